Source: an optimization exercise on an open RTL-to-GDS flow (aim: small area). Production flows keep margins and buffers that such runs may drop.
At most, simulation tests tie the RTL to the original design; equivalence was not proved.
The runs stand in the order in which they began. Some may have run side by side, so a run need not build on the results above it, and the first need not be the original design.
The series may have gaps, and a smaller design here may also do less where the tests do not look.
Only the layout flow was run in runs 1 to 4; the RTL was not checked for function there.

`flow/config.mk`:
```
export PLATFORM = sky130hd
export DESIGN_NAME = qfb_if
export DESIGN_NICKNAME = qfb_if
export VERILOG_FILES = /design/flow/design.v
export SDC_FILE = /design/flow/constraint.sdc
export NUM_CORES = 8
export LEC_CHECK = 0
export CAP_MARGIN = 20
export CORE_MARGIN = 2
export CORE_UTILIZATION = 40
export SLEW_MARGIN = 20
```
`flow/constraint.sdc`:
```
create_clock -name core_clock -period 200.0 [get_ports {clk}]
set_input_delay 40.0000 -clock core_clock [delete_from_list [all_inputs] [get_ports {clk}]]
set_output_delay 40.0000 -clock core_clock [all_outputs]
set_load 0.01 [all_outputs]
```
`flow/design.v`:
```
module qfb_if (
    input  wire        clk,
    input  wire        rst,         
    input  wire        a,
    input  wire        b,
    input  wire        z,
    input  wire        en,          
    input  wire        dirinv,      
    input  wire        zinv,        
    input  wire [1:0]  idxqual,     
    input  wire [9:0]  cwin,        
    input  wire [31:0] chg_hi,      
    input  wire [31:0] chg_lo,      
    input  wire [9:0]  zto,         
    input  wire [15:0] enc_cpr,     
    input  wire        wr,
    input  wire [2:0]  waddr,
    input  wire [31:0] wdata,
    input  wire        rearm,       
    output reg  [31:0] count,
    output reg  [31:0] idxcnt,
    output reg  [31:0] fbspeed,
    output reg  [15:0] idxdev,
    output reg  [15:0] hits,
    output reg  [15:0] merged,
    output reg  [15:0] phcnt,
    output reg  [7:0]  fbstat,
    output reg  [31:0] cmp,
    output reg         arm,
    output reg  [1:0]  idxmode,
    output reg         cntmeth,
    output reg         rev,
    output wire        hit
);
    localparam [2:0] A_CMP = 3'd0, A_SPACING = 3'd1, A_CTRL = 3'd2, A_IDXMODE = 3'd3,
                     A_PRESET = 3'd4, A_FBSTAT = 3'd5, A_MERGED = 3'd6, A_PHCNT = 3'd7;
    localparam [31:0] RATE_K   = 32'd3200000000;   
    localparam [31:0] SPD_MAX  = 32'h7FFFFFFF;
    reg [31:0] now;           
    reg [4:0]  stepc;         
    wire       step_end = (stepc == 5'd19);
    always @(posedge clk) begin
        if (rst) begin
            now   <= 32'd0;
            stepc <= 5'd0;
        end else begin
            now   <= now + 32'd1;
            stepc <= step_end ? 5'd0 : stepc + 5'd1;
        end
    end
    reg        a_s, b_s, z_s;       
    reg        a_p, b_p, zact_p;    
    reg        en_s;                
    always @(posedge clk) begin
        if (rst) begin
            a_s <= 1'b0; b_s <= 1'b0; z_s <= 1'b0; en_s <= 1'b0;
        end else begin
            a_s <= a; b_s <= b; z_s <= z; en_s <= en;
        end
    end
    reg        en_d;                
    wire       first = en_s & ~en_d;
    wire       zact  = z_s ^ zinv;
    wire       a_ch = a_s ^ a_p;
    wire       b_ch = b_s ^ b_p;
    wire       live = en_s & ~first;
    wire       d_step = live & (a_ch ^ b_ch);
    wire       d_pherr = live & a_ch & b_ch;
    wire       d_up_raw = a_ch ? (a_s ^ b_s) : ~(a_s ^ b_s);
    wire       d_up = d_up_raw ^ dirinv;
    reg        qual;
    always @(*) begin
        case (idxqual)
            2'd0: qual = 1'b1;
            2'd1: qual = a_s;
            2'd2: qual = b_s;
            default: qual = a_s & b_s;
        endcase
    end
    wire       d_idx = live & zact & ~zact_p & qual;
    always @(posedge clk) begin
        if (rst) begin
            a_p <= 1'b0; b_p <= 1'b0; zact_p <= 1'b0; en_d <= 1'b0;
        end else begin
            en_d <= en_s;
            if (en_s) begin
                a_p    <= a_s;
                b_p    <= b_s;
                zact_p <= zact;
            end
        end
    end
    reg        p1_step, p1_up, p1_pherr, p1_idx;
    reg        p2_step, p2_up, p2_pherr, p2_idx;
    always @(posedge clk) begin
        if (rst) begin
            p1_step <= 1'b0; p1_up <= 1'b0; p1_pherr <= 1'b0; p1_idx <= 1'b0;
            p2_step <= 1'b0; p2_up <= 1'b0; p2_pherr <= 1'b0; p2_idx <= 1'b0;
        end else begin
            p1_step <= d_step; p1_up <= d_up; p1_pherr <= d_pherr; p1_idx <= d_idx;
            p2_step <= p1_step; p2_up <= p1_up; p2_pherr <= p1_pherr; p2_idx <= p1_idx;
        end
    end
    wire [31:0] stepv = p2_step ? (p2_up ? 32'd1 : 32'hFFFFFFFF) : 32'd0;
    wire w_cmp     = wr & (waddr == A_CMP);
    wire w_spacing = wr & (waddr == A_SPACING);
    wire w_ctrl    = wr & (waddr == A_CTRL);
    wire w_idxmode = wr & (waddr == A_IDXMODE) & (wdata[1:0] != 2'd3);
    wire w_preset  = wr & (waddr == A_PRESET);
    wire w_fbstat  = wr & (waddr == A_FBSTAT);
    wire w_merged  = wr & (waddr == A_MERGED);
    wire w_phcnt   = wr & (waddr == A_PHCNT);
    reg  [31:0] spacing;
    reg         oneshot;
    reg  [7:0]  hitw;
    reg  [13:0] hitc;            
    reg  [31:0] idxnet;          
    reg         idxrev;          
    reg         idxseen;         
    reg         lastdir_up;      
    reg         anystep;         
    wire [31:0] base     = w_preset ? wdata : count;
    wire [31:0] newcount = base + stepv;
    wire        sp_up    = ~spacing[31];
    wire        do_hit   = p2_step & arm & (spacing != 32'd0) & (newcount == cmp) & (p2_up == sp_up);
    wire        do_clear = p2_idx & ((idxmode == 2'd1) | (idxmode == 2'd2));
    wire        reversal = p2_step & anystep & (p2_up != lastdir_up);
    wire [31:0] netnow   = idxnet + stepv;
    wire signed [32:0] devfull = $signed({netnow[31], netnow}) - $signed({17'd0, enc_cpr});
    wire [15:0] devsat = (devfull > 33'sd32767)  ? 16'h7FFF :
                         (devfull < -33'sd32767) ? 16'h8001 : devfull[15:0];
    wire [7:0]  hitw_eff = (hitw == 8'd0) ? 8'd1 : hitw;
    always @(posedge clk) begin
        if (rst) begin
            count   <= 32'd0;
            idxcnt  <= 32'd0;
            idxdev  <= 16'd0;
            hits    <= 16'd0;
            merged  <= 16'd0;
            phcnt   <= 16'd0;
            cmp     <= 32'd0;
            spacing <= 32'd0;
            arm     <= 1'b0;
            oneshot <= 1'b0;
            hitw    <= 8'd0;
            idxmode <= 2'd0;
            hitc    <= 14'd0;
            idxnet  <= 32'd0;
            idxrev  <= 1'b0;
            idxseen <= 1'b0;
            lastdir_up <= 1'b0;
            anystep <= 1'b0;
            rev     <= 1'b0;
        end else begin
            count <= do_clear ? 32'd0 : newcount;
            if (p2_idx) begin
                idxcnt <= newcount;
                if (idxseen && !(idxrev || reversal) && enc_cpr != 16'd0)
                    idxdev <= devsat;
                idxnet  <= 32'd0;
                idxrev  <= 1'b0;
                idxseen <= 1'b1;
            end else begin
                idxnet <= netnow;
                if (reversal)
                    idxrev <= 1'b1;
            end
            if (first)
                idxseen <= 1'b0;
            if (p2_step) begin
                lastdir_up <= p2_up;
                anystep    <= 1'b1;
                rev        <= ~p2_up;
            end
            if (first)
                anystep <= 1'b0;
            if (w_idxmode)
                idxmode <= wdata[1:0];
            else if (p2_idx && idxmode == 2'd2)
                idxmode <= 2'd0;
            if (do_hit)
                hits <= hits + 16'd1;
            if (w_cmp)
                cmp <= wdata;
            else if (do_hit)
                cmp <= cmp + spacing;
            if (w_spacing)
                spacing <= wdata;
            if (w_ctrl) begin
                arm     <= wdata[0];
                oneshot <= wdata[1];
                hitw    <= wdata[15:8];
            end else if (rearm)
                arm <= 1'b1;
            else if (do_hit && oneshot)
                arm <= 1'b0;
            if (do_hit)
                hitc <= hitw_eff * 14'd20;
            else if (hitc != 14'd0)
                hitc <= hitc - 14'd1;
            if (do_hit && hitc != 14'd0)
                merged <= (w_merged ? 16'd0 : merged) + ((merged == 16'hFFFF && !w_merged) ? 16'd0 : 16'd1);
            else if (w_merged)
                merged <= 16'd0;
            if (p2_pherr)
                phcnt <= (w_phcnt ? 16'd0 : phcnt) + ((phcnt == 16'hFFFF && !w_phcnt) ? 16'd0 : 16'd1);
            else if (w_phcnt)
                phcnt <= 16'd0;
        end
    end
    assign hit = (hitc != 14'd0);
    reg [31:0] st0, st1, st2, st3, st4;    
    reg [2:0]  nedge;                      
    reg        sdir_up;                    
    always @(posedge clk) begin
        if (rst) begin
            st0 <= 32'd0; st1 <= 32'd0; st2 <= 32'd0; st3 <= 32'd0; st4 <= 32'd0;
            nedge <= 3'd0;
            sdir_up <= 1'b0;
        end else if (first) begin
            nedge <= 3'd0;
        end else if (p2_step) begin
            st0 <= now;
            st1 <= st0; st2 <= st1; st3 <= st2; st4 <= st3;
            sdir_up <= p2_up;
            if (nedge == 3'd0 || p2_up != sdir_up)
                nedge <= 3'd1;
            else if (nedge != 3'd5)
                nedge <= nedge + 3'd1;
        end
    end
    wire [2:0]  k = (nedge >= 3'd5) ? 3'd4 : (nedge - 3'd1);
    reg  [31:0] stk;
    always @(*) begin
        case (k)
            3'd1:    stk = st1;
            3'd2:    stk = st2;
            3'd3:    stk = st3;
            default: stk = st4;
        endcase
    end
    wire [31:0] dt     = st0 - stk;
    wire [31:0] tsince = now - st0;
    wire [9:0]  zto_eff = (zto == 10'd0) ? 10'd100 : zto;
    wire [31:0] zto_ticks = zto_eff * 32'd200000;
    wire [34:0] tsince_k = tsince * k;
    wire [33:0] num_k    = RATE_K * k;
    wire [33:0] q_edges  = num_k / dt;           
    wire [31:0] q_since  = RATE_K / tsince;      
    wire [33:0] mag_sel  = (tsince_k > {3'd0, dt}) ? {2'd0, q_since} : q_edges;
    wire [31:0] mag      = (mag_sel > {2'd0, SPD_MAX}) ? SPD_MAX : mag_sel[31:0];
    wire        p_zero   = ~en_s | (nedge < 3'd2) | (tsince >= zto_ticks);
    wire [31:0] p_speed  = p_zero ? 32'd0 : (sdir_up ? mag : (~mag + 32'd1));
    wire [9:0]  cwin_eff = (cwin == 10'd0) ? 10'd100 : cwin;
    wire [20:0] wlen     = cwin_eff * 21'd2000;
    reg  [20:0] wcnt;
    reg  [21:0] wnet;             
    wire        win_end  = en_s & (wcnt == wlen - 21'd1);
    wire [21:0] wabs     = wnet[21] ? (~wnet + 22'd1) : wnet;
    wire [42:0] c_num    = wabs * 43'd1600000;
    wire [42:0] c_q      = c_num / cwin_eff;
    wire [31:0] c_mag    = (c_q > {11'd0, SPD_MAX}) ? SPD_MAX : c_q[31:0];
    wire [31:0] c_speed  = wnet[21] ? (~c_mag + 32'd1) : c_mag;
    wire [35:0] hi_units = ((chg_hi == 32'd0) ? 32'd1000000 : chg_hi) * 36'd16;
    wire [35:0] lo_units = ((chg_lo == 32'd0) ? 32'd750000  : chg_lo) * 36'd16;
    wire [31:0] fb_abs   = fbspeed[31] ? (~fbspeed + 32'd1) : fbspeed;
    always @(posedge clk) begin
        if (rst) begin
            wcnt    <= 21'd0;
            wnet    <= 22'd0;
            fbspeed <= 32'd0;
            cntmeth <= 1'b0;
        end else if (!en_s) begin
            wcnt    <= 21'd0;
            wnet    <= 22'd0;
            fbspeed <= 32'd0;
            cntmeth <= 1'b0;
        end else begin
            if (first || win_end) begin
                wcnt <= 21'd0;
                wnet <= stepv[21:0];
            end else begin
                wcnt <= wcnt + 21'd1;
                wnet <= wnet + stepv[21:0];
            end
            if (!cntmeth) begin
                if (step_end)
                    fbspeed <= p_speed;
                if (win_end && {4'd0, fb_abs} > hi_units)
                    cntmeth <= 1'b1;
            end else if (win_end) begin
                fbspeed <= c_speed;
                if ({4'd0, c_mag} < lo_units)
                    cntmeth <= 1'b0;
            end
        end
    end
    wire [7:0] st_set = {1'b0,
                         en_s & ((win_end & ~cntmeth & ({4'd0, fb_abs} > hi_units)) |
                                 (win_end & cntmeth & ({4'd0, c_mag} < lo_units))),
                         do_hit & (hitc != 14'd0),
                         do_hit,
                         p2_idx & do_clear,
                         p2_idx,
                         1'b0,
                         p2_pherr};
    always @(posedge clk) begin
        if (rst)
            fbstat <= 8'd0;
        else
            fbstat <= (fbstat & ~(w_fbstat ? wdata[7:0] : 8'd0)) | st_set;
    end
endmodule
```
`flow/run.sh`:
```
#!/bin/bash
# synth_recipe.tcl (not shown) runs the flow's synth.tcl, then flattens the netlist and writes it again
# the make line also repeats each setting of config.mk as NAME=value (left out here)
make -C /OpenROAD-flow-scripts/flow DESIGN_CONFIG=/design/flow/config.mk WORK_HOME=/design/flow/orfs CLKGATE_MAP_FILE= SYNTH_SCRIPT=/design/flow/synth_recipe.tcl finish
```
==> metrics.md, run 1 <==
| Metric | Value |
|---|---|
| Worst-path clk slew | 0.06 ns |
| Top cell by count, worst path | o21a_1 |
| Fin crit share | 93.6% |
| Worst Path Buf+Inv | 33 |
| Pin count of the biggest net entering global routing | 91 |
| Die ar. | 345000 µm² |
| Primary FF master, synth | dfxtp_1 |
| Worst hold start | st3[2] |
| CTS sink cnt | 556 |
| FF+latch count, synth | 556 |
| Post-synth cell types | 179 |
| Sequential area share after synthesis | 8.18% |
| Min cycle time layout | 187.22 ns |
| Remaining DRCs | 0 |
| CP Launch Type | primary input |
| Area of the mapped netlist | 136000 µm² |
| TritonRoute pass-1 iters | 8 |
| CP Capture Type | flop |
| CP peak stage delay | 0.73 ns |
| Clk buf depth | 4 |
| Initial antenna violation count | 8 |
| CP Class | in2reg |
| Max FO, Critical Path | 43 |
| Slew headroom | 21.7% |
| Mapped Avg Cell Area | 7.12 µm² |
| CP Data Required Time | 200.61 ns |
| Min Hold Slack | 0.407 ns |
| Layout fillers | 35300 |
| Worst Hold Depth | 2 |
| First-pass GRT wire length | 710 mm |
| FMAX | 5.34 MHz |
| Die width | 587 µm |
| Total grt overflow | 0 |
| # nets final | approximately 22000 |
| Number of flops mapped to enable cells by yosys | 0 |
| Max-cap violations | 0 |
| FF/Latch Area | 11100 µm² |
| Worst-Skew Late Latency | 0.80 ns |
| WL per Instance | around 19 µm |
| CP top delay family | compound AO/OA/AOI/OAI gates |
| Share of layout cells above drive strength 1 | 6.16% |
| Initial Utilization | 40.1% |
| Routed vias | 138000 |
| Final wirelength | around 450 mm |
| Initial DRC count | between 10000 and 15000 |
| Worst Setup SP | cwin[0] |
| Most common cell after layout, fill and taps aside | ha_1 |
| Core area | 339000 µm² |
| RSZ-0062 raised after global routing | no |
| Root Buffer | clkbuf_16 |
| Asr flop ratio synth | 0% |
| Slowest CP cell | or4_1 |
| Cts bufs inserted | 72 |
| Final HPWL DP | 365 mm |
| Most frequent cells in the layout | ha_1, nor2_1, a21oi_1, nand2_1, inv_1 |
| Reg2reg start | wnet[0] |
| Critical path arrival | 187.84 ns |
| Vias in the first global route | 127000 |
| H-tree levels | 3 |
| RR Endpoint | fbspeed[30] |
| DR vias/cell | 5.78 |
| Port bufs | 352 |
| GPL Wtd Cong | about 0.96 |
| Synth Warn # | 1 |
| # IOs | 353 |
| Cells after Synth | around 19000 |
| CTS tree | done |
| Area grow syn2layout | 8.14% |
| R2r worst-path depth | 676 |
| GRT Util Overall | 25.0% |
| Clock skew | 0.0696 ns |
| Area of the multi-input gates | ~120000 µm² |
| # rows | roughly 210 |
| Final setup viols | 0 |
| Hold Path End | st4[2] |
| Fin Setup TNS | 0 ns |
| Status | timing/DRC/antenna clean |
| CP endpoint | fbspeed[30] |
| Stages on worst setup path | ~660 |
| Slew @ Worst Pin | 1.16 ns |
| Flop-to-flop setup slack | 46.67 ns |
| Hold crit path type | reg2reg |
| Slew Viols, Final | 0 |
| Die Y | 587 µm |
| Final hold viol count | 0 |
| Routed Antenna Nets | 0 |
==> cell type report <==
| cell class | count | share of cell area, % |
|---|---|---|
| tap | 4536 | 3.85 |
| multi-input combinational | 16700 | 80.1 |
| antenna | 5 | 0.00850 |
| clock inverter | 18 | 0.156 |
| clock buffer | 99 | 1.38 |
| inverter | 1252 | 3.19 |
| sequential | 556 | 7.56 |
| timing repair buffer | 620 | 3.76 |
==> per-layer routing <==
layer	routed length, µm	share of wire, %	track usage, %	vias up
met4	16700	3.7	8.26	2
met5	17	0.0037	0	-
met1	208000	46	33.4	64300
met3	23600	5.2	2.70	588
li1	-	-	-	69400
met2	205000	45	41.6	3290
==> Yosys cell counts (all sizes together) (304+ instances only) <==
| library cell | n | share of area [%] |
|---|---|---|
| dfxtp | 556 | 8.2 |
| o31ai | 345 | 1.9 |
| nand3 | 374 | 1.4 |
| ha | 2076 | 19 |
| xor2 | 474 | 3.1 |
| nor3 | 796 | 3.0 |
| xnor2 | 1035 | 6.7 |
| o21ai | 909 | 3.4 |
| nand4 | 310 | 1.5 |
| nor2 | 1995 | 5.5 |
| o21bai | 430 | 2.4 |
| a21oi | 1862 | 6.9 |
| clkbuf | 466 | 1.3 |
| mux2 | 304 | 2.5 |
| o21a | 706 | 3.9 |
| nand2 | 1811 | 5.0 |
| inv | 1246 | 3.4 |
| a21o | 412 | 2.3 |
==> state kept, by name, summed over array words and instances, names as in the netlist, 8 cells and up <==
| register | count |
|---|---|
| fbstat | 8 |
| wcnt | 21 |
| st2 | 32 |
| idxcnt | 32 |
| idxdev | 16 |
| hitw | 8 |
| st0 | 32 |
| spacing | 32 |
| hits | 16 |
| wnet | 22 |
| phcnt | 16 |
| st4 | 32 |
| now | 32 |
| count | 32 |
| hitc | 14 |
| st3 | 32 |
| merged | 16 |
| cmp | 32 |
| st1 | 32 |
| fbspeed | 32 |
| idxnet | 32 |
==> through the flow <==
step | std cells | setup slack (ns) | cell area [µm²] | util [%]
3_3_place_gp | 23600 | 12.66 | 145000 | 42.7
3_5_place_dp | 23600 | 9.11 | 145000 | 42.7
2_1_floorplan | 19100 | 24.96 | 136000 | -
5_1_grt | 23800 | 0.125 | 147000 | 43.4
4_1_cts | 23800 | 9.35 | 147000 | 43.3
6_report | 23800 | 12.78 | 147000 | 43.4
==> repair_timing <==
item,CTS,global route
gates resized for setup,0,21
setup endpoints to repair,0,32
hold buffers,0,0
setup buffers,0,9
==> kinds of logic after synthesis <==
group	share of synthesized area [%]
compound gates	27.2
xor+xnor	9.82
fa+ha+maj	21.2
buf+inv	5.56
flops	8.18
mux	3.74
other cells	0.00275
simple gates	24.3
Power of run 1 is not shown: the default activity estimate is doubtful for this run.
==> run 2: changes to the inputs <==
==> flow/design.v (replaced) <==
module qfb_if (
    input  wire        clk,
    input  wire        rst,         
    input  wire        a,
    input  wire        b,
    input  wire        z,
    input  wire        en,          
    input  wire        dirinv,      
    input  wire        zinv,        
    input  wire [1:0]  idxqual,     
    input  wire [9:0]  cwin,        
    input  wire [31:0] chg_hi,      
    input  wire [31:0] chg_lo,      
    input  wire [9:0]  zto,         
    input  wire [15:0] enc_cpr,     
    input  wire        wr,
    input  wire [2:0]  waddr,
    input  wire [31:0] wdata,
    input  wire        rearm,       
    output reg  [31:0] count,
    output reg  [31:0] idxcnt,
    output reg  [31:0] fbspeed,
    output reg  [15:0] idxdev,
    output reg  [15:0] hits,
    output reg  [15:0] merged,
    output reg  [15:0] phcnt,
    output wire [7:0]  fbstat,
    output reg  [31:0] cmp,
    output reg         arm,
    output reg  [1:0]  idxmode,
    output reg         cntmeth,
    output reg         rev,
    output wire        hit
);
    localparam [2:0] A_CMP = 3'd0, A_SPACING = 3'd1, A_CTRL = 3'd2, A_IDXMODE = 3'd3,
                     A_PRESET = 3'd4, A_FBSTAT = 3'd5, A_MERGED = 3'd6, A_PHCNT = 3'd7;
    reg  [4:0] stepc;         
    wire       step_end = (stepc == 5'd19);
    always @(posedge clk) begin
        if (rst)
            stepc <= 5'd0;
        else
            stepc <= step_end ? 5'd0 : stepc + 5'd1;
    end
    reg        a_s, b_s, z_s, en_s;
    reg        a_p, b_p, zact_p, en_d;
    always @(posedge clk) begin
        a_s  <= a;
        b_s  <= b;
        z_s  <= z;
        en_s <= ~rst & en;
        en_d <= en_s;
    end
    wire       first = en_s & ~en_d;
    wire       zact  = z_s ^ zinv;
    wire       a_ch  = a_s ^ a_p;
    wire       b_ch  = b_s ^ b_p;
    wire       live  = en_s & en_d;
    wire       d_step  = live & (a_ch ^ b_ch);
    wire       d_pherr = live & a_ch & b_ch;
    wire       d_up    = (a_ch ? (a_s ^ b_s) : ~(a_s ^ b_s)) ^ dirinv;
    reg        qual;
    always @(*) begin
        case (idxqual)
            2'd0: qual = 1'b1;
            2'd1: qual = a_s;
            2'd2: qual = b_s;
            default: qual = a_s & b_s;
        endcase
    end
    wire       d_idx = live & zact & ~zact_p & qual;
    always @(posedge clk) begin
        if (en_s) begin
            a_p    <= a_s;
            b_p    <= b_s;
            zact_p <= zact;
        end
    end
    reg        p1_step, p1_up, p1_pherr, p1_idx;
    reg        p2_step, p2_up, p2_pherr, p2_idx;
    always @(posedge clk) begin
        p1_up <= d_up;
        p2_up <= p1_up;
        if (rst) begin
            p1_step <= 1'b0; p1_pherr <= 1'b0; p1_idx <= 1'b0;
            p2_step <= 1'b0; p2_pherr <= 1'b0; p2_idx <= 1'b0;
        end else begin
            p1_step <= d_step; p1_pherr <= d_pherr; p1_idx <= d_idx;
            p2_step <= p1_step; p2_pherr <= p1_pherr; p2_idx <= p1_idx;
        end
    end
    wire [31:0] stepv = p2_step ? (p2_up ? 32'd1 : 32'hFFFFFFFF) : 32'd0;
    wire w_cmp     = wr & (waddr == A_CMP);
    wire w_spacing = wr & (waddr == A_SPACING);
    wire w_ctrl    = wr & (waddr == A_CTRL);
    wire w_idxmode = wr & (waddr == A_IDXMODE) & (wdata[1:0] != 2'd3);
    wire w_preset  = wr & (waddr == A_PRESET);
    wire w_fbstat  = wr & (waddr == A_FBSTAT);
    wire w_merged  = wr & (waddr == A_MERGED);
    wire w_phcnt   = wr & (waddr == A_PHCNT);
    reg  [31:0] spacing;
    reg         oneshot;
    reg  [7:0]  hitw;
    reg  [7:0]  hitu;            
    reg  [4:0]  hits20;          
    reg  [31:0] idxnet;          
    reg         idxrev;          
    reg         idxseen;         
    reg         lastdir_up;      
    reg         anystep;         
    wire        hit_on   = (hitu != 8'd0) | (hits20 != 5'd0);
    wire [31:0] base     = w_preset ? wdata : count;
    wire [31:0] newcount = base + stepv;
    wire        do_hit   = p2_step & arm & (spacing != 32'd0) & (newcount == cmp) & (p2_up == ~spacing[31]);
    wire        do_clear = p2_idx & (idxmode[0] ^ idxmode[1]);
    wire        reversal = p2_step & anystep & (p2_up != lastdir_up);
    wire [31:0] netnow   = idxnet + stepv;
    wire signed [32:0] devfull = $signed({netnow[31], netnow}) - $signed({17'd0, enc_cpr});
    wire [15:0] devsat = (devfull > 33'sd32767)  ? 16'h7FFF :
                         (devfull < -33'sd32767) ? 16'h8001 : devfull[15:0];
    wire        hitm     = do_hit & hit_on;
    always @(posedge clk) begin
        if (rst) begin
            count   <= 32'd0;
            idxcnt  <= 32'd0;
            idxdev  <= 16'd0;
            hits    <= 16'd0;
            merged  <= 16'd0;
            phcnt   <= 16'd0;
            cmp     <= 32'd0;
            spacing <= 32'd0;
            arm     <= 1'b0;
            oneshot <= 1'b0;
            hitw    <= 8'd0;
            idxmode <= 2'd0;
            hitu    <= 8'd0;
            hits20  <= 5'd0;
            idxseen <= 1'b0;
            anystep <= 1'b0;
            rev     <= 1'b0;
        end else begin
            count <= do_clear ? 32'd0 : newcount;
            if (p2_idx) begin
                idxcnt <= newcount;
                if (idxseen && !(idxrev || reversal) && enc_cpr != 16'd0)
                    idxdev <= devsat;
                idxseen <= 1'b1;
            end
            if (first)
                idxseen <= 1'b0;
            if (p2_step) begin
                anystep <= 1'b1;
                rev     <= ~p2_up;
            end
            if (first)
                anystep <= 1'b0;
            if (w_idxmode)
                idxmode <= wdata[1:0];
            else if (p2_idx && idxmode == 2'd2)
                idxmode <= 2'd0;
            if (do_hit)
                hits <= hits + 16'd1;
            if (w_cmp)
                cmp <= wdata;
            else if (do_hit)
                cmp <= cmp + spacing;
            if (w_spacing)
                spacing <= wdata;
            if (w_ctrl) begin
                arm     <= wdata[0];
                oneshot <= wdata[1];
                hitw    <= wdata[15:8];
            end else if (rearm)
                arm <= 1'b1;
            else if (do_hit && oneshot)
                arm <= 1'b0;
            if (do_hit) begin
                hitu   <= (hitw == 8'd0) ? 8'd1 : hitw;
                hits20 <= 5'd0;
            end else if (hits20 != 5'd0)
                hits20 <= hits20 - 5'd1;
            else if (hitu != 8'd0) begin
                hitu   <= hitu - 8'd1;
                hits20 <= 5'd19;
            end
            if (hitm)
                merged <= w_merged ? 16'd1 : merged + {15'd0, merged != 16'hFFFF};
            else if (w_merged)
                merged <= 16'd0;
            if (p2_pherr)
                phcnt <= w_phcnt ? 16'd1 : phcnt + {15'd0, phcnt != 16'hFFFF};
            else if (w_phcnt)
                phcnt <= 16'd0;
        end
    end
    always @(posedge clk) begin
        if (p2_idx) begin
            idxnet <= 32'd0;
            idxrev <= 1'b0;
        end else begin
            idxnet <= netnow;
            if (reversal)
                idxrev <= 1'b1;
        end
        if (p2_step)
            lastdir_up <= p2_up;
    end
    assign hit = hit_on;
    reg  [31:0] tsl, cl1, cl2, cl3, cl4;
    wire [31:0] tsl_n = d_step ? 32'd1 : tsl + 32'd1;
    wire [31:0] cl1_n = d_step ? tsl : cl1;
    wire [31:0] cl2_n = d_step ? tsl + cl1 : cl2;
    wire [31:0] cl3_n = d_step ? tsl + cl2 : cl3;
    wire [31:0] cl4_n = d_step ? tsl + cl3 : cl4;
    always @(posedge clk) begin
        tsl <= tsl_n;
        cl1 <= cl1_n;
        cl2 <= cl2_n;
        cl3 <= cl3_n;
        cl4 <= cl4_n;
    end
    reg [2:0]  nedge;             
    reg        sdir_up;           
    always @(posedge clk) begin
        if (rst) begin
            nedge <= 3'd0;
        end else if (first) begin
            nedge <= 3'd0;
        end else if (p2_step) begin
            sdir_up <= p2_up;
            if (nedge == 3'd0 || p2_up != sdir_up)
                nedge <= 3'd1;
            else if (nedge != 3'd5)
                nedge <= nedge + 3'd1;
        end
    end
    function [3:0] nupd(input [3:0] sn, input st, input up);
        begin
            if (!st)
                nupd = sn;
            else if (sn[2:0] == 3'd0 || up != sn[3])
                nupd = {up, 3'd1};
            else if (sn[2:0] == 3'd5)
                nupd = {up, 3'd5};
            else
                nupd = {up, sn[2:0] + 3'd1};
        end
    endfunction
    wire [3:0] pn1 = first ? {sdir_up, 3'd0} : nupd({sdir_up, nedge}, p2_step, p2_up);
    wire [3:0] pn2 = nupd(pn1, p1_step, p1_up);
    wire [3:0] pn3 = nupd(pn2, d_step, d_up);
    wire [1:0] kc  = (pn3[2:0] >= 3'd5) ? 2'd3 : (pn3[1:0] - 2'd2);    
    reg  [31:0] dt_t;
    always @(*) begin
        case (kc)
            2'd0: dt_t = cl1_n;
            2'd1: dt_t = cl2_n;
            2'd2: dt_t = cl3_n;
            default: dt_t = cl4_n;
        endcase
    end
    wire [33:0] tk_t = tsl_n * ({1'b0, kc} + 3'd1);
    wire        sel_t = tk_t > {2'd0, dt_t};
    wire [31:0] pd_t  = sel_t ? tsl_n : dt_t;
    wire [1:0]  pk_t  = sel_t ? 2'd0 : kc;                    
    wire        pstart = (stepc == 5'd16);
    reg  [31:0] pd_r, pr_r;
    reg  [1:0]  pk_r;
    reg  [23:0] pq_r;
    reg         psat_r;
    wire [31:0] pd  = pstart ? pd_t : pd_r;
    wire [1:0]  pk  = pstart ? pk_t : pk_r;
    reg  [2:0]  pf;                  
    always @(*) begin
        case (pk)
            2'd0: pf = 3'd1;
            2'd1: pf = 3'd2;
            2'd2: pf = 3'd4;
            default: pf = 3'd5;
        endcase
    end
    wire        psat = pstart ? (pd_t <= {29'd0, pf}) : psat_r;
    wire [31:0] pr   = pstart ? {29'd0, pf} : pr_r;
    reg  [33:0] pn;
    always @(*) begin
        case (pk)
            2'd0: pn = 34'h0BEBC2000;
            2'd1: pn = 34'h17D784000;
            2'd2: pn = 34'h23C346000;
            default: pn = 34'h2FAF08000;
        endcase
    end
    reg  [7:0]  pnb;
    always @(*) begin
        case (stepc[1:0])
            2'd0: pnb = pn[30:23];
            2'd1: pnb = pn[22:15];
            2'd2: pnb = pn[14:7];
            default: pnb = {pn[6:0], 1'b0};
        endcase
    end
    function [39:0] prows(input [31:0] r, input [31:0] d, input [7:0] nb);
        integer i;
        reg [33:0] t;
        reg [31:0] rr;
        reg [7:0]  q;
        begin
            rr = r;
            for (i = 7; i >= 0; i = i - 1) begin
                t = {1'b0, rr, nb[i]} - {2'd0, d};
                q[i] = ~t[33];
                rr = t[33] ? {rr[30:0], nb[i]} : t[31:0];
            end
            prows = {q, rr};
        end
    endfunction
    wire [39:0] prow_o = prows(pr, pd, pnb);
    always @(posedge clk) begin
        pd_r   <= pd;
        pk_r   <= pk;
        psat_r <= psat;
        pr_r   <= prow_o[31:0];
        pq_r   <= {pq_r[15:0], prow_o[39:32]};
    end
    wire [31:0] pmag = psat ? 32'h7FFFFFFF : {1'b0, pq_r, prow_o[39:33]};
    reg  [31:0] tsx;
    reg  [1:0]  tso;
    always @(*) begin
        case ({p2_step, p1_step})
            2'b00: begin tsx = tsl; tso = 2'd2; end
            2'b01: begin tsx = cl1; tso = 2'd1; end
            2'b10: begin tsx = cl1; tso = 2'd0; end
            default: begin tsx = cl2; tso = 2'd1; end
        endcase
    end
    wire [21:0] zto_u = ((zto == 10'd0) ? 10'd100 : zto) * 22'd3125;    
    wire        p_zto  = (tsx < {30'd0, tso}) | (tsx >= {4'd0, zto_u, 4'd0, tso});
    wire        p_zero = ~en_s | (nedge < 3'd2) | p_zto;
    reg  [10:0] wblk;
    reg  [10:0] wsub;
    reg  [21:0] wnet;
    wire [10:0] cwin_eff = (cwin == 10'd0) ? 11'd100 : {1'b0, cwin};
    wire        win_end  = en_s & (wsub == 11'd1999) & (wblk == cwin_eff);
    always @(posedge clk) begin
        if (!en_s || first || win_end) begin
            wblk <= 11'd1;
            wsub <= 11'd0;
        end else if (wblk == 11'd1049 && wsub == 11'd1151) begin    
            wblk <= 11'd1;
            wsub <= 11'd0;
        end else if (wsub == 11'd1999) begin
            wblk <= wblk + 11'd1;
            wsub <= 11'd0;
        end else
            wsub <= wsub + 11'd1;
        if (!en_s)
            wnet <= 22'd0;
        else if (first || win_end)
            wnet <= stepv[21:0];
        else
            wnet <= wnet + stepv[21:0];
    end
    wire        cstart = (wsub == 11'd1996);
    wire [21:0] sv1 = p1_step ? (p1_up ? 22'd1 : 22'h3FFFFF) : 22'd0;
    wire [21:0] sv2 = d_step ? (d_up ? 22'd1 : 22'h3FFFFF) : 22'd0;
    wire [21:0] wnet_t = wnet + stepv[21:0] + sv1 + sv2;
    wire [21:0] wabs_t = wnet_t[21] ? (~wnet_t + 22'd1) : wnet_t;
    wire [32:0] cy_t   = wabs_t * 33'd3125;
    reg  [10:0] cr_r;
    reg  [23:0] cq_r;
    reg  [13:0] cy_r;
    reg         csat_r, cneg_r;
    wire        csat = cstart ? (cy_t[32:22] >= wblk) : csat_r;
    wire        cneg = cstart ? wnet_t[21] : cneg_r;
    wire [10:0] cr   = cstart ? cy_t[32:22] : cr_r;
    wire [7:0]  cnb  = cstart ? cy_t[21:14] : cy_r[13:6];
    function [18:0] crows(input [10:0] r, input [10:0] d, input [7:0] nb);
        integer i;
        reg [12:0] t;
        reg [10:0] rr;
        reg [7:0]  q;
        begin
            rr = r;
            for (i = 7; i >= 0; i = i - 1) begin
                t = {1'b0, rr, nb[i]} - {2'd0, d};
                q[i] = ~t[12];
                rr = t[12] ? {rr[9:0], nb[i]} : t[10:0];
            end
            crows = {q, rr};
        end
    endfunction
    wire [18:0] crow_o = crows(cr, wblk, cnb);
    always @(posedge clk) begin
        csat_r <= csat;
        cneg_r <= cneg;
        cr_r   <= crow_o[10:0];
        cq_r   <= {cq_r[15:0], crow_o[18:11]};
        cy_r   <= cstart ? {cy_t[13:0]} : {cy_r[5:0], 8'd0};
    end
    wire [31:0] cmag = csat ? 32'h7FFFFFFF : {1'b0, cq_r, crow_o[18:12]};
    wire        fneg  = fbspeed[31];
    wire [31:0] fbx   = fbspeed ^ {32{fneg}};        
    wire        fbt   = (fbx[3:0] != 4'd0) | fneg;
    wire        gt_hi = (chg_hi == 32'd0) ? ({4'd0, fbx[31:4], fbt} > {32'd1000000, 1'b0})
                                          : ({4'd0, fbx[31:4], fbt} > {chg_hi, 1'b0});
    wire        lt_lo = (chg_lo == 32'd0) ? ({4'd0, cmag[31:4]} < 32'd750000)
                                          : ({4'd0, cmag[31:4]} < chg_lo);
    wire [31:0] smag = cntmeth ? cmag : pmag;
    wire        sneg = cntmeth ? cneg : ~sdir_up;
    wire [31:0] sval = (~cntmeth & p_zero) ? 32'd0 : (sneg ? (~smag + 32'd1) : smag);
    always @(posedge clk) begin
        if (rst || !en_s) begin
            fbspeed <= 32'd0;
            cntmeth <= 1'b0;
        end else if (!cntmeth) begin
            if (step_end)
                fbspeed <= sval;
            if (win_end && gt_hi)
                cntmeth <= 1'b1;
        end else if (win_end) begin
            fbspeed <= sval;
            if (lt_lo)
                cntmeth <= 1'b0;
        end
    end
    reg  [5:0] fst;     
    wire [5:0] st_set = {win_end & (cntmeth ? lt_lo : gt_hi),
                         hitm,
                         do_hit,
                         do_clear,
                         p2_idx,
                         p2_pherr};
    wire [5:0] st_clr = w_fbstat ? {wdata[6:2], wdata[0]} : 6'd0;
    always @(posedge clk) begin
        if (rst)
            fst <= 6'd0;
        else
            fst <= (fst & ~st_clr) | st_set;
    end
    assign fbstat = {1'b0, fst[5:1], 1'b0, fst[0]};
endmodule
==> metrics.md, run 2 <==
| Metric | Value |
|---|---|
| RSZ-0062 raised after global routing | no |
| H-tree levels | 3 |
| Post-synth cell types | 109 |
| Largest cells by area after synthesis | dfxtp_1, ha_1, xnor2_1, nand2_1, a21oi_1 |
| Pin count of the biggest net entering global routing | 75 |
| Max-cap violations | 0 |
| Area of the multi-input gates | 56500 µm² |
| Post CTS Setup Buffer Count | 0 |
| FMAX | 12.7 MHz |
| Port bufs | between 300 and 400 |
| Slew headroom | 17.2% |
| Total grt overflow | 0 |
| Dpl ws | 121.23 ns |
| CTS tree | done |
| Final hold viol count | 0 |
| Flop-to-flop setup slack | 159.25 ns |
| Worst-Skew Late Latency | 0.74 ns |
| Status | timing/DRC/antenna clean |
| Top routing layer used | met5 |
| XOR/XNOR Fraction of Synth Area | 8.86% |
| CP top delay family | compound AO/OA/AOI/OAI gates |
| Final worst slack | 121.48 ns |
| Root Buffer | clkbuf_16 |
| Fin Setup TNS | 0 ns |
| Met3 routed WL | about 13 mm |
| # nets final | 10800 |
| Worst-path clk slew | 0.06 ns |
| Share of layout cells above drive strength 1 | around 6.5% |
| Initial antenna violation count | 12 |
| FF+latch count, synth | around 660 |
| WL per Instance | between 20 and 25 µm |
| Die width | approximately 430 µm |
| # IOs | 353 |
| PostCTS Resize Cnt | 0 |
| Slowest CP cell | o31ai_1 |
| Most frequent cell after synthesis | ha_1 |
| CP Capture Type | flop |
| Leading area contributor after synthesis | dfxtp_1 |
| Asr flop ratio synth | 0% |
| Final setup viols | 0 |
| Layout fillers | roughly 18000 |
| Cts bufs inserted | 83 |
| Die ar. | 187000 µm² |
| CP Class | in2reg |
| Clk buf depth | 3 |
| Slew Viols, Final | 0 |
| Max FO, Critical Path | 66 |
| TritonRoute pass-1 iters | 6 |
| Number of flops mapped to enable cells by yosys | 5 |
| GRT Util Overall | 25.4% |
| Cells after Synth | 9354 |
| Vias in the first global route | 66300 |
| Sequential area share after synthesis | 18.2% |
| Die Y | 432 µm |
| Compound-cell area share of the yosys netlist | a little over a fifth |
| Stages on worst setup path | 148 |
| CTS sink cnt | 664 |
| RR Endpoint | pr_r[18] |
| # rows | 157 |
| DR vias/cell | 5.76 |
| First-pass GRT wire length | 378 mm |
| Synth Warn # | 1 |
| WL met2 | 114 mm |
| Worst Hold Depth | 0 |
| CP Launch Type | primary input |
| Core area | between 150000 and 200000 µm² |
| Largest family of logic cells by synthesized area | compound AO/OA/AOI/OAI gates |
| Initial Utilization | 40.2% |
| Final HPWL DP | 198 mm |
| Remaining DRCs | 0 |
| GPL Wtd Cong | approximately 0.97 |
| Final core occ | roughly 45% |
| Final wirelength | between 200 and 250 mm |
| Multiplexer share of the synthesized area | 5.29% |
| Reg2reg start | nedge[0] |
| Hold crit path type | reg2reg |
| Mapped Avg Cell Area | ~7.9 µm² |
| CTS Hold Bufs | 0 |
| R2r worst-path depth | ~150 |
| Slew @ Worst Pin | approximately 1.2 ns |
| Worst Path Buf+Inv | 16 |
| CP peak stage delay | slightly above 0.8 ns |
| Fin crit share | 39.3% |
| M1 wire length | 109 mm |
| Synth top area share | between 10% and 20% |
| Min Hold Slack | 0.342 ns |
| Adder-cell share of the synthesized area | 20.9% |
| Most frequent cells in the layout | ha_1, nand2_1, nor2_1, a21oi_1, dfxtp_1 |
| Hold Path End | cq_r[9] |
| Most common cell after layout, fill and taps aside | ha_1 |
| CP Data Required Time | approximately 200 ns |
| Worst hold start | cq_r[1] |
| Primary FF master, synth | dfxtp_1 |
| Simple-Gate Fraction of Synth Area | 19.9% |
| FF/Latch Area | 13300 µm² |
| Routed Antenna Nets | 0 |
| Routed vias | approximately 69000 |
| Top post-synthesis cells by count | ha_1, nand2_1, nor2_1 |
| Min cycle time layout | 78.52 ns |
| Clock skew | 0.0602 ns |
| Critical path arrival | ~80 ns |
| Area of the mapped netlist | about 73000 µm² |
| Area grow syn2layout | 12.3% |
| Initial DRC count | a little over 5000 |
[run 2: routing by layer]
| metal | vias up | track usage [%] |
|---|---|---|
| met5 | - | 0 |
| met4 | 6 | 9.37 |
| met3 | 375 | 2.95 |
| met2 | 1968 | 42.3 |
| met1 | 32900 | 33.5 |
| li1 | 33900 | - |
[run 2: cell type report]
| type | count | area share (%) |
|---|---|---|
| antenna | 9 | 0.0273 |
| sequential | 664 | 16.2 |
| clock inverter | 46 | 0.709 |
| inverter | 650 | 2.97 |
| clock buffer | 107 | 2.80 |
| multi-input combinational | 7720 | 68.6 |
| timing repair buffer | 442 | 5.09 |
| tap | 2385 | 3.62 |
[run 2: worst max path at each step]
stage | start | end | slack (ns)
4_1_cts | dirinv | pr_r[18] | 121.82
2_1_floorplan | dirinv | pr_r[10] | 127.07
3_5_place_dp | dirinv | pr_r[1] | 121.23
6_report | dirinv | pr_r[18] | 121.48
5_1_grt | dirinv | pr_r[18] | 118.78
3_3_place_gp | dirinv | pr_r[1] | 121.72
[run 2: kinds of logic (layout without fill, tap and decap cells)]
family          after synthesis  count (layout)
xor+xnor                    736             736
flops                       664             664
other cells                   1              11
mux                         355             355
buf+inv                     971            1245
compound gates             2459            2459
fa+ha+maj                  1131            1131
simple gates               3037            3037
[run 2: stage by stage]
stage / std cells / instance area (µm²)
2_1_floorplan: 9355 / 73400
3_3_place_gp: 11900 / 79500
3_5_place_dp: 11900 / 79500
4_1_cts: 12000 / 82400
5_1_grt: 12000 / 82400
6_report: 12000 / 82400
Power of run 2 is left out: the tool's default activity adds up to more than one toggle a clock period on the data nets, which glitch-free logic cannot reach.
==> run 3: changes to the inputs <==
--- a/flow/config.mk
+++ b/flow/config.mk
@@ -5,6 +5,7 @@
 export SDC_FILE = /design/flow/constraint.sdc
 export NUM_CORES = 8
 export LEC_CHECK = 0
+export ABC_AREA = 1
 export CAP_MARGIN = 20
 export CORE_MARGIN = 2
 export CORE_UTILIZATION = 40
==> metrics.md, run 3 <==
| Metric | Value |
|---|---|
| TritonRoute pass-1 iters | 6 |
| Die Y | 436 µm |
| CP Capture Type | flop |
| Worst Setup SP | dirinv |
| First-pass GRT wire length | 440 mm |
| Slowest CP cell | inv_1 |
| Synth top area share | ~18% |
| Fin Setup TNS | 0 ns |
| Multiplexer share of the synthesized area | 0.163% |
| Number of flops mapped to enable cells by yosys | 5 |
| XOR/XNOR Fraction of Synth Area | 8.13% |
| Compound-cell area share of the yosys netlist | between 15 and 20% |
| Area grow syn2layout | 12.1% |
| H-tree levels | 3 |
| Root Buffer | clkbuf_16 |
| Cts bufs inserted | 84 |
| Largest family of logic cells by synthesized area | simple AND/OR/NAND/NOR gates |
| CP endpoint | pr_r[19] |
| # rows | between 150 and 200 |
| Critical path arrival | 77.04 ns |
| Top post-synthesis cells by count | nand2_1, inv_1, a21oi_1 |
| GRT Util Overall | a little under 30% |
| Max FO, Critical Path | 49 |
| Simple-Gate Fraction of Synth Area | 26.3% |
| Remaining DRCs | 0 |
| Reg2reg start | b_s |
| Worst-path clk slew | 0.06 ns |
| CP peak stage delay | 0.75 ns |
| Hold crit path type | reg2reg |
| Placed Cells | 13900 |
| Routed Antenna Nets | 0 |
| Post-synth cell types | 79 |
| R2r worst-path depth | 192 |
| Clock skew | between 0.07 and 0.08 ns |
| Fin crit share | between 30% and 40% |
| Slew Viols, Final | 0 |
| # nets final | roughly 13000 |
| Largest cells by area after synthesis | dfxtp_1, ha_1, nand2_1, inv_1, a21oi_1 |
| Initial DRC count | 5695 |
| # IOs | 353 |
| WL per Instance | 20.7 µm |
| CP Launch Type | primary input |
| GPL Wtd Cong | 1.02 |
| Slew headroom | between 20% and 30% |
| Top cell by count, worst path | nand2_1 |
| Synth Warn # | 1 |
| Worst-Skew Late Latency | 0.76 ns |
| Most common cell after layout, fill and taps aside | nand2_1 |
| Post CTS Setup Buffer Count | 0 |
| CTS sink cnt | 664 |
| Most frequent cell after synthesis | nand2_1 |
| Dpl ws | 123.35 ns |
| Clk buf depth | 3 |
| FMAX | 13.1 MHz |
| CP Data Required Time | 200.56 ns |
| Min cycle time layout | around 76 ns |
| CTS Hold Bufs | 0 |
| Final hold viol count | 0 |
| Initial antenna violation count | 5 |
| Final setup viols | 0 |
| RSZ-0062 raised after global routing | no |
| DR vias/cell | ~5.4 |
| Asr flop ratio synth | 0% |
| Max-cap violations | 0 |
| PostCTS Resize Cnt | 0 |
| Most frequent cells in the layout | nand2_1, inv_1, a21oi_1, ha_1, nor2_1 |
| Port bufs | 350 |
| Sequential area share after synthesis | 17.9% |
| Flop-to-flop setup slack | 161.41 ns |
| FF+latch count, synth | approximately 660 |
| Vias in the first global route | 72900 |
| Routed vias | 75900 |
| Final worst slack | 123.52 ns |
| Non-filler instance count after layout | 14100 |
| Initial Utilization | roughly two fifths |
| Cells after Synth | between 10000 and 15000 |
| Final HPWL DP | 241 mm |
| Area of the mapped netlist | about 75000 µm² |
| Final wirelength | 292 mm |
| CP Class | in2reg |
| Pin count of the biggest net entering global routing | between 90 and 100 |
| Share of layout cells above drive strength 1 | 3.81% |
| Status | timing/DRC/antenna clean |
| Core area | 185000 µm² |
| Final core occ | 45.1% |
| CTS tree | done |
| Slew @ Worst Pin | 1.06 ns |
| Total grt overflow | 0 |
| Adder-cell share of the synthesized area | between 20% and 30% |
| Die width | 436 µm |
| Die ar. | ~190000 µm² |
| Primary FF master, synth | dfxtp_1 |
| Leading area contributor after synthesis | dfxtp_1 |
| RR Endpoint | pr_r[19] |
| Mapped Avg Cell Area | about 6.6 µm² |
## run 3: cell count changes in the layout (fill, tap and decap cells not counted), moves of 91 or more
cell / previous run / this run
a21o_1: 269 / 48
a21oi_1: 699 / 983
and3_1: 95 / 4
inv_1: 642 / 1590
mux2_2: 267 / 1
nand2_1: 939 / 2565
nand2b_1: 136 / 0
nand3_1: 169 / 601
nor2b_1: 148 / 0
o21a_1: 142 / 34
o21ai_0: 488 / 787
or3_1: 98 / 1
xnor2_1: 444 / 270
xor2_1: 287 / 423
## run 3: worst min path at each step
stage	cells after the start	start	endpoint
floorplan	0	cq_r[4]	cq_r[12]
global placement	0	cq_r[1]	cq_r[9]
detailed placement	0	pq_r[7]	pq_r[15]
CTS	0	pq_r[7]	pq_r[15]
global route	0	cq_r[0]	cq_r[8]
finish	0	pq_r[7]	pq_r[15]
## run 3: worst max-delay path, delay by kind of cell
family	cells	cell delay, ns
buffers and inverters	24	6.37
AND/OR/NAND/NOR	84	11.79
XOR/XNOR	4	0.81
adder cells (fa/ha/maj)	14	4.95
AO/OA/AOI/OAI	65	12.85
## run 3: final cells by class
type,instances,area [µm²]
multi-input combinational,8747,54100
fill,19500,102000
sequential,664,13300
timing repair buffer,428,4090
antenna,3,7.51
inverter,1620,6090
tap,2480,3100
clock inverter,38,577
clock buffer,115,2390
## run 3: cell families after synthesis
| kind of cell | Yosys count |
|---|---|
| and+or+nand+nor | 4599 |
| adders and majority gates | 1131 |
| other | 1 |
| muxes | 12 |
| AOI/OAI and AO/OA | 2310 |
| buffers and inverters | 1898 |
| xor gates and xnor gates | 693 |
| DFF | 664 |
## run 3: per-stage QoR
step / hold WS, ns / instance area, µm²
floorplan: 0.331 / 74700
global placement: 0.336 / 80700
detailed placement: 0.340 / 80700
CTS: 0.352 / 83700
global route: 0.367 / 83700
finish: 0.354 / 83700
## run 3: layer usage
| metal | GRT usage (%) | vias up | part of all wire [%] |
|---|---|---|---|
| met5 | 0 | - | 0 |
| met4 | 14.7 | 0 | 5.6 |
| met3 | 3.00 | 499 | 4.8 |
| met2 | 50.1 | 2077 | 46 |
| met1 | 38.0 | 35500 | 43 |
| li1 | - | 37800 | - |
Power of run 3 is left out for the same reason.
==> run 4: changes to the inputs <==
--- a/flow/design.v
+++ b/flow/design.v
@@ -36,11 +36,13 @@
                      A_PRESET = 3'd4, A_FBSTAT = 3'd5, A_MERGED = 3'd6, A_PHCNT = 3'd7;
     reg  [4:0] stepc;         
     wire       step_end = (stepc == 5'd19);
+    wire [4:0] stepc_inc;
+    qfb_inc #(5) u_stepc (.a(stepc), .ci(1'b1), .s(stepc_inc), .co());
     always @(posedge clk) begin
         if (rst)
             stepc <= 5'd0;
         else
-            stepc <= step_end ? 5'd0 : stepc + 5'd1;
+            stepc <= step_end ? 5'd0 : stepc_inc;
     end
     reg        a_s, b_s, z_s, en_s;
     reg        a_p, b_p, zact_p, en_d;
@@ -90,6 +92,8 @@
         end
     end
     wire [31:0] stepv = p2_step ? (p2_up ? 32'd1 : 32'hFFFFFFFF) : 32'd0;
+    wire        st_dn = p2_step & ~p2_up;       
+    wire        st_up = p2_step & p2_up;
     wire w_cmp     = wr & (waddr == A_CMP);
     wire w_spacing = wr & (waddr == A_SPACING);
     wire w_ctrl    = wr & (waddr == A_CTRL);
@@ -110,15 +114,30 @@
     reg         anystep;         
     wire        hit_on   = (hitu != 8'd0) | (hits20 != 5'd0);
     wire [31:0] base     = w_preset ? wdata : count;
-    wire [31:0] newcount = base + stepv;
+    wire [31:0] newcount;
+    qfb_add #(32) u_count (.a(base), .b({32{st_dn}}), .ci(st_up), .s(newcount), .co());
     wire        do_hit   = p2_step & arm & (spacing != 32'd0) & (newcount == cmp) & (p2_up == ~spacing[31]);
     wire        do_clear = p2_idx & (idxmode[0] ^ idxmode[1]);
     wire        reversal = p2_step & anystep & (p2_up != lastdir_up);
-    wire [31:0] netnow   = idxnet + stepv;
-    wire signed [32:0] devfull = $signed({netnow[31], netnow}) - $signed({17'd0, enc_cpr});
-    wire [15:0] devsat = (devfull > 33'sd32767)  ? 16'h7FFF :
-                         (devfull < -33'sd32767) ? 16'h8001 : devfull[15:0];
+    wire [31:0] netnow;
+    qfb_add #(32) u_idxnet (.a(idxnet), .b({32{st_dn}}), .ci(st_up), .s(netnow), .co());
+    wire        dev_far  = (netnow[31:17] != {15{netnow[17]}});
+    wire [18:0] dev_lo;
+    qfb_add #(19) u_dev (.a({netnow[17], netnow[17:0]}), .b({3'b111, ~enc_cpr}), .ci(1'b1), .s(dev_lo), .co());
+    wire        dev_hi_s = dev_far ? ~netnow[31] : (~dev_lo[18] & (dev_lo[17:15] != 3'd0));    
+    wire        dev_lo_s = dev_far ?  netnow[31] : (dev_lo[18] & ((dev_lo[17:15] != 3'b111) | (dev_lo[14:0] == 15'd0)));   
+    wire [15:0] devsat   = dev_hi_s ? 16'h7FFF : dev_lo_s ? 16'h8001 : dev_lo[15:0];
     wire        hitm     = do_hit & hit_on;
+    wire [15:0] hits_inc, merged_inc, phcnt_inc;
+    wire [31:0] cmp_add;
+    wire [4:0]  hits20_dec;
+    wire [7:0]  hitu_dec;
+    qfb_inc #(16) u_hits   (.a(hits),   .ci(1'b1),              .s(hits_inc),   .co());
+    qfb_inc #(16) u_merged (.a(merged), .ci(merged != 16'hFFFF), .s(merged_inc), .co());
+    qfb_inc #(16) u_phcnt  (.a(phcnt),  .ci(phcnt != 16'hFFFF),  .s(phcnt_inc),  .co());
+    qfb_add #(32) u_cmp    (.a(cmp), .b(spacing), .ci(1'b0), .s(cmp_add), .co());
+    qfb_dec #(5)  u_hits20 (.a(hits20), .s(hits20_dec));
+    qfb_dec #(8)  u_hitu   (.a(hitu),   .s(hitu_dec));
     always @(posedge clk) begin
         if (rst) begin
             count   <= 32'd0;
@@ -159,11 +178,11 @@
             else if (p2_idx && idxmode == 2'd2)
                 idxmode <= 2'd0;
             if (do_hit)
-                hits <= hits + 16'd1;
+                hits <= hits_inc;
             if (w_cmp)
                 cmp <= wdata;
             else if (do_hit)
-                cmp <= cmp + spacing;
+                cmp <= cmp_add;
             if (w_spacing)
                 spacing <= wdata;
             if (w_ctrl) begin
@@ -178,17 +197,17 @@
                 hitu   <= (hitw == 8'd0) ? 8'd1 : hitw;
                 hits20 <= 5'd0;
             end else if (hits20 != 5'd0)
-                hits20 <= hits20 - 5'd1;
+                hits20 <= hits20_dec;
             else if (hitu != 8'd0) begin
-                hitu   <= hitu - 8'd1;
+                hitu   <= hitu_dec;
                 hits20 <= 5'd19;
             end
             if (hitm)
-                merged <= w_merged ? 16'd1 : merged + {15'd0, merged != 16'hFFFF};
+                merged <= w_merged ? 16'd1 : merged_inc;
             else if (w_merged)
                 merged <= 16'd0;
             if (p2_pherr)
-                phcnt <= w_phcnt ? 16'd1 : phcnt + {15'd0, phcnt != 16'hFFFF};
+                phcnt <= w_phcnt ? 16'd1 : phcnt_inc;
             else if (w_phcnt)
                 phcnt <= 16'd0;
         end
@@ -207,11 +226,16 @@
     end
     assign hit = hit_on;
     reg  [31:0] tsl, cl1, cl2, cl3, cl4;
-    wire [31:0] tsl_n = d_step ? 32'd1 : tsl + 32'd1;
+    wire [31:0] tsl_inc, cl2_add, cl3_add, cl4_add;
+    qfb_inc #(32) u_tsl (.a(tsl), .ci(1'b1), .s(tsl_inc), .co());
+    qfb_add #(32) u_cl2 (.a(tsl), .b(cl1), .ci(1'b0), .s(cl2_add), .co());
+    qfb_add #(32) u_cl3 (.a(tsl), .b(cl2), .ci(1'b0), .s(cl3_add), .co());
+    qfb_add #(32) u_cl4 (.a(tsl), .b(cl3), .ci(1'b0), .s(cl4_add), .co());
+    wire [31:0] tsl_n = d_step ? 32'd1 : tsl_inc;
     wire [31:0] cl1_n = d_step ? tsl : cl1;
-    wire [31:0] cl2_n = d_step ? tsl + cl1 : cl2;
-    wire [31:0] cl3_n = d_step ? tsl + cl2 : cl3;
-    wire [31:0] cl4_n = d_step ? tsl + cl3 : cl4;
+    wire [31:0] cl2_n = d_step ? cl2_add : cl2;
+    wire [31:0] cl3_n = d_step ? cl3_add : cl3;
+    wire [31:0] cl4_n = d_step ? cl4_add : cl4;
     always @(posedge clk) begin
         tsl <= tsl_n;
         cl1 <= cl1_n;
@@ -259,8 +283,20 @@
             default: dt_t = cl4_n;
         endcase
     end
-    wire [33:0] tk_t = tsl_n * ({1'b0, kc} + 3'd1);
-    wire        sel_t = tk_t > {2'd0, dt_t};
+    wire [33:0] ts3_t;                     
+    wire        dt_ge;
+    qfb_add #(33) u_ts3 (.a({1'b0, tsl_n}), .b({tsl_n, 1'b0}), .ci(1'b0), .s(ts3_t[32:0]), .co(ts3_t[33]));
+    reg  [33:0] tk_t;                      
+    always @(*) begin
+        case (kc)
+            2'd0: tk_t = {2'd0, tsl_n};
+            2'd1: tk_t = {1'd0, tsl_n, 1'b0};
+            2'd2: tk_t = ts3_t;
+            default: tk_t = {tsl_n, 2'b0};
+        endcase
+    end
+    qfb_ge #(34) u_sel (.a({2'd0, dt_t}), .b(tk_t), .ge(dt_ge));
+    wire        sel_t = ~dt_ge;
     wire [31:0] pd_t  = sel_t ? tsl_n : dt_t;
     wire [1:0]  pk_t  = sel_t ? 2'd0 : kc;                    
     wire        pstart = (stepc == 5'd16);
@@ -279,7 +315,7 @@
             default: pf = 3'd5;
         endcase
     end
-    wire        psat = pstart ? (pd_t <= {29'd0, pf}) : psat_r;
+    wire        psat = pstart ? (pd_t[31:3] == 29'd0 && pd_t[2:0] <= pf) : psat_r;
     wire [31:0] pr   = pstart ? {29'd0, pf} : pr_r;
     reg  [33:0] pn;
     always @(*) begin
@@ -299,22 +335,14 @@
             default: pnb = {pn[6:0], 1'b0};
         endcase
     end
-    function [39:0] prows(input [31:0] r, input [31:0] d, input [7:0] nb);
-        integer i;
-        reg [33:0] t;
-        reg [31:0] rr;
-        reg [7:0]  q;
-        begin
-            rr = r;
-            for (i = 7; i >= 0; i = i - 1) begin
-                t = {1'b0, rr, nb[i]} - {2'd0, d};
-                q[i] = ~t[33];
-                rr = t[33] ? {rr[30:0], nb[i]} : t[31:0];
-            end
-            prows = {q, rr};
-        end
-    endfunction
-    wire [39:0] prow_o = prows(pr, pd, pnb);
+    wire [31:0] prr [0:8];
+    wire [7:0]  pqb;
+    assign prr[0] = pr;
+    genvar pi;
+    generate for (pi = 0; pi < 8; pi = pi + 1) begin : prow
+        qfb_drow #(32) u (.r(prr[pi]), .n(pnb[7 - pi]), .d(pd), .ro(prr[pi + 1]), .q(pqb[7 - pi]));
+    end endgenerate
+    wire [39:0] prow_o = {pqb, prr[8]};
     always @(posedge clk) begin
         pd_r   <= pd;
         pk_r   <= pk;
@@ -333,14 +361,29 @@
             default: begin tsx = cl2; tso = 2'd1; end
         endcase
     end
-    wire [21:0] zto_u = ((zto == 10'd0) ? 10'd100 : zto) * 22'd3125;    
-    wire        p_zto  = (tsx < {30'd0, tso}) | (tsx >= {4'd0, zto_u, 4'd0, tso});
+    wire [9:0]  zeff   = (zto == 10'd0) ? 10'd100 : zto;
+    wire [11:0] z3;
+    wire [12:0] z5;
+    wire [16:0] z35;
+    wire [21:0] zto_u;
+    wire        ts_ge;
+    qfb_add #(11) u_z3  (.a({1'b0, zeff}), .b({zeff, 1'b0}), .ci(1'b0), .s(z3[10:0]), .co(z3[11]));
+    qfb_add #(12) u_z5  (.a({2'b0, zeff}), .b({zeff, 2'b0}), .ci(1'b0), .s(z5[11:0]), .co(z5[12]));
+    qfb_add #(16) u_z35 (.a({z3, 4'd0}), .b({3'd0, z5}), .ci(1'b0), .s(z35[15:0]), .co(z35[16]));
+    qfb_add #(22) u_zu  (.a({z3, 10'd0}), .b({5'd0, z35}), .ci(1'b0), .s(zto_u), .co());
+    qfb_ge  #(32) u_zge (.a(tsx), .b({4'd0, zto_u, 4'd0, tso}), .ge(ts_ge));
+    wire        p_zto  = (tsx[31:2] == 30'd0 && tsx[1:0] < tso) | ts_ge;
     wire        p_zero = ~en_s | (nedge < 3'd2) | p_zto;
     reg  [10:0] wblk;
     reg  [10:0] wsub;
     reg  [21:0] wnet;
     wire [10:0] cwin_eff = (cwin == 10'd0) ? 11'd100 : {1'b0, cwin};
     wire        win_end  = en_s & (wsub == 11'd1999) & (wblk == cwin_eff);
+    wire [10:0] wblk_inc, wsub_inc;
+    wire [21:0] wnet_add;
+    qfb_inc #(11) u_wblk (.a(wblk), .ci(1'b1), .s(wblk_inc), .co());
+    qfb_inc #(11) u_wsub (.a(wsub), .ci(1'b1), .s(wsub_inc), .co());
+    qfb_add #(22) u_wnet (.a(wnet), .b({22{st_dn}}), .ci(st_up), .s(wnet_add), .co());
     always @(posedge clk) begin
         if (!en_s || first || win_end) begin
             wblk <= 11'd1;
@@ -349,47 +392,50 @@
             wblk <= 11'd1;
             wsub <= 11'd0;
         end else if (wsub == 11'd1999) begin
-            wblk <= wblk + 11'd1;
+            wblk <= wblk_inc;
             wsub <= 11'd0;
         end else
-            wsub <= wsub + 11'd1;
+            wsub <= wsub_inc;
         if (!en_s)
             wnet <= 22'd0;
         else if (first || win_end)
             wnet <= stepv[21:0];
         else
-            wnet <= wnet + stepv[21:0];
+            wnet <= wnet_add;
     end
     wire        cstart = (wsub == 11'd1996);
-    wire [21:0] sv1 = p1_step ? (p1_up ? 22'd1 : 22'h3FFFFF) : 22'd0;
-    wire [21:0] sv2 = d_step ? (d_up ? 22'd1 : 22'h3FFFFF) : 22'd0;
-    wire [21:0] wnet_t = wnet + stepv[21:0] + sv1 + sv2;
-    wire [21:0] wabs_t = wnet_t[21] ? (~wnet_t + 22'd1) : wnet_t;
-    wire [32:0] cy_t   = wabs_t * 33'd3125;
+    wire [1:0]  sc_u   = {1'b0, st_up} + {1'b0, p1_step & p1_up} + {1'b0, d_step & d_up};
+    wire [1:0]  sc_d   = {1'b0, st_dn} + {1'b0, p1_step & ~p1_up} + {1'b0, d_step & ~d_up};
+    wire [2:0]  sc     = {1'b0, sc_u} - {1'b0, sc_d};
+    wire [21:0] wnet_t, wabs_t;
+    qfb_add #(22) u_wnt (.a(wnet), .b({{19{sc[2]}}, sc}), .ci(1'b0), .s(wnet_t), .co());
+    qfb_inc #(22) u_wab (.a(wnet_t ^ {22{wnet_t[21]}}), .ci(wnet_t[21]), .s(wabs_t), .co());
+    wire [23:0] w3;
+    wire [24:0] w5;
+    wire [28:0] w35;
+    wire [32:0] cy_t;
+    qfb_add #(23) u_w3  (.a({1'b0, wabs_t}), .b({wabs_t, 1'b0}), .ci(1'b0), .s(w3[22:0]), .co(w3[23]));
+    qfb_add #(24) u_w5  (.a({2'b0, wabs_t}), .b({wabs_t, 2'b0}), .ci(1'b0), .s(w5[23:0]), .co(w5[24]));
+    qfb_add #(28) u_w35 (.a({w3, 4'd0}), .b({3'd0, w5}), .ci(1'b0), .s(w35[27:0]), .co(w35[28]));
+    qfb_add #(33) u_cy  (.a({w3[22:0], 10'd0}), .b({4'd0, w35}), .ci(1'b0), .s(cy_t), .co());
     reg  [10:0] cr_r;
     reg  [23:0] cq_r;
     reg  [13:0] cy_r;
     reg         csat_r, cneg_r;
-    wire        csat = cstart ? (cy_t[32:22] >= wblk) : csat_r;
+    wire        cy_ge;
+    qfb_ge #(11) u_csat (.a(cy_t[32:22]), .b(wblk), .ge(cy_ge));
+    wire        csat = cstart ? cy_ge : csat_r;
     wire        cneg = cstart ? wnet_t[21] : cneg_r;
     wire [10:0] cr   = cstart ? cy_t[32:22] : cr_r;
     wire [7:0]  cnb  = cstart ? cy_t[21:14] : cy_r[13:6];
-    function [18:0] crows(input [10:0] r, input [10:0] d, input [7:0] nb);
-        integer i;
-        reg [12:0] t;
-        reg [10:0] rr;
-        reg [7:0]  q;
-        begin
-            rr = r;
-            for (i = 7; i >= 0; i = i - 1) begin
-                t = {1'b0, rr, nb[i]} - {2'd0, d};
-                q[i] = ~t[12];
-                rr = t[12] ? {rr[9:0], nb[i]} : t[10:0];
-            end
-            crows = {q, rr};
-        end
-    endfunction
-    wire [18:0] crow_o = crows(cr, wblk, cnb);
+    wire [10:0] crr [0:8];
+    wire [7:0]  cqb;
+    assign crr[0] = cr;
+    genvar ci;
+    generate for (ci = 0; ci < 8; ci = ci + 1) begin : crow
+        qfb_drow #(11) u (.r(crr[ci]), .n(cnb[7 - ci]), .d(wblk), .ro(crr[ci + 1]), .q(cqb[7 - ci]));
+    end endgenerate
+    wire [18:0] crow_o = {cqb, crr[8]};
     always @(posedge clk) begin
         csat_r <= csat;
         cneg_r <= cneg;
@@ -401,13 +447,16 @@
     wire        fneg  = fbspeed[31];
     wire [31:0] fbx   = fbspeed ^ {32{fneg}};        
     wire        fbt   = (fbx[3:0] != 4'd0) | fneg;
-    wire        gt_hi = (chg_hi == 32'd0) ? ({4'd0, fbx[31:4], fbt} > {32'd1000000, 1'b0})
-                                          : ({4'd0, fbx[31:4], fbt} > {chg_hi, 1'b0});
-    wire        lt_lo = (chg_lo == 32'd0) ? ({4'd0, cmag[31:4]} < 32'd750000)
-                                          : ({4'd0, cmag[31:4]} < chg_lo);
+    wire        hi_ge, lo_ge;
+    qfb_ge #(33) u_hi (.a({chg_hi, 1'b0}), .b({4'd0, fbx[31:4], fbt}), .ge(hi_ge));
+    qfb_ge #(32) u_lo (.a({4'd0, cmag[31:4]}), .b(chg_lo), .ge(lo_ge));
+    wire        gt_hi = (chg_hi == 32'd0) ? ({4'd0, fbx[31:4], fbt} > {32'd1000000, 1'b0}) : ~hi_ge;
+    wire        lt_lo = (chg_lo == 32'd0) ? ({4'd0, cmag[31:4]} < 32'd750000) : ~lo_ge;
     wire [31:0] smag = cntmeth ? cmag : pmag;
     wire        sneg = cntmeth ? cneg : ~sdir_up;
-    wire [31:0] sval = (~cntmeth & p_zero) ? 32'd0 : (sneg ? (~smag + 32'd1) : smag);
+    wire [31:0] sneg_v;
+    qfb_inc #(32) u_neg (.a(smag ^ {32{sneg}}), .ci(sneg), .s(sneg_v), .co());
+    wire [31:0] sval = (~cntmeth & p_zero) ? 32'd0 : sneg_v;
     always @(posedge clk) begin
         if (rst || !en_s) begin
             fbspeed <= 32'd0;
@@ -439,3 +488,72 @@
     end
     assign fbstat = {1'b0, fst[5:1], 1'b0, fst[0]};
 endmodule
+module qfb_add #(parameter W = 32) (
+    input  wire [W-1:0] a,
+    input  wire [W-1:0] b,
+    input  wire         ci,
+    output wire [W-1:0] s,
+    output wire         co
+);
+    wire [W:0] c;
+    assign c[0] = ci;
+    genvar i;
+    generate for (i = 0; i < W; i = i + 1) begin : g
+        assign s[i]   = a[i] ^ b[i] ^ c[i];
+        assign c[i+1] = (a[i] & b[i]) | (a[i] & c[i]) | (b[i] & c[i]);
+    end endgenerate
+    assign co = c[W];
+endmodule
+module qfb_inc #(parameter W = 32) (         
+    input  wire [W-1:0] a,
+    input  wire         ci,
+    output wire [W-1:0] s,
+    output wire         co
+);
+    wire [W:0] c;
+    assign c[0] = ci;
+    genvar i;
+    generate for (i = 0; i < W; i = i + 1) begin : g
+        assign s[i]   = a[i] ^ c[i];
+        assign c[i+1] = a[i] & c[i];
+    end endgenerate
+    assign co = c[W];
+endmodule
+module qfb_dec #(parameter W = 8) (          
+    input  wire [W-1:0] a,
+    output wire [W-1:0] s
+);
+    wire [W:0] c;
+    assign c[0] = 1'b1;
+    genvar i;
+    generate for (i = 0; i < W; i = i + 1) begin : g
+        assign s[i]   = a[i] ^ c[i];
+        assign c[i+1] = ~a[i] & c[i];
+    end endgenerate
+endmodule
+module qfb_ge #(parameter W = 32) (          
+    input  wire [W-1:0] a,
+    input  wire [W-1:0] b,
+    output wire         ge
+);
+    wire [W:0] c;
+    assign c[0] = 1'b1;
+    genvar i;
+    generate for (i = 0; i < W; i = i + 1) begin : g
+        assign c[i+1] = (a[i] & ~b[i]) | (a[i] & c[i]) | (~b[i] & c[i]);
+    end endgenerate
+    assign ge = c[W];
+endmodule
+module qfb_drow #(parameter W = 32) (
+    input  wire [W-1:0] r,
+    input  wire         n,
+    input  wire [W-1:0] d,
+    output wire [W-1:0] ro,
+    output wire         q
+);
+    wire [W:0] t;
+    wire       co;
+    qfb_add #(W + 1) u_sub (.a({r, n}), .b({1'b1, ~d}), .ci(1'b1), .s(t), .co(co));
+    assign q  = co;
+    assign ro = q ? t[W-1:0] : {r[W-2:0], n};
+endmodule
--- a/flow/config.mk
+++ b/flow/config.mk
@@ -5,7 +5,6 @@
 export SDC_FILE = /design/flow/constraint.sdc
 export NUM_CORES = 8
 export LEC_CHECK = 0
-export ABC_AREA = 1
 export CAP_MARGIN = 20
 export CORE_MARGIN = 2
 export CORE_UTILIZATION = 40
==> metrics.md, run 4 <==
| Metric | Value |
|---|---|
| FF+latch count, synth | 664 |
| CP peak stage delay | about 0.73 ns |
| Critical path arrival | 155.17 ns |
| Pin count of the biggest net entering global routing | 107 |
| GPL Wtd Cong | 0.942 |
| Routed vias | 40900 |
| Post-synth cell types | 115 |
| Slew headroom | 27.8% |
| Asr flop ratio synth | 0% |
| Final HPWL DP | 119 mm |
| Most frequent cell after synthesis | nand2_1 |
| Final worst slack | 45.36 ns |
| CTS Hold Bufs | 0 |
| CP top delay family | adder cells |
| Remaining DRCs | 0 |
| CP Class | in2reg |
| Area grow syn2layout | 15.5% |
| Share of layout cells above drive strength 1 | 7.85% |
| WL per Instance | 19.9 µm |
| # rows | 133 |
| Leading area contributor after synthesis | fa_1 |
| RSZ-0062 raised after global routing | no |
| Synth Warn # | 1 |
| CP Capture Type | flop |
| Hold crit path type | reg2reg |
| Initial antenna violation count | 6 |
| Layout fillers | 12700 |
| Most frequent cells in the layout | nand2_1, fa_1, dfxtp_1, inv_1, nor2_1 |
| Root Buffer | clkbuf_16 |
| Min cycle time layout | about 150 ns |
| Clock skew | 0.0543 ns |
| Worst-path clk slew | 0.06 ns |
| Mapped Avg Cell Area | about 9.6 µm² |
| FMAX | 6.47 MHz |
| Max FO, Critical Path | 47 |
| Synth top area share | 26.4% |
| CP Launch Type | primary input |
| TritonRoute pass-1 iters | 7 |
| Slew @ Worst Pin | roughly 1.1 ns |
| Initial Utilization | between 40% and 50% |
| Largest cells by area after synthesis | fa_1, dfxtp_1, ha_1, nand2_1, mux2i_1 |
| Post CTS Setup Buffer Count | 0 |
| Fin Setup TNS | 0 ns |
| CTS sink cnt | between 600 and 700 |
| Worst Path Buf+Inv | 38 |
| Fin crit share | 77.3% |
| Final hold viol count | 0 |
| PostCTS Resize Cnt | 0 |
| Primary FF master, synth | dfxtp_1 |
| Initial DRC count | 2852 |
| Slew Viols, Final | 0 |
| Slowest CP cell | or4_1 |
| Port bufs | 350 |
| GRT Util Overall | 22.4% |
| CP Data Required Time | approximately 200 ns |
| First-pass GRT wire length | 241 mm |
| H-tree levels | 3 |
| Top cell by count, worst path | fa_1 |
| Final setup viols | 0 |
| Worst-Skew Late Latency | 0.69 ns |
| Number of flops mapped to enable cells by yosys | 5 |
| CTS tree | done |
| Core area | 131000 µm² |
| Clk buf depth | 3 |
| Cts bufs inserted | 81 |
| Sequential area share after synthesis | 25.3% |
| Dpl ws | between 40 and 50 ns |
| Final wirelength | 151 mm |
| Routed Antenna Nets | 0 |
| Cells after Synth | 5517 |
| DR vias/cell | about 5.4 |
| Status | timing/DRC/antenna clean |
| Vias in the first global route | around 42000 |
| Max-cap violations | 0 |
| Area of the mapped netlist | 52700 µm² |
| # nets final | 6855 |
| Most common cell after layout, fill and taps aside | nand2_1 |
| Top post-synthesis cells by count | nand2_1, fa_1, dfxtp_1 |
| Total grt overflow | 0 |
| Die width | 367 µm |
| Die ar. | 135000 µm² |
| Placed Cells | 7441 |
| # IOs | 353 |
| Die Y | 367 µm |
| Non-filler instance count after layout | 7591 |
==> run 4: cell types whose count changed in the layout (fill, tap and decap cells not counted), moves of 393 or more <==
cell     change
a21oi_1    -730
xor2_1     -393
nand3_1    -548
inv_1     -1117
nand2_1   -1805
ha_1       -724
o21ai_0    -608
fa_1       +532
==> run 4: kinds of logic (layout without fill, tap and decap cells) <==
kind of cell	count (synthesis)	after routing	share of synthesized area [%]
and+or+nand+nor	1633	1633	13.6
other	1	6	0.00711
AOI/OAI and AO/OA	1016	1016	13.5
xor gates and xnor gates	145	145	2.46
muxes	347	347	6.95
adders and majority gates	959	959	32.6
DFF	664	664	25.3
buffers and inverters	752	1066	5.63
==> run 4: metrics by stage <==
step	util (%)	hold slack (ns)	area, µm²
6_report	46.5	0.337	60900
5_1_grt	46.5	0.334	60900
3_5_place_dp	44.3	0.356	58100
3_3_place_gp	44.3	0.352	58100
4_1_cts	46.4	0.335	60900
2_1_floorplan	-	0.349	52700
==> run 4: area by class of cell <==
cell class | instances | area, µm² | share of cell area (%)
diodes | 4 | 10.0 | 0.0164
clock inverters | 34 | 522 | 0.856
clock buffers | 112 | 2280 | 3.75
multi-input cells | 4102 | 36600 | 60.0
flip-flops and latches | 664 | 13300 | 21.9
well taps | 1755 | 2200 | 3.60
inverters | 480 | 1800 | 2.96
repair buffers | 440 | 4180 | 6.86
==> run 4: layer usage <==
| metal | vias up | track usage [%] | wire (µm) |
|---|---|---|---|
| met2 | 1019 | 39.0 | 75300 |
| met1 | 20400 | 29.1 | 64300 |
| li1 | 19300 | - | - |
| met4 | 0 | 7.13 | 4900 |
| met3 | 255 | 2.55 | 6550 |
| met5 | - | 0 | 0 |
==> run 4: final timing paths <==
| check | start | endpoint | slack, ns | depth (start not counted) |
|---|---|---|---|---|
| min reg2reg | pq_r[2] | pq_r[10] | 0.34 | 0 |
| max reg2reg | b_s | pr_r[3] | 73.89 | 354 |
| max | dirinv | pr_r[3] | 45.36 | 323 |
| min | pq_r[2] | pq_r[10] | 0.34 | 0 |
Power of run 4 is left out for the same reason.
==> run 5: changes to the inputs <==
--- a/flow/design.v
+++ b/flow/design.v
@@ -300,7 +300,8 @@
     wire [31:0] pd_t  = sel_t ? tsl_n : dt_t;
     wire [1:0]  pk_t  = sel_t ? 2'd0 : kc;                    
     wire        pstart = (stepc == 5'd16);
-    reg  [31:0] pd_r, pr_r;
+    reg  [31:0] pd_r;
+    reg  [32:0] pr_r;
     reg  [1:0]  pk_r;
     reg  [23:0] pq_r;
     reg         psat_r;
@@ -316,7 +317,7 @@
         endcase
     end
     wire        psat = pstart ? (pd_t[31:3] == 29'd0 && pd_t[2:0] <= pf) : psat_r;
-    wire [31:0] pr   = pstart ? {29'd0, pf} : pr_r;
+    wire [32:0] pr   = pstart ? {30'd0, pf} : pr_r;
     reg  [33:0] pn;
     always @(*) begin
         case (pk)
@@ -335,22 +336,22 @@
             default: pnb = {pn[6:0], 1'b0};
         endcase
     end
-    wire [31:0] prr [0:8];
+    wire [32:0] prr [0:8];
     wire [7:0]  pqb;
     assign prr[0] = pr;
     genvar pi;
     generate for (pi = 0; pi < 8; pi = pi + 1) begin : prow
         qfb_drow #(32) u (.r(prr[pi]), .n(pnb[7 - pi]), .d(pd), .ro(prr[pi + 1]), .q(pqb[7 - pi]));
     end endgenerate
-    wire [39:0] prow_o = {pqb, prr[8]};
+    wire [40:0] prow_o = {pqb, prr[8]};
     always @(posedge clk) begin
         pd_r   <= pd;
         pk_r   <= pk;
         psat_r <= psat;
-        pr_r   <= prow_o[31:0];
-        pq_r   <= {pq_r[15:0], prow_o[39:32]};
+        pr_r   <= prow_o[32:0];
+        pq_r   <= {pq_r[15:0], prow_o[40:33]};
     end
-    wire [31:0] pmag = psat ? 32'h7FFFFFFF : {1'b0, pq_r, prow_o[39:33]};
+    wire [31:0] pmag = psat ? 32'h7FFFFFFF : {1'b0, pq_r, prow_o[40:34]};
     reg  [31:0] tsx;
     reg  [1:0]  tso;
     always @(*) begin
@@ -376,14 +377,47 @@
     wire        p_zero = ~en_s | (nedge < 3'd2) | p_zto;
     reg  [10:0] wblk;
     reg  [10:0] wsub;
-    reg  [21:0] wnet;
     wire [10:0] cwin_eff = (cwin == 10'd0) ? 11'd100 : {1'b0, cwin};
     wire        win_end  = en_s & (wsub == 11'd1999) & (wblk == cwin_eff);
     wire [10:0] wblk_inc, wsub_inc;
-    wire [21:0] wnet_add;
     qfb_inc #(11) u_wblk (.a(wblk), .ci(1'b1), .s(wblk_inc), .co());
     qfb_inc #(11) u_wsub (.a(wsub), .ci(1'b1), .s(wsub_inc), .co());
-    qfb_add #(22) u_wnet (.a(wnet), .b({22{st_dn}}), .ci(st_up), .s(wnet_add), .co());
+    reg         wn_s;
+    reg  [32:0] wn_m;
+    localparam [32:0] WN_MAXN = 33'h186A00000;    
+    localparam [32:0] WN_MAXP = 33'h1869FF3CB;    
+    wire        n1_up = p1_step & p1_up, n1_dn = p1_step & ~p1_up;
+    wire        n0_up = d_step & d_up,   n0_dn = d_step & ~d_up;
+    wire [1:0]  s2_u = {1'b0, n1_up} + {1'b0, n0_up};
+    wire [1:0]  s2_d = {1'b0, n1_dn} + {1'b0, n0_dn};
+    wire [1:0]  s3_u = s2_u + {1'b0, st_up};
+    wire [1:0]  s3_d = s2_d + {1'b0, st_dn};
+    wire [2:0]  s2_v = {1'b0, s2_u} - {1'b0, s2_d};
+    wire [2:0]  s3_v = {1'b0, s3_u} - {1'b0, s3_d};
+    wire [2:0]  sr_v = en_s ? s3_v : s2_v;
+    wire [1:0]  sr_a = sr_v[2] ? (2'd0 - sr_v[1:0]) : sr_v[1:0];
+    reg  [32:0] sr_m;
+    always @(*) begin
+        case (sr_a)
+            2'd0: sr_m = 33'd0;
+            2'd1: sr_m = 33'd3125;
+            2'd2: sr_m = 33'd6250;
+            default: sr_m = 33'd9375;
+        endcase
+    end
+    wire        wn_zero = (wn_m == 33'd0);
+    wire        wn_ismn = (wn_m == WN_MAXN);
+    wire        wn_away = wn_zero | (n0_up & ~wn_s) | (n0_dn & wn_s);
+    wire        wn_add  = wn_away & ~(n0_dn & wn_s & wn_ismn);
+    wire        wn_sn   = (n0_up & ~wn_s & (wn_m == WN_MAXP)) ? 1'b1 :
+                          (n0_dn & wn_s & wn_ismn) ? 1'b0 :
+                          (wn_zero & d_step) ? n0_dn : wn_s;
+    wire [32:0] wn_sum;
+    qfb_add #(33) u_wn (.a(wn_m), .b({33{d_step}} & ({33{~wn_add}} ^ 33'd3125)),
+                        .ci(d_step & ~wn_add), .s(wn_sum), .co());
+    wire        wn_rs   = ~en_s | first | win_end;
+    wire        wn_s_n  = wn_rs ? sr_v[2] : wn_sn;
+    wire [32:0] wn_m_n  = wn_rs ? sr_m : wn_sum;
     always @(posedge clk) begin
         if (!en_s || first || win_end) begin
             wblk <= 11'd1;
@@ -396,54 +430,37 @@
             wsub <= 11'd0;
         end else
             wsub <= wsub_inc;
-        if (!en_s)
-            wnet <= 22'd0;
-        else if (first || win_end)
-            wnet <= stepv[21:0];
-        else
-            wnet <= wnet_add;
+        wn_s <= wn_s_n;
+        wn_m <= wn_m_n;
     end
     wire        cstart = (wsub == 11'd1996);
-    wire [1:0]  sc_u   = {1'b0, st_up} + {1'b0, p1_step & p1_up} + {1'b0, d_step & d_up};
-    wire [1:0]  sc_d   = {1'b0, st_dn} + {1'b0, p1_step & ~p1_up} + {1'b0, d_step & ~d_up};
-    wire [2:0]  sc     = {1'b0, sc_u} - {1'b0, sc_d};
-    wire [21:0] wnet_t, wabs_t;
-    qfb_add #(22) u_wnt (.a(wnet), .b({{19{sc[2]}}, sc}), .ci(1'b0), .s(wnet_t), .co());
-    qfb_inc #(22) u_wab (.a(wnet_t ^ {22{wnet_t[21]}}), .ci(wnet_t[21]), .s(wabs_t), .co());
-    wire [23:0] w3;
-    wire [24:0] w5;
-    wire [28:0] w35;
-    wire [32:0] cy_t;
-    qfb_add #(23) u_w3  (.a({1'b0, wabs_t}), .b({wabs_t, 1'b0}), .ci(1'b0), .s(w3[22:0]), .co(w3[23]));
-    qfb_add #(24) u_w5  (.a({2'b0, wabs_t}), .b({wabs_t, 2'b0}), .ci(1'b0), .s(w5[23:0]), .co(w5[24]));
-    qfb_add #(28) u_w35 (.a({w3, 4'd0}), .b({3'd0, w5}), .ci(1'b0), .s(w35[27:0]), .co(w35[28]));
-    qfb_add #(33) u_cy  (.a({w3[22:0], 10'd0}), .b({4'd0, w35}), .ci(1'b0), .s(cy_t), .co());
-    reg  [10:0] cr_r;
+    wire [32:0] cy_t = wn_m_n;
+    reg  [11:0] cr_r;
     reg  [23:0] cq_r;
     reg  [13:0] cy_r;
     reg         csat_r, cneg_r;
     wire        cy_ge;
     qfb_ge #(11) u_csat (.a(cy_t[32:22]), .b(wblk), .ge(cy_ge));
     wire        csat = cstart ? cy_ge : csat_r;
-    wire        cneg = cstart ? wnet_t[21] : cneg_r;
-    wire [10:0] cr   = cstart ? cy_t[32:22] : cr_r;
+    wire        cneg = cstart ? wn_s_n : cneg_r;
+    wire [11:0] cr   = cstart ? {1'b0, cy_t[32:22]} : cr_r;
     wire [7:0]  cnb  = cstart ? cy_t[21:14] : cy_r[13:6];
-    wire [10:0] crr [0:8];
+    wire [11:0] crr [0:8];
     wire [7:0]  cqb;
     assign crr[0] = cr;
     genvar ci;
     generate for (ci = 0; ci < 8; ci = ci + 1) begin : crow
         qfb_drow #(11) u (.r(crr[ci]), .n(cnb[7 - ci]), .d(wblk), .ro(crr[ci + 1]), .q(cqb[7 - ci]));
     end endgenerate
-    wire [18:0] crow_o = {cqb, crr[8]};
+    wire [19:0] crow_o = {cqb, crr[8]};
     always @(posedge clk) begin
         csat_r <= csat;
         cneg_r <= cneg;
-        cr_r   <= crow_o[10:0];
-        cq_r   <= {cq_r[15:0], crow_o[18:11]};
+        cr_r   <= crow_o[11:0];
+        cq_r   <= {cq_r[15:0], crow_o[19:12]};
         cy_r   <= cstart ? {cy_t[13:0]} : {cy_r[5:0], 8'd0};
     end
-    wire [31:0] cmag = csat ? 32'h7FFFFFFF : {1'b0, cq_r, crow_o[18:12]};
+    wire [31:0] cmag = csat ? 32'h7FFFFFFF : {1'b0, cq_r, crow_o[19:13]};
     wire        fneg  = fbspeed[31];
     wire [31:0] fbx   = fbspeed ^ {32{fneg}};        
     wire        fbt   = (fbx[3:0] != 4'd0) | fneg;
@@ -545,15 +562,13 @@
     assign ge = c[W];
 endmodule
 module qfb_drow #(parameter W = 32) (
-    input  wire [W-1:0] r,
+    input  wire [W:0]   r,
     input  wire         n,
     input  wire [W-1:0] d,
-    output wire [W-1:0] ro,
+    output wire [W:0]   ro,
     output wire         q
 );
-    wire [W:0] t;
-    wire       co;
-    qfb_add #(W + 1) u_sub (.a({r, n}), .b({1'b1, ~d}), .ci(1'b1), .s(t), .co(co));
-    assign q  = co;
-    assign ro = q ? t[W-1:0] : {r[W-2:0], n};
+    wire s = r[W];
+    qfb_add #(W + 1) u_as (.a({r[W-1:0], n}), .b({1'b0, d} ^ {(W + 1){~s}}), .ci(~s), .s(ro), .co());
+    assign q = ~ro[W];
 endmodule
==> metrics.md, run 5 <==
| Metric | Value |
|---|---|
| CP Data Required Time | 200.55 ns |
| RR Endpoint | pr_r[32] |
| TritonRoute pass-1 iters | 6 |
| Top flop regs | pr_r: 33 flops, wn_m: 33 flops |
| Total grt overflow | 0 |
| Most frequent cell after synthesis | dfxtp_1 |
| Area grow syn2layout | 15.5% |
| Number of flops mapped to enable cells by yosys | 5 |
| Mapped Avg Cell Area | 9.59 µm² |
| CP peak stage delay | 0.72 ns |
| Slowest CP cell | a21o_1 |
| CP Launch Type | primary input |
| Initial antenna violation count | 7 |
| Hold crit path type | reg2reg |
| Area of the mapped netlist | 51400 µm² |
| Status | timing/DRC/antenna clean |
| Final HPWL DP | 120 mm |
| First-pass GRT wire length | 240 mm |
| Clock skew | 0.0458 ns |
| Leading area contributor after synthesis | dfxtp_1 |
| Sequential area share after synthesis | 26.5% |
| GPL Wtd Cong | 0.939 |
| Worst Path Buf+Inv | 34 |
| Critical path arrival | 155.11 ns |
| Initial Utilization | 40.3% |
| Most common cell after layout, fill and taps aside | dfxtp_1 |
| RSZ-0062 raised after global routing | no |
| Flop-to-flop setup slack | 73.74 ns |
| Max FO, Critical Path | 36 |
| Min cycle time layout | 154.56 ns |
| Simple-Gate Fraction of Synth Area | approximately an eighth |
| Pin count of the biggest net entering global routing | a little over 80 |
| Vias in the first global route | 40100 |
| CP top delay family | adder cells |
| Worst Hold Depth | 0 |
| Root Buffer | clkbuf_16 |
| FF+latch count, synth | 678 |
| Synth top area share | 26.2% |
| H-tree levels | 3 |
| # nets final | 6540 |
| Slew headroom | 28.1% |
| XOR/XNOR Fraction of Synth Area | ~8.3% |
| Worst-Skew Late Latency | around 0.7 ns |
| Largest cells by area after synthesis | dfxtp_1, fa_1, xnor2_1, ha_1, inv_1 |
| Stages on worst setup path | 321 |
| Initial DRC count | 3001 |
| Post-synth cell types | ~110 |
| CTS sink cnt | 678 |
| Fin Setup TNS | 0 ns |
| Max-cap violations | 0 |
| Worst-path clk slew | 0.06 ns |
| Adder-cell share of the synthesized area | 28.7% |
| Layout fillers | about 12000 |
| R2r worst-path depth | 352 |
| CTS Hold Bufs | 0 |
| Asr flop ratio synth | 0% |
| FF/Latch Area | 13600 µm² |
| Top post-synthesis cells by count | dfxtp_1, fa_1, inv_1 |
| CP Class | in2reg |
| Cts bufs inserted | 83 |
| Slew Viols, Final | 0 |
| Area of the multi-input gates | between 30000 and 40000 µm² |
| Cells after Synth | about 5400 |
| CP Capture Type | flop |
| Final wirelength | 153 mm |
| WL per Instance | 20.9 µm |
| Hold Path End | pq_r[17] |
| Final setup viols | 0 |
| Core area | 128000 µm² |
| Slew @ Worst Pin | 1.08 ns |
| Primary FF master, synth | dfxtp_1 |
| Worst hold start | pq_r[9] |
| Port bufs | 350 |
| GRT Util Overall | 23.4% |
| Die ar. | 131000 µm² |
| CTS tree | done |
| Routed vias | 39500 |
| Remaining DRCs | 0 |
| Die width | 362 µm |
| DR vias/cell | between 5 and 6 |
| Top cell by count, worst path | fa_1 |
| Routed Antenna Nets | 0 |
| Share of layout cells above drive strength 1 | approximately 6% |
| Post CTS Setup Buffer Count | 0 |
| Synth Warn # | 1 |
| Largest family of logic cells by synthesized area | adder cells |
| Compound-cell area share of the yosys netlist | approximately 14% |
| Multiplexer share of the synthesized area | 4.66% |
| Most frequent cells in the layout | dfxtp_1, fa_1, inv_1, nor2_1, nand2_1 |
| PostCTS Resize Cnt | 0 |
| FMAX | 6.47 MHz |
| Reg2reg start | a_p |
| # IOs | 353 |
| Fin crit share | 77.3% |
| # rows | 131 |
| Final hold viol count | 0 |
| Die Y | around 360 µm |
| Clk buf depth | 3 |
[run 5: cell count changes in the layout (fill, tap and decap cells not counted), sizes merged, moves of 21 or more]
cell,before,now
o22ai,58,82
inv,485,540
and2,45,76
nor2,447,470
nand2,764,412
fa,695,612
o21a,45,17
ha,244,193
xor2,31,145
xnor2,114,332
a211oi,84,105
mux2,153,36
a21oi,256,227
[run 5: layer usage]
layer  vias up  share of wire, %  wire length (µm)  global-route usage, %
met1     19700                42             65000                   30.1
met3       237               4.8              7330                   3.08
li1      18500                 -                 -                      -
met2      1045                50             75900                   40.5
met5         -            0.0046                 7                      0
met4         2               3.3              5070                   7.38
[run 5: how the worst max path moves through the flow]
stage	from	to	slack, ns
after global routing	dirinv	pr_r[32]	39.92
after CTS	dirinv	pr_r[32]	44.92
after floorplan	dirinv	pr_r[32]	48.46
after detailed placement	dirinv	pr_r[32]	43.44
after global placement	dirinv	pr_r[32]	46.58
final	dirinv	pr_r[32]	45.44
[run 5: cell type report]
type	instances	share of cell area (%)
repair buffers	431	6.93
clock buffers	117	3.97
flip-flops and latches	678	23.0
well taps	1662	3.50
inverters	541	3.43
clock inverters	34	0.761
multi-input cells	3853	58.4
diodes	6	0.0253
[run 5: cell families (layout without fill, tap and decap cells)]
logic type / after synthesis / in the layout
muxes: 210 / 210
DFF: 678 / 678
other: 1 / 8
adders and majority gates: 813 / 813
buffers and inverters: 828 / 1123
and+or+nand+nor: 1341 / 1341
xor gates and xnor gates: 477 / 477
AOI/OAI and AO/OA: 1010 / 1010
[run 5: through the flow]
step | hold slack [ns] | std cells | utilization (%) | setup WS, ns | cell area [µm²]
2_1_floorplan | 0.331 | 5359 | - | 48.46 | 51400
3_3_place_gp | 0.344 | 7165 | 44.3 | 46.58 | 56500
3_5_place_dp | 0.342 | 7165 | 44.3 | 43.44 | 56500
4_1_cts | 0.354 | 7316 | 46.5 | 44.92 | 59300
5_1_grt | 0.363 | 7318 | 46.5 | 39.92 | 59300
6_report | 0.356 | 7322 | 46.5 | 45.44 | 59400
[run 5: worst register-to-register path: cells and delay by family (launching register included)]
kind	cells	cell delay (ns)
mux	4	0.85
buf+inv	35	6.22
fa+ha+maj	277	110.91
xor+xnor	21	4.54
flops	1	0.41
compound gates	9	2.08
simple gates	6	1.18
Power of run 5 is left out for the same reason.
==> run 6: changes to the inputs <==
--- a/flow/config.mk
+++ b/flow/config.mk
@@ -5,7 +5,12 @@
 export SDC_FILE = /design/flow/constraint.sdc
 export NUM_CORES = 8
 export LEC_CHECK = 0
+export ABC_AREA = 1
 export CAP_MARGIN = 20
 export CORE_MARGIN = 2
-export CORE_UTILIZATION = 40
+export CORE_UTILIZATION = 60
+export CTS_BUF_LIST = sky130_fd_sc_hd__clkbuf_8
+export CTS_CLUSTER_DIAMETER = 50
+export CTS_CLUSTER_SIZE = 12
+export PLACE_DENSITY = 0.7
 export SLEW_MARGIN = 20
==> metrics.md, run 6 <==
| Metric | Value |
|---|---|
| CP Class | in2reg |
| Post CTS Setup Buffer Count | 0 |
| Most common cell after layout, fill and taps aside | nand2_1 |
| WL per Instance | 18.9 µm |
| Clk buf depth | 3 |
| Leading area contributor after synthesis | dfxtp_1 |
| PostCTS Resize Cnt | 0 |
| Port bufs | 350 |
| Sequential area share after synthesis | 27.2% |
| CP peak stage delay | 0.85 ns |
| Slew @ Worst Pin | roughly 1.0 ns |
| Synth top area share | about 27% |
| First-pass GRT wire length | 221 mm |
| Slowest CP cell | nand2_4 |
| FF+latch count, synth | between 600 and 700 |
| Most frequent cells in the layout | nand2_1, inv_1, dfxtp_1, fa_1, o21ai_0 |
| Vias in the first global route | 40000 |
| Slew headroom | a little under a third |
| Layout fillers | 6937 |
| Largest cells by area after synthesis | dfxtp_1, fa_1, nand2_1, xor2_1, inv_1 |
| GRT Util Overall | about a third |
| Max FO, Critical Path | 92 |
| Final setup viols | 0 |
| Worst hold start | pq_r[1] |
| Die ar. | 85700 µm² |
| Die width | 293 µm |
| RSZ-0062 raised after global routing | no |
| Worst-path clk slew | 0.08 ns |
| Fin crit share | 78.1% |
| Top flop regs | pr_r: 33 flops, wn_m: 33 flops |
| Top post-synthesis cells by count | nand2_1, inv_1, dfxtp_1 |
| TritonRoute pass-1 iters | 6 |
| DP Area | 54300 µm² |
| Min Hold Slack | 0.341 ns |
| Post-synth cell types | 73 |
| CTS tree | done |
| Pin count of the biggest net entering global routing | 100 |
| Hold crit path type | reg2reg |
| Final HPWL DP | roughly 110 mm |
| Mapped Avg Cell Area | between 8 and 9 µm² |
| Post-route cell area | 56200 µm² |
| Worst-Skew Late Latency | 0.75 ns |
| Worst Hold Depth | 0 |
| # nets final | 7056 |
| Initial antenna violation count | 10 |
| Initial Utilization | a little over 60% |
| R2r worst-path depth | between 300 and 400 |
| Routed vias | 40200 |
| Die Y | approximately 290 µm |
| Area of the mapped netlist | 50000 µm² |
| Critical path arrival | 156.83 ns |
| Total grt overflow | 0 |
| Status | timing/DRC/antenna clean |
| DR vias/cell | 5.55 |
| Min cycle time layout | 156.23 ns |
| Number of flops mapped to enable cells by yosys | 5 |
| Clock skew | 0.0565 ns |
| Fin Setup TNS | 0 ns |
| Core area | 82400 µm² |
| GPL Wtd Cong | approximately 0.94 |
| Top cell by count, worst path | fa_1 |
| Max-cap violations | 0 |
| Final wirelength | around 140 mm |
| Remaining DRCs | 0 |
| FMAX | 6.40 MHz |
| Primary FF master, synth | dfxtp_1 |
| Synth Warn # | 1 |
| Most frequent cell after synthesis | nand2_1 |
| Flop-to-flop setup slack | about 74 ns |
| Routed Antenna Nets | 0 |
| CTS sink cnt | 678 |
| Final hold viol count | 0 |
| CTS Hold Bufs | 0 |
| H-tree levels | 3 |
| Reg2reg start | a_s |
| Slew Viols, Final | 0 |
| # rows | 105 |
| RR Endpoint | pq_r[0] |
| Cts bufs inserted | 87 |
| Hold Path End | pq_r[9] |
| Asr flop ratio synth | 0% |
| # IOs | 353 |
| CP Capture Type | flop |
| Cells after Synth | 5868 |
| Root Buffer | clkbuf_8 |
| CP Data Required Time | 200.61 ns |
| Share of layout cells above drive strength 1 | 5.60% |
| Area grow syn2layout | 12.4% |
| CP Launch Type | primary input |
| Initial DRC count | approximately 2800 |
==> run 6: changes by cell type in the layout (fill, tap and decap cells not counted), sizes merged, moves of 120 or more <==
cell and delta:
inv +255, mux2i -174, nand2 +755, nand3 +120, o21ai +232, xnor2 -262, xor2 +244
==> run 6: cell type report <==
type | count | area [µm²] | share of cell area [%]
antenna | 3 | 7.51 | 0.0134
clock buffer | 96 | 1320 | 2.35
clock inverter | 55 | 602 | 1.07
inverter | 787 | 2960 | 5.27
multi-input combinational | 4128 | 32300 | 57.5
sequential | 678 | 13600 | 24.2
tap | 1070 | 1340 | 2.38
timing repair buffer | 422 | 4050 | 7.20
==> run 6: worst max-delay path by stage <==
| stage | start | to | slack, ns | cells past startpoint |
|---|---|---|---|---|
| floorplan | dirinv | pq_r[0] | 49.55 | 356 |
| global placement | dirinv | pq_r[0] | 44.54 | 351 |
| detailed placement | dirinv | pq_r[0] | 42.12 | 351 |
| CTS | dirinv | pq_r[0] | 43.25 | 352 |
| global route | dirinv | pq_r[0] | 38.30 | 351 |
| finish | dirinv | pq_r[0] | 43.77 | 350 |
==> run 6: stage by stage <==
| stage | utilization [%] | cells | setup slack (ns) |
|---|---|---|---|
| 4_1_cts | 68.2 | 7235 | 43.25 |
| 3_3_place_gp | 65.9 | 7084 | 44.54 |
| 5_1_grt | 68.2 | 7237 | 38.30 |
| 3_5_place_dp | 65.9 | 7084 | 42.12 |
| 6_report | 68.2 | 7239 | 43.77 |
| 2_1_floorplan | - | 5869 | 49.55 |
==> run 6: cells by family (layout without fill, tap and decap cells) <==
kind of cell	count (synthesis)	after routing	synth area share [%]
flip-flops	678	678	27.2
adder cells (fa/ha/maj)	806	806	29.3
AND/OR/NAND/NOR	1934	1934	16.4
XOR/XNOR	459	459	8.04
other	1	5	0.00750
buffers and inverters	1063	1360	8.41
AO/OA/AOI/OAI	927	927	10.6
==> run 6: per-layer routing <==
| layer | global-route usage, % | part of all wire, % |
|---|---|---|
| met3 | 5.49 | 6.5 |
| met1 | 42.8 | 41 |
| met2 | 54.5 | 48 |
| met5 | 0 | 0.061 |
| met4 | 11.0 | 3.6 |
==> run 6: worst max-delay path: cells and delay by family <==
family | cells | cell delay, ns
fa+ha+maj | 248 | 100.88
buf+inv | 33 | 3.98
xor+xnor | 20 | 5.71
compound gates | 7 | 1.67
simple gates | 42 | 4.53
Power of run 6 is left out for the same reason.
==> run 7: changes to the inputs <==
--- a/flow/config.mk
+++ b/flow/config.mk
@@ -9,8 +9,8 @@
 export CAP_MARGIN = 20
 export CORE_MARGIN = 2
 export CORE_UTILIZATION = 60
-export CTS_BUF_LIST = sky130_fd_sc_hd__clkbuf_8
-export CTS_CLUSTER_DIAMETER = 50
-export CTS_CLUSTER_SIZE = 12
+export CTS_BUF_LIST = sky130_fd_sc_hd__clkbuf_4
+export CTS_CLUSTER_DIAMETER = 40
+export CTS_CLUSTER_SIZE = 8
 export PLACE_DENSITY = 0.7
 export SLEW_MARGIN = 20
==> metrics.md, run 7 <==
| Metric | Value |
|---|---|
| Clock skew | 0.0650 ns |
| R2r worst-path depth | 349 |
| WL per Instance | roughly 19 µm |
| Sequential area share after synthesis | 27.2% |
| Asr flop ratio synth | 0% |
| DR vias/cell | around 5.6 |
| Top flop regs | pr_r: 33 flops, wn_m: 33 flops |
| Status | timing/DRC/antenna clean |
| Share of layout cells above drive strength 1 | roughly 6.1% |
| # nets final | 7087 |
| Final HPWL DP | 107 mm |
| Die Y | 293 µm |
| Post CTS Setup Buffer Count | 0 |
| Min cycle time layout | about 160 ns |
| Number of flops mapped to enable cells by yosys | 5 |
| H-tree levels | 3 |
| Max-cap violations | 0 |
| RR Endpoint | pq_r[0] |
| Remaining DRCs | 0 |
| TritonRoute pass-1 iters | 6 |
| Most frequent cells in the layout | nand2_1, inv_1, dfxtp_1, fa_1, o21ai_0 |
| Core area | 82400 µm² |
| Pin count of the biggest net entering global routing | 100 |
| Routed vias | 40400 |
| Die width | 293 µm |
| Mapped Avg Cell Area | 8.52 µm² |
| Synth Warn # | 1 |
| FMAX | 6.41 MHz |
| Worst-Skew Late Latency | 0.99 ns |
| CP Data Required Time | 200.84 ns |
| Post-synth cell types | 73 |
| Routed Antenna Nets | 0 |
| Cts bufs inserted | approximately 120 |
| Most frequent cell after synthesis | nand2_1 |
| Area of the multi-input gates | 32300 µm² |
| CP Capture Type | flop |
| Port bufs | 350 |
| Fin Setup TNS | 0 ns |
| Flop-to-flop setup slack | 73.74 ns |
| Hold crit path type | reg2reg |
| Critical path arrival | about 160 ns |
| Stages on worst setup path | 350 |
| Initial antenna violation count | 12 |
| Clk buf depth | 3 |
| FF+latch count, synth | between 600 and 700 |
| CP top delay family | adder cells |
| CTS Hold Bufs | 0 |
| Root Buffer | clkbuf_4 |
| Min Hold Slack | 0.342 ns |
| WL met2 | 65.8 mm |
| Primary FF master, synth | dfxtp_1 |
| Area of the mapped netlist | 50000 µm² |
| Final hold viol count | 0 |
| Slowest CP cell | nand2_4 |
| Reg2reg start | a_s |
| Post-route cell area | 55800 µm² |
| Total grt overflow | 0 |
| Slew @ Worst Pin | 1.04 ns |
| Worst hold start | cq_r[15] |
| CTS sink cnt | ~680 |
| Max FO, Critical Path | a little over 90 |
| # IOs | 353 |
| Final setup viols | 0 |
| FF/Latch Area | 13600 µm² |
| Most common cell after layout, fill and taps aside | nand2_1 |
| GRT Util Overall | 32.5% |
| Worst Path Buf+Inv | 33 |
| Hold Path End | cq_r[23] |
| Synth top area share | between 20 and 30% |
| Top routing layer used | met5 |
| Initial Utilization | between 60% and 70% |
| Die ar. | 85700 µm² |
| M1 wire length | about 57 mm |
| Worst Hold Depth | 0 |
| Slew headroom | a little under a third |
| Leading area contributor after synthesis | dfxtp_1 |
| Worst-path clk slew | 0.10 ns |
| First-pass GRT wire length | 221 mm |
| Slew Viols, Final | 0 |
| Met3 routed WL | 9.28 mm |
| # rows | 105 |
| Largest cells by area after synthesis | dfxtp_1, fa_1, nand2_1, xor2_1, inv_1 |
| CP Class | in2reg |
| Top post-synthesis cells by count | nand2_1, inv_1, dfxtp_1 |
| PostCTS Resize Cnt | 0 |
| DP Area | between 50000 and 60000 µm² |
| Area grow syn2layout | 11.6% |
| Final wirelength | ~140 mm |
| Initial DRC count | 2609 |
| RSZ-0062 raised after global routing | no |
| Layout fillers | 6975 |
| GPL Wtd Cong | 0.936 |
| Top cell by count, worst path | fa_1 |
| CTS tree | done |
| CP peak stage delay | 0.86 ns |
| Vias in the first global route | ~40000 |
| CP Launch Type | primary input |
| Fin crit share | 78.0% |
| Cells after Synth | between 5000 and 6000 |
==> run 7: kinds of logic after synthesis <==
| family | Yosys count | synth area share, % |
|---|---|---|
| AO/OA/AOI/OAI | 927 | 10.6 |
| AND/OR/NAND/NOR | 1934 | 16.4 |
| buffers and inverters | 1063 | 8.41 |
| XOR/XNOR | 459 | 8.04 |
| flip-flops | 678 | 27.2 |
| other | 1 | 0.00750 |
| adder cells (fa/ha/maj) | 806 | 29.3 |
==> run 7: per-stage QoR <==
step | setup slack (ns) | util, % | instances
detailed placement | 42.12 | 65.9 | 7084
finish | 44.00 | 67.8 | 7279
global placement | 44.54 | 65.9 | 7084
floorplan | 49.55 | - | 5869
global route | 38.59 | 67.8 | 7278
CTS | 43.57 | 67.7 | 7276
==> run 7: how the worst max path moves through the flow <==
stage	from	endpoint	slack, ns
floorplan	dirinv	pq_r[0]	49.55
global placement	dirinv	pq_r[0]	44.54
detailed placement	dirinv	pq_r[0]	42.12
CTS	dirinv	pq_r[0]	43.57
global route	dirinv	pq_r[0]	38.59
finish	dirinv	pq_r[0]	44.00
==> run 7: layer usage <==
layer  vias up  GRT usage (%)
met5         -              0
met4        20           11.6
met3       280           5.89
met2      1293           54.4
met1     19600           42.4
li1      19300              -
==> run 7: final cells by class <==
cell class	count	share of cell area, %
Tap cell	1070	2.40
Inverter	787	5.31
Clock inverter	54	0.883
Sequential cell	678	24.4
Clock buffer	138	1.86
Multi-Input combinational cell	4128	57.9
Timing Repair Buffer	422	7.25
Antenna cell	2	0.00897
Power of run 7 is left out for the same reason.
==> run 8: changes to the inputs <==
--- a/flow/design.v
+++ b/flow/design.v
@@ -37,7 +37,7 @@
     reg  [4:0] stepc;         
     wire       step_end = (stepc == 5'd19);
     wire [4:0] stepc_inc;
-    qfb_inc #(5) u_stepc (.a(stepc), .ci(1'b1), .s(stepc_inc), .co());
+    qfb_inc1 #(5) u_stepc (.a(stepc), .s(stepc_inc));
     always @(posedge clk) begin
         if (rst)
             stepc <= 5'd0;
@@ -123,7 +123,7 @@
     qfb_add #(32) u_idxnet (.a(idxnet), .b({32{st_dn}}), .ci(st_up), .s(netnow), .co());
     wire        dev_far  = (netnow[31:17] != {15{netnow[17]}});
     wire [18:0] dev_lo;
-    qfb_add #(19) u_dev (.a({netnow[17], netnow[17:0]}), .b({3'b111, ~enc_cpr}), .ci(1'b1), .s(dev_lo), .co());
+    qfb_sub #(19, 16) u_dev (.a({netnow[17], netnow[17:0]}), .b(enc_cpr), .s(dev_lo));
     wire        dev_hi_s = dev_far ? ~netnow[31] : (~dev_lo[18] & (dev_lo[17:15] != 3'd0));    
     wire        dev_lo_s = dev_far ?  netnow[31] : (dev_lo[18] & ((dev_lo[17:15] != 3'b111) | (dev_lo[14:0] == 15'd0)));   
     wire [15:0] devsat   = dev_hi_s ? 16'h7FFF : dev_lo_s ? 16'h8001 : dev_lo[15:0];
@@ -132,10 +132,12 @@
     wire [31:0] cmp_add;
     wire [4:0]  hits20_dec;
     wire [7:0]  hitu_dec;
-    qfb_inc #(16) u_hits   (.a(hits),   .ci(1'b1),              .s(hits_inc),   .co());
+    qfb_inc1 #(16) u_hits  (.a(hits), .s(hits_inc));
     qfb_inc #(16) u_merged (.a(merged), .ci(merged != 16'hFFFF), .s(merged_inc), .co());
     qfb_inc #(16) u_phcnt  (.a(phcnt),  .ci(phcnt != 16'hFFFF),  .s(phcnt_inc),  .co());
-    qfb_add #(32) u_cmp    (.a(cmp), .b(spacing), .ci(1'b0), .s(cmp_add), .co());
+    wire [32:0] cmp_sum;
+    qfb_sadd #(32, 32, 0) u_cmp (.a(cmp), .b(spacing), .s(cmp_sum));
+    assign cmp_add = cmp_sum[31:0];
     qfb_dec #(5)  u_hits20 (.a(hits20), .s(hits20_dec));
     qfb_dec #(8)  u_hitu   (.a(hitu),   .s(hitu_dec));
     always @(posedge clk) begin
@@ -226,16 +228,17 @@
     end
     assign hit = hit_on;
     reg  [31:0] tsl, cl1, cl2, cl3, cl4;
-    wire [31:0] tsl_inc, cl2_add, cl3_add, cl4_add;
-    qfb_inc #(32) u_tsl (.a(tsl), .ci(1'b1), .s(tsl_inc), .co());
-    qfb_add #(32) u_cl2 (.a(tsl), .b(cl1), .ci(1'b0), .s(cl2_add), .co());
-    qfb_add #(32) u_cl3 (.a(tsl), .b(cl2), .ci(1'b0), .s(cl3_add), .co());
-    qfb_add #(32) u_cl4 (.a(tsl), .b(cl3), .ci(1'b0), .s(cl4_add), .co());
+    wire [31:0] tsl_inc;
+    wire [32:0] cl2_add, cl3_add, cl4_add;
+    qfb_inc1 #(32) u_tsl (.a(tsl), .s(tsl_inc));
+    qfb_sadd #(32, 32, 0) u_cl2 (.a(tsl), .b(cl1), .s(cl2_add));
+    qfb_sadd #(32, 32, 0) u_cl3 (.a(tsl), .b(cl2), .s(cl3_add));
+    qfb_sadd #(32, 32, 0) u_cl4 (.a(tsl), .b(cl3), .s(cl4_add));
     wire [31:0] tsl_n = d_step ? 32'd1 : tsl_inc;
     wire [31:0] cl1_n = d_step ? tsl : cl1;
-    wire [31:0] cl2_n = d_step ? cl2_add : cl2;
-    wire [31:0] cl3_n = d_step ? cl3_add : cl3;
-    wire [31:0] cl4_n = d_step ? cl4_add : cl4;
+    wire [31:0] cl2_n = d_step ? cl2_add[31:0] : cl2;
+    wire [31:0] cl3_n = d_step ? cl3_add[31:0] : cl3;
+    wire [31:0] cl4_n = d_step ? cl4_add[31:0] : cl4;
     always @(posedge clk) begin
         tsl <= tsl_n;
         cl1 <= cl1_n;
@@ -284,8 +287,7 @@
         endcase
     end
     wire [33:0] ts3_t;                     
-    wire        dt_ge;
-    qfb_add #(33) u_ts3 (.a({1'b0, tsl_n}), .b({tsl_n, 1'b0}), .ci(1'b0), .s(ts3_t[32:0]), .co(ts3_t[33]));
+    qfb_sadd #(32, 32, 1) u_ts3 (.a(tsl_n), .b(tsl_n), .s(ts3_t));
     reg  [33:0] tk_t;                      
     always @(*) begin
         case (kc)
@@ -295,8 +297,9 @@
             default: tk_t = {tsl_n, 2'b0};
         endcase
     end
-    qfb_ge #(34) u_sel (.a({2'd0, dt_t}), .b(tk_t), .ge(dt_ge));
-    wire        sel_t = ~dt_ge;
+    wire        sel_lo;
+    qfb_gt #(32) u_sel (.a(tk_t[31:0]), .b(dt_t), .gt(sel_lo));
+    wire        sel_t = (tk_t[33:32] != 2'd0) | sel_lo;
     wire [31:0] pd_t  = sel_t ? tsl_n : dt_t;
     wire [1:0]  pk_t  = sel_t ? 2'd0 : kc;                    
     wire        pstart = (stepc == 5'd16);
@@ -366,22 +369,22 @@
     wire [11:0] z3;
     wire [12:0] z5;
     wire [16:0] z35;
-    wire [21:0] zto_u;
-    wire        ts_ge;
-    qfb_add #(11) u_z3  (.a({1'b0, zeff}), .b({zeff, 1'b0}), .ci(1'b0), .s(z3[10:0]), .co(z3[11]));
-    qfb_add #(12) u_z5  (.a({2'b0, zeff}), .b({zeff, 2'b0}), .ci(1'b0), .s(z5[11:0]), .co(z5[12]));
-    qfb_add #(16) u_z35 (.a({z3, 4'd0}), .b({3'd0, z5}), .ci(1'b0), .s(z35[15:0]), .co(z35[16]));
-    qfb_add #(22) u_zu  (.a({z3, 10'd0}), .b({5'd0, z35}), .ci(1'b0), .s(zto_u), .co());
-    qfb_ge  #(32) u_zge (.a(tsx), .b({4'd0, zto_u, 4'd0, tso}), .ge(ts_ge));
-    wire        p_zto  = (tsx[31:2] == 30'd0 && tsx[1:0] < tso) | ts_ge;
+    wire [22:0] zto_u;
+    wire        ts_lt;
+    qfb_sadd #(10, 10, 1)  u_z3  (.a(zeff), .b(zeff), .s(z3));
+    qfb_sadd #(10, 10, 2)  u_z5  (.a(zeff), .b(zeff), .s(z5));
+    qfb_sadd #(12, 13, 4)  u_z35 (.a(z3), .b(z5), .s(z35));
+    qfb_sadd #(12, 17, 10) u_zu  (.a(z3), .b(z35), .s(zto_u));
+    qfb_gtc #(22) u_zge (.a(zto_u[21:0]), .b(tsx[27:6]), .ci({4'd0, tso} > tsx[5:0]), .gt(ts_lt));
+    wire        p_zto  = (tsx[31:2] == 30'd0 && tsx[1:0] < tso) | (tsx[31:28] != 4'd0) | ~ts_lt;
     wire        p_zero = ~en_s | (nedge < 3'd2) | p_zto;
     reg  [10:0] wblk;
     reg  [10:0] wsub;
     wire [10:0] cwin_eff = (cwin == 10'd0) ? 11'd100 : {1'b0, cwin};
     wire        win_end  = en_s & (wsub == 11'd1999) & (wblk == cwin_eff);
     wire [10:0] wblk_inc, wsub_inc;
-    qfb_inc #(11) u_wblk (.a(wblk), .ci(1'b1), .s(wblk_inc), .co());
-    qfb_inc #(11) u_wsub (.a(wsub), .ci(1'b1), .s(wsub_inc), .co());
+    qfb_inc1 #(11) u_wblk (.a(wblk), .s(wblk_inc));
+    qfb_inc1 #(11) u_wsub (.a(wsub), .s(wsub_inc));
     reg         wn_s;
     reg  [32:0] wn_m;
     localparam [32:0] WN_MAXN = 33'h186A00000;    
@@ -439,9 +442,9 @@
     reg  [23:0] cq_r;
     reg  [13:0] cy_r;
     reg         csat_r, cneg_r;
-    wire        cy_ge;
-    qfb_ge #(11) u_csat (.a(cy_t[32:22]), .b(wblk), .ge(cy_ge));
-    wire        csat = cstart ? cy_ge : csat_r;
+    wire        cy_lt;
+    qfb_gt #(11) u_csat (.a(wblk), .b(cy_t[32:22]), .gt(cy_lt));
+    wire        csat = cstart ? ~cy_lt : csat_r;
     wire        cneg = cstart ? wn_s_n : cneg_r;
     wire [11:0] cr   = cstart ? {1'b0, cy_t[32:22]} : cr_r;
     wire [7:0]  cnb  = cstart ? cy_t[21:14] : cy_r[13:6];
@@ -464,11 +467,14 @@
     wire        fneg  = fbspeed[31];
     wire [31:0] fbx   = fbspeed ^ {32{fneg}};        
     wire        fbt   = (fbx[3:0] != 4'd0) | fneg;
-    wire        hi_ge, lo_ge;
-    qfb_ge #(33) u_hi (.a({chg_hi, 1'b0}), .b({4'd0, fbx[31:4], fbt}), .ge(hi_ge));
-    qfb_ge #(32) u_lo (.a({4'd0, cmag[31:4]}), .b(chg_lo), .ge(lo_ge));
-    wire        gt_hi = (chg_hi == 32'd0) ? ({4'd0, fbx[31:4], fbt} > {32'd1000000, 1'b0}) : ~hi_ge;
-    wire        lt_lo = (chg_lo == 32'd0) ? ({4'd0, cmag[31:4]} < 32'd750000) : ~lo_ge;
+    wire        hi_gt, lo_gt;
+    wire        hi_gt29, lo_gt28;
+    qfb_gtn #(29) u_hi (.na({~fbx[31:4], ~fbt}), .b({chg_hi[27:0], 1'b0}), .gt(hi_gt29));
+    qfb_gt  #(28) u_lo (.a(chg_lo[27:0]), .b(cmag[31:4]), .gt(lo_gt28));
+    assign hi_gt = (chg_hi[31:28] == 4'd0) & hi_gt29;
+    assign lo_gt = (chg_lo[31:28] != 4'd0) | lo_gt28;
+    wire        gt_hi = (chg_hi == 32'd0) ? ({4'd0, fbx[31:4], fbt} > {32'd1000000, 1'b0}) : hi_gt;
+    wire        lt_lo = (chg_lo == 32'd0) ? ({4'd0, cmag[31:4]} < 32'd750000) : lo_gt;
     wire [31:0] smag = cntmeth ? cmag : pmag;
     wire        sneg = cntmeth ? cneg : ~sdir_up;
     wire [31:0] sneg_v;
@@ -505,6 +511,17 @@
     end
     assign fbstat = {1'b0, fst[5:1], 1'b0, fst[0]};
 endmodule
+module qfb_fa (input wire a, input wire b, input wire c, output wire s, output wire co);
+    assign s  = a ^ b ^ c;
+    assign co = (a & b) | (a & c) | (b & c);
+endmodule
+module qfb_ha (input wire a, input wire b, output wire s, output wire co);
+    assign s  = a ^ b;
+    assign co = a & b;
+endmodule
+module qfb_maj (input wire a, input wire b, input wire c, output wire y);
+    assign y = (a & b) | (a & c) | (b & c);
+endmodule
 module qfb_add #(parameter W = 32) (
     input  wire [W-1:0] a,
     input  wire [W-1:0] b,
@@ -516,12 +533,68 @@
     assign c[0] = ci;
     genvar i;
     generate for (i = 0; i < W; i = i + 1) begin : g
-        assign s[i]   = a[i] ^ b[i] ^ c[i];
-        assign c[i+1] = (a[i] & b[i]) | (a[i] & c[i]) | (b[i] & c[i]);
+        qfb_fa u (.a(a[i]), .b(b[i]), .c(c[i]), .s(s[i]), .co(c[i+1]));
     end endgenerate
     assign co = c[W];
 endmodule
-module qfb_inc #(parameter W = 32) (         
+module qfb_sadd #(parameter WA = 32, parameter WB = 32, parameter K = 0,
+                  parameter WS = ((WA + K > WB) ? WA + K : WB) + 1) (
+    input  wire [WA-1:0] a,
+    input  wire [WB-1:0] b,
+    output wire [WS-1:0] s
+);
+    wire [WS:0] c;
+    assign c[0] = 1'b0;
+    genvar i;
+    generate for (i = 0; i < WS; i = i + 1) begin : g
+        if (i >= K && i < K + WA && i < WB) begin : both
+            if (i > K) begin : f
+                qfb_fa u (.a(a[i-K]), .b(b[i]), .c(c[i]), .s(s[i]), .co(c[i+1]));
+            end else begin : h
+                qfb_ha u (.a(a[i-K]), .b(b[i]), .s(s[i]), .co(c[i+1]));
+            end
+        end else if ((i >= K && i < K + WA) || i < WB) begin : one
+            wire x;
+            if (i >= K && i < K + WA) begin : xa
+                assign x = a[i-K];
+            end else begin : xb
+                assign x = b[i];
+            end
+            if (i > K && K < WB) begin : h
+                qfb_ha u (.a(x), .b(c[i]), .s(s[i]), .co(c[i+1]));
+            end else begin : p
+                assign s[i]   = x;
+                assign c[i+1] = 1'b0;
+            end
+        end else begin : none
+            if (i > K && K < WB) begin : p
+                assign s[i] = c[i];
+            end else begin : z
+                assign s[i] = 1'b0;
+            end
+            assign c[i+1] = 1'b0;
+        end
+    end endgenerate
+endmodule
+module qfb_sub #(parameter W = 19, parameter WB = 16) (
+    input  wire [W-1:0]  a,
+    input  wire [WB-1:0] b,
+    output wire [W-1:0]  s
+);
+    wire [W:1] c;                        
+    assign s[0] = a[0] ^ b[0];
+    assign c[1] = a[0] | ~b[0];
+    genvar i;
+    generate for (i = 1; i < W; i = i + 1) begin : g
+        if (i < WB) begin : f
+            qfb_fa u (.a(a[i]), .b(~b[i]), .c(c[i]), .s(s[i]), .co(c[i+1]));
+        end else begin : p
+            assign s[i]   = ~(a[i] ^ c[i]);
+            assign c[i+1] = a[i] | c[i];
+        end
+    end endgenerate
+endmodule
+module qfb_inc #(parameter W = 32) (
     input  wire [W-1:0] a,
     input  wire         ci,
     output wire [W-1:0] s,
@@ -531,12 +604,23 @@
     assign c[0] = ci;
     genvar i;
     generate for (i = 0; i < W; i = i + 1) begin : g
-        assign s[i]   = a[i] ^ c[i];
-        assign c[i+1] = a[i] & c[i];
+        qfb_ha u (.a(a[i]), .b(c[i]), .s(s[i]), .co(c[i+1]));
     end endgenerate
     assign co = c[W];
 endmodule
-module qfb_dec #(parameter W = 8) (          
+module qfb_inc1 #(parameter W = 32) (
+    input  wire [W-1:0] a,
+    output wire [W-1:0] s
+);
+    wire [W:0] c;
+    assign s[0] = ~a[0];
+    assign c[1] = a[0];
+    genvar i;
+    generate for (i = 1; i < W; i = i + 1) begin : g
+        qfb_ha u (.a(a[i]), .b(c[i]), .s(s[i]), .co(c[i+1]));
+    end endgenerate
+endmodule
+module qfb_dec #(parameter W = 8) (
     input  wire [W-1:0] a,
     output wire [W-1:0] s
 );
@@ -548,18 +632,45 @@
         assign c[i+1] = ~a[i] & c[i];
     end endgenerate
 endmodule
-module qfb_ge #(parameter W = 32) (          
+module qfb_gt #(parameter W = 32) (
     input  wire [W-1:0] a,
     input  wire [W-1:0] b,
-    output wire         ge
+    output wire         gt
+);
+    wire [W:1] c;
+    assign c[1] = a[0] & ~b[0];
+    genvar i;
+    generate for (i = 1; i < W; i = i + 1) begin : g
+        qfb_maj u (.a(a[i]), .b(~b[i]), .c(c[i]), .y(c[i+1]));
+    end endgenerate
+    assign gt = c[W];
+endmodule
+module qfb_gtc #(parameter W = 32) (
+    input  wire [W-1:0] a,
+    input  wire [W-1:0] b,
+    input  wire         ci,
+    output wire         gt
 );
     wire [W:0] c;
-    assign c[0] = 1'b1;
+    assign c[0] = ci;
     genvar i;
     generate for (i = 0; i < W; i = i + 1) begin : g
-        assign c[i+1] = (a[i] & ~b[i]) | (a[i] & c[i]) | (~b[i] & c[i]);
+        qfb_maj u (.a(a[i]), .b(~b[i]), .c(c[i]), .y(c[i+1]));
+    end endgenerate
+    assign gt = c[W];
+endmodule
+module qfb_gtn #(parameter W = 32) (
+    input  wire [W-1:0] na,
+    input  wire [W-1:0] b,
+    output wire         gt
+);
+    wire [W:1] e;                        
+    assign e[1] = na[0] | b[0];
+    genvar i;
+    generate for (i = 1; i < W; i = i + 1) begin : g
+        qfb_maj u (.a(na[i]), .b(b[i]), .c(e[i]), .y(e[i+1]));
     end endgenerate
-    assign ge = c[W];
+    assign gt = ~e[W];
 endmodule
 module qfb_drow #(parameter W = 32) (
     input  wire [W:0]   r,
==> metrics.md, run 8 <==
| Metric | Value |
|---|---|
| Post-synth cell types | 74 |
| CTS Hold Bufs | 0 |
| Hold crit path type | reg2reg |
| FF+latch count, synth | 678 |
| DR vias/cell | 5.48 |
| Synth Warn # | 1 |
| Remaining DRCs | 0 |
| Clk buf depth | 3 |
| # rows | 106 |
| Worst-path clk slew | 0.09 ns |
| Status | timing/DRC/antenna clean |
| Routed vias | 39900 |
| CP peak stage delay | approximately 0.91 ns |
| Final wirelength | around 140 mm |
| CP Data Required Time | 200.89 ns |
| Min cycle time layout | 158.62 ns |
| CTS sink cnt | 678 |
| Area of the mapped netlist | 50300 µm² |
| Worst Path Buf+Inv | 40 |
| Vias in the first global route | 40300 |
| First-pass GRT wire length | approximately 220 mm |
| Top cell by count, worst path | fa_1 |
| Most common cell after layout, fill and taps aside | nand2_1 |
| Port bufs | 350 |
| Post CTS Setup Buffer Count | 0 |
| Largest cells by area after synthesis | dfxtp_1, fa_1, nand2_1, xor2_1, inv_1 |
| Clock skew | 0.0698 ns |
| Number of flops mapped to enable cells by yosys | 5 |
| Top flop regs | pr_r: 33 flops, wn_m: 33 flops |
| Total grt overflow | 0 |
| GPL Wtd Cong | 0.940 |
| Max-cap violations | 0 |
| Initial Utilization | 60.4% |
| Sequential area share after synthesis | 27.1% |
| CP Class | in2reg |
| R2r worst-path depth | between 300 and 400 |
| CP Launch Type | primary input |
| Final core occ | 66.8% |
| Fin Setup TNS | 0 ns |
| WL per Instance | 18.7 µm |
| Fin crit share | between 70 and 80% |
| Asr flop ratio synth | 0% |
| Most frequent cells in the layout | nand2_1, inv_1, dfxtp_1, fa_1, o21ai_0 |
| FMAX | around 6.3 MHz |
| Die width | 293 µm |
| # IOs | 353 |
| Pin count of the biggest net entering global routing | 104 |
| Top post-synthesis cells by count | nand2_1, inv_1, dfxtp_1 |
| CP Capture Type | flop |
| Slew Viols, Final | 0 |
| Worst-Skew Late Latency | 1.01 ns |
| Slew headroom | 28.3% |
| Slew @ Worst Pin | ~1.1 ns |
| Area grow syn2layout | 10.7% |
| Post-route cell area | 55700 µm² |
| # nets final | just over 7000 |
| Final HPWL DP | 105 mm |
| TritonRoute pass-1 iters | 5 |
| Die Y | between 200 and 300 µm |
| Most frequent cell after synthesis | nand2_1 |
| CTS tree | done |
| Initial DRC count | between 2000 and 3000 |
| PostCTS Resize Cnt | 0 |
| Final setup viols | 0 |
| Synth top area share | a little over a quarter |
| Layout fillers | 7141 |
| Critical path arrival | 159.50 ns |
| Min Hold Slack | 0.347 ns |
| Worst hold start | pq_r[1] |
| Stages on worst setup path | 360 |
| Initial antenna violation count | 26 |
| Mapped Avg Cell Area | 8.51 µm² |
| Cts bufs inserted | 120 |
| Worst Hold Depth | 0 |
| DP Area | 54000 µm² |
| GRT Util Overall | about a third |
| RSZ-0062 raised after global routing | no |
| Share of layout cells above drive strength 1 | under 10% |
| Reg2reg start | a_s |
| Final hold viol count | 0 |
| Root Buffer | clkbuf_4 |
| Max FO, Critical Path | 41 |
| Cells after Synth | 5906 |
| CP top delay family | adder cells |
| Slowest CP cell | nand2_2 |
| Die ar. | 86100 µm² |
| Worst Setup SP | dirinv |
| H-tree levels | 3 |
| Leading area contributor after synthesis | dfxtp_1 |
| Core area | between 80000 and 90000 µm² |
| Routed Antenna Nets | 0 |
| Primary FF master, synth | dfxtp_1 |
-- run 8: cell count changes in the layout (fill, tap and decap cells not counted), sizes merged, moves of 11 or more --
cell	delta
nand3	-24
o221ai	-28
diode	+13
inv	-63
o22ai	-11
o21ai	+25
a21oi	+28
nand2	+34
clkinv	+11
-- run 8: layer usage --
layer	vias up	wire, µm	GRT usage [%]
met4	26	6400	14.5
met3	346	9800	7.62
met2	1258	64800	53.5
li1	19100	-	-
met1	19100	55000	40.0
met5	-	171	0
-- run 8: layout make-up --
type                       instances  area [µm²]  area share [%]
inverter                         725        2730            4.90
clock buffer                     136        1020            1.83
timing repair buffer             421        4050            7.28
clock inverter                    65         588            1.06
tap                             1080        1350            2.43
multi-input combinational       4152       32300            58.0
antenna                           15        37.5          0.0674
sequential                       678       13600            24.5
-- run 8: path summary, 6_finish.rpt --
path              to  slack [ns]
max          pq_r[0]       41.38
min          pq_r[9]        0.35
max reg2reg  pq_r[0]       70.89
min reg2reg  pq_r[9]        0.35
-- run 8: stage by stage --
step | setup WS [ns] | std cells
floorplan | 47.09 | 5907
global placement | 42.17 | 7055
detailed placement | 39.55 | 7055
CTS | 40.88 | 7256
global route | 35.77 | 7265
finish | 41.38 | 7272
-- run 8: logic make-up after synthesis --
group,count (synthesis),synth area share [%]
compound gates,944,10.5
xor+xnor,460,8.01
fa+ha+maj,811,29.3
buf+inv,1077,8.98
flops,678,27.1
mux,2,0.0423
other cells,1,0.00746
simple gates,1933,16.1
Power of run 8 is left out for the same reason.

-- separate check: timing with driven ports --
How much do the figures lean on ideal ports? The routed layouts below were timed once more, with nothing changed but the port constraints. Step 1, drivers: a clkbuf_16 drives clk and a buf_2 each remaining input, both assumed. Step 2 times the ports against the registers' clock, not the clock port: input delays grow and output delays shrink by t, the midpoint of the rising clock arrivals with the driver on. Slacks: no drivers / after step 1 / after step 2; pairs: no drivers / after step 1.
run | shift t [ns] | slack for setup (ns) | latest minus earliest clock arrival (ns) | slew at the worst register clock pin (ns) | worst slew at a driven data input, ns
run 1 | 0.877 | 12.779 / 12.856 / 11.979 | 0.076 / 0.076 | 0.07 / 0.07 | 0.15
run 2 | 0.799 | 121.478 / 121.417 / 120.618 | 0.060 / 0.061 | 0.07 / 0.07 | 0.15
run 3 | 0.821 | 123.523 / 123.600 / 122.779 | 0.076 / 0.076 | 0.07 / 0.07 | 0.17
run 4 | 0.735 | 45.359 / 45.407 / 44.672 | 0.060 / 0.060 | 0.06 / 0.06 | 0.12
run 5 | 0.761 | 45.439 / 45.450 / 44.689 | 0.046 / 0.046 | 0.07 / 0.07 | 0.10
run 6 | 0.789 | 43.770 / 43.789 / 42.999 | 0.056 / 0.057 | 0.09 / 0.09 | 0.18
run 7 | 1.015 | 43.997 / 44.009 / 42.994 | 0.067 / 0.066 | 0.11 / 0.11 | 0.17
run 8 | 1.047 | 41.381 / 41.376 / 40.328 | 0.085 / 0.085 | 0.10 / 0.10 | 0.18
After both steps every run listed still meets setup and hold. The setup slack of run 8, which loses most, moves by -0.005 ns with the drivers and by -1.053 ns with both steps.
